What follows belongs to an exercise in optimizing a design on an open flow for small area, a short achievable clock period and few clock cycles per item; a production flow would make more cautious choices.
The RTL was checked by simulation tests, not by an equivalence proof against the original design.
The runs stand in the order in which they began. Some may have run side by side, so a run need not build on the results above it, and the first need not be the original design.
Not every run is shown, and edits may drop behaviour that the tests do not exercise.
Power figures rest on the tool's default switching activity, not on a simulated workload.

===== design.v =====
module rs_parity (
    input  wire         clk,
    input  wire         rst,         
    input  wire         in_valid,
    output wire         in_ready,
    input  wire [31:0]  in_data,     
    input  wire [4:0]   in_k,        
    input  wire [3:0]   in_m,        
    output reg          out_valid,
    input  wire         out_ready,
    output reg  [255:0] out_data     
);
    function [7:0] gf_mul;
        input [7:0] a;
        input [7:0] b;
        integer i;
        reg [7:0] p;
        reg [7:0] x;
        begin
            p = 8'h00;
            x = a;
            for (i = 0; i < 8; i = i + 1) begin
                if (b[i])
                    p = p ^ x;
                x = {x[6:0], 1'b0} ^ (x[7] ? 8'h1D : 8'h00);
            end
            gf_mul = p;
        end
    endfunction
    function [7:0] gf_inv5;
        input [4:0] a;
        begin
            case (a)
                5'd1:  gf_inv5 = 8'h01;
                5'd2:  gf_inv5 = 8'h8e;
                5'd3:  gf_inv5 = 8'hf4;
                5'd4:  gf_inv5 = 8'h47;
                5'd5:  gf_inv5 = 8'ha7;
                5'd6:  gf_inv5 = 8'h7a;
                5'd7:  gf_inv5 = 8'hba;
                5'd8:  gf_inv5 = 8'had;
                5'd9:  gf_inv5 = 8'h9d;
                5'd10: gf_inv5 = 8'hdd;
                5'd11: gf_inv5 = 8'h98;
                5'd12: gf_inv5 = 8'h3d;
                5'd13: gf_inv5 = 8'haa;
                5'd14: gf_inv5 = 8'h5d;
                5'd15: gf_inv5 = 8'h96;
                5'd16: gf_inv5 = 8'hd8;
                5'd17: gf_inv5 = 8'h72;
                5'd18: gf_inv5 = 8'hc0;
                5'd19: gf_inv5 = 8'h58;
                5'd20: gf_inv5 = 8'he0;
                5'd21: gf_inv5 = 8'h3e;
                5'd22: gf_inv5 = 8'h4c;
                5'd23: gf_inv5 = 8'h66;
                5'd24: gf_inv5 = 8'h90;
                5'd25: gf_inv5 = 8'hde;
                5'd26: gf_inv5 = 8'h55;
                5'd27: gf_inv5 = 8'h80;
                5'd28: gf_inv5 = 8'ha0;
                5'd29: gf_inv5 = 8'h83;
                5'd30: gf_inv5 = 8'h4b;
                5'd31: gf_inv5 = 8'h2a;
                default: gf_inv5 = 8'h00;
            endcase
        end
    endfunction
    reg  [4:0]   beat;       
    reg  [4:0]   k_r;
    reg  [3:0]   m_r;
    reg  [255:0] acc;
    wire         take   = in_valid && in_ready;
    wire         first  = (beat == 5'd0);
    wire [4:0]   cur_k  = first ? in_k : k_r;
    wire [3:0]   cur_m  = first ? in_m : m_r;
    wire         last   = (beat == cur_k - 5'd1);
    wire [4:0]   base   = {1'b0, cur_m} + beat;
    reg  [7:0]   coef [0:7];
    reg  [255:0] acc_next;
    integer q, t;
    always @(*) begin
        for (q = 0; q < 8; q = q + 1)
            coef[q] = (q < cur_m) ? gf_inv5(q[4:0] ^ base) : 8'h00;
        acc_next = first ? 256'd0 : acc;
        for (q = 0; q < 8; q = q + 1)
            for (t = 0; t < 4; t = t + 1)
                acc_next[32*q + 8*t +: 8] = acc_next[32*q + 8*t +: 8]
                                          ^ gf_mul(coef[q], in_data[8*t +: 8]);
    end
    assign in_ready = !out_valid || out_ready;
    always @(posedge clk) begin
        if (rst) begin
            beat      <= 5'd0;
            out_valid <= 1'b0;
        end else begin
            if (out_valid && out_ready)
                out_valid <= 1'b0;
            if (take) begin
                if (first) begin
                    k_r <= in_k;
                    m_r <= in_m;
                end
                if (last) begin
                    beat      <= 5'd0;
                    out_valid <= 1'b1;
                end else begin
                    beat      <= beat + 5'd1;
                end
            end
        end
    end
    always @(posedge clk) begin
        if (take) begin
            if (last)
                out_data <= acc_next;
            else
                acc      <= acc_next;
        end
    end
endmodule

===== run.sh =====
#!/bin/bash
# synth_recipe.tcl (not shown) runs the flow's synth.tcl, then flattens the netlist and writes it again
# the make line also repeats each setting of config.mk as NAME=value (left out here)
make -C /OpenROAD-flow-scripts/flow DESIGN_CONFIG=/design/flow/config.mk WORK_HOME=/design/flow/orfs CLKGATE_MAP_FILE= SYNTH_SCRIPT=/design/flow/synth_recipe.tcl finish

===== config.mk =====
export PLATFORM = sky130hd
export DESIGN_NAME = rs_parity
export DESIGN_NICKNAME = rs_parity
export VERILOG_FILES = /design/flow/design.v
export SDC_FILE = /design/flow/constraint.sdc
export NUM_CORES = 4
export LEC_CHECK = 0
export CAP_MARGIN = 30
export CORE_MARGIN = 2
export CORE_UTILIZATION = 30
export SLEW_MARGIN = 30

===== constraint.sdc =====
create_clock -name core_clock -period 12.0 [get_ports {clk}]
set_input_delay 2.4000 -clock core_clock [delete_from_list [all_inputs] [get_ports {clk}]]
set_output_delay 2.4000 -clock core_clock [all_outputs]
set_load 0.01 [all_outputs]

==> results of run 1 <==
sequential cells by signal, indices dropped and copies added, names as in the netlist:
register / cells
out_valid: 1
acc: 256
m_r: 4
out_data: 256
k_r: 5
beat: 5
final cells by class:
type | instances | share of cell area [%]
sequential | 527 | 25.86
tap | 2340 | 4.803
multi-input combinational | 5422 | 58.11
clock inverter | 54 | 0.9052
inverter | 29 | 0.1909
timing repair buffer | 484 | 7.207
clock buffer | 73 | 2.892
antenna | 6 | 0.02463
synth_stat cells, types with 37 or more instances:
library cell and count:
a21oi_1 93, a22oi_1 129, buf_1 117, buf_2 84
clkbuf_1 320, edfxtp_1 521, mux2_2 41, nand2_1 2119
nand2b_1 37, nand3_1 61, nor2_1 155, o21ai_0 280
xnor2_1 1620, xnor3_1 41, xor2_1 334
worst paths after layout:
| kind | depth (start not counted) | from | slack [ns] | endpoint |
|---|---|---|---|---|
| worst min-delay path | 2 | beat[1] | 0.56 | beat[1] |
| worst min register to register | 2 | beat[1] | 0.56 | beat[1] |
| worst max register to register | 18 | beat[1] | 3.08 | out_data[205] |
| worst max-delay path | 21 | in_m[0] | 2.58 | out_data[45] |
critical path: stages:
cell and delay, ns:
clkdlybuf4s50_1 0.61, nand2_1 0.08, nand2_1 0.09, ha_1 0.16, inv_1 0.06, fa_1 0.49, buf_4 0.34, inv_2 0.22
ha_1 0.67, nor2_1 0.75, a21o_1 0.16, o21ai_0 0.18, o21ai_0 0.46, and2_1 0.95, mux2_2 0.70, buf_4 0.37
nand2_1 0.10, xnor2_1 0.23, xnor2_1 0.16, xnor2_1 0.11, xnor2_1 0.50
logic make-up (layout without fill, tap and decap cells):
logic type / count (synthesis) / count (layout) / synth area share [%]
compound gates: 759 / 759 / 9.550
xor+xnor: 2022 / 2022 / 34.80
fa+ha+maj: 17 / 17 / 0.4144
buf+inv: 569 / 640 / 4.365
flops: 527 / 527 / 29.67
mux: 91 / 91 / 2.131
other cells: 0 / 6 / 0
simple gates: 2533 / 2533 / 19.07
routing by layer:
layer / track usage [%] / wire (um) / vias up
met5: 0.2646 / 110 / -
met3: 5.841 / 28700 / 892
met4: 19.25 / 20640 / 20
met1: 34.43 / 95540 / 23908
li1: - / - / 21250
met2: 40.51 / 107300 / 3472
through the flow:
stage          util [%]  setup WS [ns]
6_report          34.61          2.579
5_1_grt           34.60          2.563
4_1_cts           34.55          2.944
3_5_place_dp      33.23          2.208
3_3_place_gp      33.17          2.090
2_1_floorplan         -          1.381
placed cells by master (no fill, tap or decap), types with 22 or more instances in the layout:
master / synthesis / layout
o211ai_1: 29 / 29
nand2b_1: 37 / 37
and2_1: 30 / 30
o21ai_0: 280 / 278
inv_1: 25 / 24
buf_4: 17 / 182
clkbuf_16: 0 / 70
mux2_2: 41 / 41
xor2_1: 334 / 326
and3_1: 23 / 22
nand2_1: 2119 / 2119
nor2_1: 155 / 145
edfxtp_1: 521 / 521
nand3_1: 61 / 61
xnor3_1: 41 / 41
a21oi_1: 93 / 90
mux2i_1: 35 / 33
nor2b_1: 23 / 23
xnor2_1: 1620 / 1612
clkdlybuf4s50_1: 0 / 270
a22oi_1: 129 / 129
==> run summary, run 1 <==
Outcome:
- The flow ran to the end and the layout has no timing, DRC or antenna violations.

Cells and area:
- Cells with a size suffix above 1 make up 7.816% of the layout.
- With fillers left out, the area of the finished cells amounts to 60960 sq um.
- The final net count is 6596.
- The fill cell instance count of the final layout is 18130.
- The multi-input combinational cell area is 35420 sq um.
- The synthesis-to-layout area growth is 14.71%.
- The count of cells in the finished layout, fillers not included, comes to 8935.
- Across the whole layout, storage elements account for 15770 sq um.

CTS:
- No sink is reached through more buffers than the 3 on the longest clock path.
- The post-cts hold buffer count is 0.
- The number of clock sinks is 527.
- The root buffer cell chosen for the clock tree is clkbuf_16.
- The clock tree from TritonCTS is built.
- The clock slew seen by the registers of the worst setup and hold paths is 0.06 ns.
- The number of gates resized after CTS was 0.
- The H-tree generated during clock tree synthesis spans 3 levels.
- Buffers added to address setup during post-CTS repair amount to 0.
- TritonCTS created 70 clock buffers.
- The clock latency reported for the late side of the worst-skew pair is 0.73 ns.

Worst setup path:
- The class of the most critical setup path is primary input to flop.
- Data on the critical path is required at its endpoint by 12.41 ns.
- For the worst setup path, the data arrival time is 9.83 ns.
- STA classifies the critical path startpoint as a primary input.
- The worst setup path is captured at a flop.
- The worst-path maximum fanout is 21.

Logic synthesis:
- Sorting the synthesized cells by area gives the leading types as edfxtp_1 (29%), xnor2_1 (27%), nand2_1 (15%), xor2_1 (5.5%), o21ai_0 (2.6%).
- In the synthesized netlist the dominant register cell turns out to be edfxtp_1.
- The gate count of the mapped netlist is 6518.
- The number of synthesis warnings is 2.
- Counting flops with a built-in enable in the synthesized netlist gives 521.
- The synthesized design contains 527 register bits.
- In this run the cell area of the synthesized design comes to 53140 sq um.
- The synthesized design spends more area on one cell type than any other, namely edfxtp_1.
- The mean post-synth cell area is 8.153 sq um.
- The fraction of post-synthesis cell area in the top cell type by area is 29.44%.
- The number of nets in the synthesized netlist is 6580.
- The sequential element share of the synthesized area is 29.67%.
- The number of distinct library cell variants in the gate-level netlist after synthesis is 103.
- The proportion of synthesized flip-flops having asynchronous set or reset is 0%.

Global route:
- Entering global routing, the biggest net connects 136 pins.
- Global routing consumed, over all layers together, 27.05% of the routing resources.
- Global routing finished with a remaining overflow of 0.
- The first global-routing pass estimated 353700 um of wire.
- The via count of the first global-routing pass is 46992.
- The initial antenna violation count is 18.

Drt:
- The detailed router finished its first iteration with 6833 violations.
- After detailed routing, the number of vias per cell comes to 5.545.
- The detail route stage leaves a number of antenna-violating nets equal to 0.
- The via count is 49542.
- The final layout contains routed wiring with a total length of 252300 um.
- After detailed routing, the average wire length per cell comes to 28.24 um.
- For this run, design rule violations remaining after detail routing come to 0.
- The number of detailed-routing iterations run before antenna repair is 12.

Placed design:
- Port buffering added 302 buffers.
- The final weighted congestion of routability-driven global placement is 1.030.
- Once placement completed, the tool counted placed cells totaling 8799.
- Once placement finished, the instance area stood at 58530 sq um.
- Detailed placement finished with a half-perimeter wire length of 166000 um.

STA:
- For this run, the top clock speed supported by timing is 106.1 MHz.
- The worst hold-check slack is 0.5609 ns.
- The clock arrives with 0.04083 ns of skew.
- Headroom to the max-slew limit came out at 24.60%.
- The accumulated negative setup slack is 0 ns.
- The total count of max-transition violations in the final report is 0.
- The number of hold-slack violations in the final timing report was 0.
- The measured slew at the worst slew-check pin is 1.131 ns.
- The post-route fraction of the period consumed by the critical path is 78.51%.
- The final number of setup-violating endpoints is 0.
- Setup repair after global routing left no endpoint under its margin.
- The shortest period the worst path allows is 9.421 ns.

Floorplanning:
- The number of top-level design ports is 303.
- From bottom edge to top edge, the die measures 424.9 um.
- The number of rows in the core area is 154.
- The placeable core region is 176100 sq um.
- The die area is 180500 sq um.
- Measured along the x axis, the die boundary spans 424.9 um.
- The initial core utilization is 30.17%.

Min path:
- The type of the most critical hold path is flop to flop.

Job:
- Max-cap violations in this run came to 0.
Testbench counts, summed over its fixed seeds: cycles 21,248, items 21,240.
Power of run 1 is not shown: the default activity estimate is doubtful for this run.
==> run 2, diff against run 1 <==
--- a/design.v
+++ b/design.v
@@ -3,5 +3,5 @@
     input  wire         rst,         
     input  wire         in_valid,
-    output wire         in_ready,
+    output reg          in_ready,
     input  wire [31:0]  in_data,     
     input  wire [4:0]   in_k,        
@@ -9,5 +9,5 @@
     output reg          out_valid,
     input  wire         out_ready,
-    output reg  [255:0] out_data     
+    output wire [255:0] out_data     
 );
     function [7:0] gf_mul;
@@ -67,54 +67,99 @@
         end
     endfunction
-    reg  [4:0]   beat;       
-    reg  [4:0]   k_r;
-    reg  [3:0]   m_r;
+    reg          i_first;    
+    reg  [4:0]   i_rem;      
+    reg  [4:0]   i_base;     
+    reg  [3:0]   i_m;        
+    wire         take   = in_valid && in_ready;
+    wire         n_last = i_first ? (in_k == 5'd1) : (i_rem == 5'd1);
+    wire [4:0]   n_base = i_first ? {1'b0, in_m} : i_base + 5'd1;
+    wire [3:0]   n_m    = i_first ? in_m : i_m;
+    reg          hv, tv;
+    reg  [31:0]  hd, td;
+    reg  [4:0]   hb, tb;     
+    reg  [3:0]   hm, tm;     
+    reg          hf, tf;     
+    reg          hl, tl;     
+    reg          hh;         
+    wire         h_big  = (hm > 4'd4);
+    wire         proc   = hv && !(out_valid && !out_ready);
+    wire         h_done = proc && (hh || !h_big);
+    wire         h_free = !hv || h_done;
     reg  [255:0] acc;
-    wire         take   = in_valid && in_ready;
-    wire         first  = (beat == 5'd0);
-    wire [4:0]   cur_k  = first ? in_k : k_r;
-    wire [3:0]   cur_m  = first ? in_m : m_r;
-    wire         last   = (beat == cur_k - 5'd1);
-    wire [4:0]   base   = {1'b0, cur_m} + beat;
-    reg  [7:0]   coef [0:7];
+    assign out_data = acc;
+    reg  [7:0]   coef [0:3];
+    reg  [7:0]   prod [0:3][0:3];
     reg  [255:0] acc_next;
+    wire         clr = proc && hf && !hh;
+    wire         g_lo = proc && !hh;
+    wire         g_hi = proc && hh;
     integer q, t;
     always @(*) begin
-        for (q = 0; q < 8; q = q + 1)
-            coef[q] = (q < cur_m) ? gf_inv5(q[4:0] ^ base) : 8'h00;
-        acc_next = first ? 256'd0 : acc;
-        for (q = 0; q < 8; q = q + 1)
+        for (q = 0; q < 4; q = q + 1)
+            coef[q] = ((q + 4 * hh) < hm) ? gf_inv5((q[4:0] + {2'b0, hh, 2'b0}) ^ hb) : 8'h00;
+        for (q = 0; q < 4; q = q + 1)
             for (t = 0; t < 4; t = t + 1)
+                prod[q][t] = gf_mul(hd[8*t +: 8], coef[q]);
+        acc_next = clr ? 256'd0 : acc;
+        for (q = 0; q < 4; q = q + 1)
+            for (t = 0; t < 4; t = t + 1) begin
                 acc_next[32*q + 8*t +: 8] = acc_next[32*q + 8*t +: 8]
-                                          ^ gf_mul(coef[q], in_data[8*t +: 8]);
+                                          ^ (g_lo ? prod[q][t] : 8'h00);
+                acc_next[32*(q+4) + 8*t +: 8] = acc_next[32*(q+4) + 8*t +: 8]
+                                          ^ (g_hi ? prod[q][t] : 8'h00);
+            end
     end
-    assign in_ready = !out_valid || out_ready;
+    always @(posedge clk)
+        acc <= acc_next;
+    reg          hv_n, tv_n;
+    always @(*) begin
+        if (h_free)
+            hv_n = tv || take;
+        else
+            hv_n = 1'b1;
+        if (h_free)
+            tv_n = tv && take;
+        else
+            tv_n = tv || take;
+    end
     always @(posedge clk) begin
         if (rst) begin
-            beat      <= 5'd0;
+            i_first   <= 1'b1;
+            hv        <= 1'b0;
+            tv        <= 1'b0;
+            hh        <= 1'b0;
             out_valid <= 1'b0;
+            in_ready  <= 1'b1;
         end else begin
-            if (out_valid && out_ready)
+            hv       <= hv_n;
+            tv       <= tv_n;
+            in_ready <= !(hv_n && tv_n);
+            if (h_done)
+                hh <= 1'b0;
+            else if (proc)
+                hh <= 1'b1;
+            if (h_done && hl)
+                out_valid <= 1'b1;
+            else if (out_ready)
                 out_valid <= 1'b0;
-            if (take) begin
-                if (first) begin
-                    k_r <= in_k;
-                    m_r <= in_m;
-                end
-                if (last) begin
-                    beat      <= 5'd0;
-                    out_valid <= 1'b1;
-                end else begin
-                    beat      <= beat + 5'd1;
-                end
-            end
+            if (take)
+                i_first <= n_last;
         end
     end
     always @(posedge clk) begin
         if (take) begin
-            if (last)
-                out_data <= acc_next;
-            else
-                acc      <= acc_next;
+            i_rem  <= i_first ? in_k - 5'd1 : i_rem - 5'd1;
+            i_base <= n_base;
+            i_m    <= n_m;
+        end
+        if (h_free) begin
+            if (tv) begin
+                hd <= td; hb <= tb; hm <= tm; hf <= tf; hl <= tl;
+            end else begin
+                hd <= in_data; hb <= n_base; hm <= n_m; hf <= i_first; hl <= n_last;
+            end
+        end
+        if ((h_free && tv) || (!h_free && take)) begin
+            td <= in_data; tb <= n_base; tm <= n_m; tf <= i_first; tl <= n_last;
         end
     end
==> run 2 against run 1 <==
Compared with the run above: via count fell by 30%; non-clock buffer count fell by 25; setup slack improved by 3.9 ns; sequential share of layout area fell by 5.5 points; fmax rose by 70%.
==> run summary, run 2 <==
STA:
- Derived from the worst setup path, the maximum achievable clock frequency is 180.2 MHz.
- The measured slew at the worst slew-check pin is 1.115 ns.
- The shortest period the worst path allows is 5.548 ns.
- On the final layout, the worst clock skew is 0.01875 ns.
- Measured against its own limit, the worst slew margin works out to 25.10%.
- The number of hold-slack violations in the final timing report is 0.
- Adding up every negative setup slack in the final design gives 0 ns.
- The total count of max-transition violations in the final report is 0.
- The post-route fraction of the period consumed by the critical path is 46.23%.
- The worst setup margin is 6.452 ns.
- Setup violations remaining at the end of the flow were counted as 0.
- Setup repair after global routing left no endpoint under its margin.

Logic synthesis:
- The mean post-synth cell area is 7.709 sq um.
- The most used flip-flop cell after synthesis is dfxtp_1.
- The synthesized design contains 100 enable-type register cells.
- The synthesized area is 34120 sq um.
- The number of synthesis warnings is 3.
- The post-synthesis net count is 4486.
- Of the post-synthesis cell area, the dominant cell type holds 17.38%.
- By area the synthesized netlist is led by xnor2_1 (17%), dfxtp_1 (15%), edfxtp_1 (8.8%), nand2_1 (7.6%), nor2_1 (6.4%).
- Yosys instantiated no cell more often than nand2_1.
- Of the synthesized area, sequential elements account for 24.17%.
- The gate count of the mapped netlist is 4426.
- The number of distinct library cell variants in the gate-level netlist after synthesis is 86.
- The count of state elements after synthesis is 362.
- Of all cell types, the one taking the most synthesized area is xnor2_1.
- After synthesis, the share of flip-flops with an asynchronous set or reset is 0%.
- After synthesis, the most frequently instantiated cells are nand2_1 (692), xnor2_1 (677), nor2_1 (581), clkbuf_1 (262), dfxtp_1 (262).

Cells and area:
- The synthesis-to-layout area growth is 19.03%.
- The layout has 11710 filler cells.
- The largest registers in the layout are acc x256, hd x32, td x32.
- The library cell used most frequently in the layout, excluding fill and tap cells, is nand2_1.
- The ratio of cells with drive above 1 in the final layout is 8.609%.
- Cells fill 36.05% of the core in the end.
- The flip-flop count of the largest register after layout is 256.
- In the layout the commonest cells are nand2_1 (691), xnor2_1 (643), nor2_1 (574), clkdlybuf4s50_1 (302), dfxtp_1 (261).
- The final net count is 4637.
- More flip-flops sit in one register than any other, and that register is acc.

Job:
- The count of maximum capacitance violations is 0.

Drt:
- In this run the remaining antenna-violating nets after routing total 0.
- In the routed layout, each cell is associated on average with a via count of 5.714.
- The via count is 34897.
- The starting DRC count in detailed routing is 5041.
- The final routed wire length divided by cell count is 27.32 um.
- The number of remaining DRC errors is 0.
- The total length of routed wires is 166800 um.
- For this run, the detailed router's first-pass iteration total came to 6.

Floorplanning:
- 303 I/O pins were placed.
- Row generation in the floorplan step produced 123 rows.
- The die extent in x is 341.2 um.
- The die covers 116400 sq um.
- The initial core utilization is 30.29%.
- The placeable core region is 112700 sq um.
- The height of the die is 341.2 um.

Placed design:
- The detailed-placement wirelength estimate is 115900 um.
- In this run the tool buffered the top-level ports with 302 buffer cells.
- Routability-driven placement finished with a final weighted congestion of 1.055.
- OpenSTA, run right after detailed placement, puts the worst setup slack at 6.042 ns.

Worst setup path:
- The worst-path maximum fanout is 19.
- For the worst setup path, the data required time is 12.46 ns.
- The launching point of the worst reg2reg path is hb[0].
- Tracing the worst setup path back leads to its startpoint at hb[0].
- The critical path startpoint category is a flop.
- The class of the most critical setup path is flop to flop.
- The signal arrival time at the worst endpoint is 6.01 ns.
- The critical path capture point type is a flop.

Global route:
- The via count of the first global-routing pass is 32030.
- For this run, the total global-route usage over all layers was measured as 27.56%.
- The initial antenna violation count came to 9.
- The wire length of the first global-routing pass is 234700 um.
- The total congestion overflow is 0.
- The maximum number of pins on one net before global-route repair is 121.

Min path:
- The type of the most critical hold path is flop to flop.
- The startpoint of the tightest hold check path is acc[128].

CTS:
- The buffer cell driving the clock tree root is clkbuf_16.
- The number of setup buffers added after CTS is 0.
- The number of clock sinks is 362.
- The clock latency reported for the late side of the worst-skew pair is 0.59 ns.
- The H-tree was split into 2 levels.
- The deepest clock path buffer count is 3.
- For this design, the CTS-stage hold fixing added 0 buffers.
- The clock slew seen by the registers of the worst setup and hold paths is 0.06 ns.
- In this run, post-CTS repair resized a total of 0 instances.
- TritonCTS built the clock tree.
- The clock buffer count from CTS is 39.

Outcome:
- The run finished with no timing, DRC or antenna violations.
-- run 2: routing by layer --
metal / part of all wire, % / track usage [%] / routed length (um)
met1: 38 / 34.60 / 63040
met2: 40 / 39.01 / 67540
met3: 14 / 11.23 / 23870
met4: 7.4 / 17.04 / 12260
met5: 0.068 / 0.3268 / 114
-- run 2: worst max-delay path, cell delays in order, from the launching register on --
cell and delay, ns:
edfxtp_1 0.38, buf_4 0.23, inv_1 0.29, ha_1 0.47
inv_1 0.21, a21oi_1 0.50, a311o_1 0.52, nand2_1 0.57
buf_4 0.39, nor3_1 0.16, xnor3_1 0.44, xnor2_1 0.15
xnor2_1 0.70, mux2i_1 0.17, o22a_1 0.23
-- run 2: cells by family (layout without fill, tap and decap cells) --
| logic type | Yosys count | in the layout | share of synthesized area [%] |
|---|---|---|---|
| AO/OA/AOI/OAI | 804 | 804 | 15.14 |
| XOR/XNOR | 963 | 963 | 28.07 |
| adder cells (fa/ha/maj) | 15 | 15 | 0.5501 |
| buffers and inverters | 394 | 568 | 4.628 |
| flip-flops | 362 | 362 | 24.17 |
| multiplexers | 173 | 173 | 5.735 |
| other | 0 | 7 | 0 |
| AND/OR/NAND/NOR | 1715 | 1715 | 21.69 |
-- run 2: area by class of cell --
cell class | instances | area [sq um] | share of cell area (%)
Sequential cell | 362 | 8252 | 20.32
Inverter | 45 | 168.9 | 0.4159
Timing Repair Buffer | 459 | 4205 | 10.35
Clock inverter | 13 | 103.9 | 0.2557
Antenna cell | 7 | 17.52 | 0.04313
Tap cell | 1500 | 1877 | 4.621
Multi-Input combinational cell | 3670 | 24900 | 61.31
Clock buffer | 51 | 1091 | 2.686
-- run 2: path summary, 6_finish.rpt --
kind / depth (start not counted) / slack [ns] / endpoint
min reg2reg: 2 / 0.47 / acc[128]
max reg2reg: 14 / 6.45 / acc[77]
max: 14 / 6.45 / acc[77]
min: 2 / 0.47 / acc[128]
-- run 2: per-stage QoR --
step           cell area [sq um]  std cells  hold slack [ns]
2_1_floorplan              34120       4426           0.4888
3_3_place_gp               39170       6036           0.4601
3_5_place_dp               39280       6036           0.4637
4_1_cts                    40480       6100           0.4727
5_1_grt                    40600       6100           0.4812
6_report                   40610       6107           0.4680
Testbench counts for the RTL of run 2, summed over its fixed seeds: cycles 25,030, items 21,240.
Power of run 2 is not shown: the default activity estimate is doubtful for this run.
==> run 3, diff against run 2 <==
--- a/design.v
+++ b/design.v
@@ -81,15 +81,15 @@
     reg          hf, tf;     
     reg          hl, tl;     
+    reg          hg, tg;     
     reg          hh;         
-    wire         h_big  = (hm > 4'd4);
+    reg  [7:0]   cr [0:3];   
     wire         proc   = hv && !(out_valid && !out_ready);
-    wire         h_done = proc && (hh || !h_big);
+    wire         h_done = proc && (hh || !hg);
     wire         h_free = !hv || h_done;
     reg  [255:0] acc;
     assign out_data = acc;
-    reg  [7:0]   coef [0:3];
     reg  [7:0]   prod [0:3][0:3];
     reg  [255:0] acc_next;
-    wire         clr = proc && hf && !hh;
+    wire         clr  = proc && hf && !hh;
     wire         g_lo = proc && !hh;
     wire         g_hi = proc && hh;
@@ -97,8 +97,6 @@
     always @(*) begin
         for (q = 0; q < 4; q = q + 1)
-            coef[q] = ((q + 4 * hh) < hm) ? gf_inv5((q[4:0] + {2'b0, hh, 2'b0}) ^ hb) : 8'h00;
-        for (q = 0; q < 4; q = q + 1)
             for (t = 0; t < 4; t = t + 1)
-                prod[q][t] = gf_mul(hd[8*t +: 8], coef[q]);
+                prod[q][t] = gf_mul(hd[8*t +: 8], cr[q]);
         acc_next = clr ? 256'd0 : acc;
         for (q = 0; q < 4; q = q + 1)
@@ -113,4 +111,7 @@
         acc <= acc_next;
     reg          hv_n, tv_n;
+    reg  [4:0]   c_base;
+    reg  [3:0]   c_m;
+    reg          c_half;
     always @(*) begin
         if (h_free)
@@ -123,4 +124,18 @@
             tv_n = tv || take;
     end
+    always @(*) begin
+        if (hv && hg && !hh) begin
+            c_base = hb; c_m = hm; c_half = 1'b1;
+        end else if (hv && tv) begin
+            c_base = tb; c_m = tm; c_half = 1'b0;
+        end else begin
+            c_base = n_base; c_m = n_m; c_half = 1'b0;
+        end
+    end
+    always @(posedge clk)
+        if (!hv || proc)
+            for (q = 0; q < 4; q = q + 1)
+                cr[q] <= ((q + 4 * c_half) < c_m)
+                       ? gf_inv5((q[4:0] + {2'b0, c_half, 2'b0}) ^ c_base) : 8'h00;
     always @(posedge clk) begin
         if (rst) begin
@@ -155,11 +170,13 @@
         if (h_free) begin
             if (tv) begin
-                hd <= td; hb <= tb; hm <= tm; hf <= tf; hl <= tl;
+                hd <= td; hb <= tb; hm <= tm; hf <= tf; hl <= tl; hg <= tg;
             end else begin
                 hd <= in_data; hb <= n_base; hm <= n_m; hf <= i_first; hl <= n_last;
+                hg <= (n_m > 4'd4);
             end
         end
         if ((h_free && tv) || (!h_free && take)) begin
             td <= in_data; tb <= n_base; tm <= n_m; tf <= i_first; tl <= n_last;
+            tg <= (n_m > 4'd4);
         end
     end
==> flow/run.sh (new file) <==
#!/bin/bash
set -euo pipefail
bash standard.sh SETUP_SLACK_MARGIN=8.4 finish > standard_flow.log 2>&1
==> standard.sh (new file) <==
#!/bin/bash
# synth_recipe.tcl (not shown) runs the flow's synth.tcl, then flattens the netlist and writes it again
# the make line also repeats each setting of config.mk as NAME=value (left out here)
make -C /OpenROAD-flow-scripts/flow DESIGN_CONFIG=/design/flow/config.mk WORK_HOME=/design/flow/orfs CLKGATE_MAP_FILE= SYNTH_SCRIPT=/design/flow/synth_recipe.tcl "${@:-finish}"
removed: run.sh
==> run 3 against run 2 <==
Compared with the run above: still clean on timing, DRC and antenna; flip-flop and latch count increased by 34; fmax up 52%; final cell count decreased by 1.3%; critical path type is now primary input to flop; critical endpoint is now cr[0][0].
==> run summary, run 3 <==
CTS:
- The clock passes through at most 3 buffers.
- The H-tree generated during clock tree synthesis spans 2 levels.
- The clock latency reported for the late side of the worst-skew pair is 0.66 ns.
- After clock tree synthesis, the clock-pin slew on the worst setup and hold paths is 0.06 ns.
- For this design, the sink count on the clock tree is 396.
- The clock buffer count from CTS is 49.
- TritonCTS built the clock tree.
- Buffers inserted to repair hold after CTS numbered 0.
- The buffer cell driving the clock tree root is clkbuf_16.

Global route:
- The initial antenna violation count is 4.
- The wire length of the first global-routing pass is 190200 um.
- Entering global routing, the biggest net connects 76 pins.
- The via count of the first global-routing pass is 28865.
- Across every metal layer, demand over resource in global routing totals 22.20%.
- The total congestion overflow is 0.

Placed design:
- Port buffering added 302 buffers.
- Timing analysis after detailed placement gives a worst setup slack of 6.276 ns.
- The detailed-placement wirelength estimate is 77870 um.
- The final weighted congestion of routability-driven global placement is 0.8944.
- The placed cell count is 5796.

Logic synthesis:
- By instance count, the leading cell after synthesis is nand2_1.
- The complex-gate fraction of the synthesized area is 12.37%.
- The mapped netlist covers 32840 sq um.
- The fraction of post-synthesis cell area in the top cell type by area is 21.12%.
- By area the synthesized netlist is led by xnor2_1 (21%), dfxtp_1 (16%), nand2_1 (14%), edfxtp_1 (12%), xor2_1 (6.9%).
- For this run, the register share of the synthesized area comes to 28.22%.
- The mean post-synth cell area is 7.528 sq um.
- The simple-gate portion of the synthesized area is 20.70%.
- The gate count of the mapped netlist is 4363.
- Sorting the synthesized cells by how often they occur yields nand2_1 (1232), xnor2_1 (792), dfxtp_1 (262), xor2_1 (257), nor2_1 (241).
- The most used flip-flop cell after synthesis is dfxtp_1.
- By area, the combinational part of the netlist is dominated by XOR/XNOR gates.
- The number of different library cells used by synthesis comes to 70.
- The synthesized netlist devotes 0.6019% of its cell area to adder and majority cells.
- The multiplexer area fraction after synthesis is 3.650%.
- Summed over all instances, the cell type with the most area after synthesis is xnor2_1.
- Counting every net in the synthesized netlist gives 4423.
- The xor/xnor share of the synthesized area is 29.35%.
- The proportion of synthesized flip-flops having asynchronous set or reset is 0%.
- The count of state elements after synthesis is 396.
- The number of synthesis warnings is 3.
- The number of enable flip-flop cells after synthesis is 134.

Drt:
- For this run, design rule violations remaining after detail routing come to 0.
- The via count is 31268.
- Dividing the detail-routed wire length by the instance count gives 21.42 um.
- In the routed layout, each cell is associated on average with a via count of 5.186.
- The post-route antenna net violation count is 0.
- The starting DRC count in detailed routing is 3184.
- Summed over all layers, the routed wires come to 129100 um.
- The number of detailed-routing iterations run before antenna repair is 8.

STA:
- The worst setup margin is 8.345 ns.
- The number of hold-slack violations in the final timing report was 0.
- The measured slew at the worst slew-check pin is 1.042 ns.
- The total count of max-transition violations in the final report came to 0.
- Adding up every negative setup slack in the final design gives 0 ns.
- Setup repair after global routing could not meet its margin everywhere.
- Hold timing on the final database bottoms out at a slack of 0.4656 ns.
- The shortest period the worst path allows is 3.655 ns.
- The worst slew margin relative to its limit is 30.02%.
- The final number of setup-violating endpoints is 0.
- Based on the critical path, the design can be clocked at up to 273.6 MHz.
- After layout, the worst path uses 30.46% of the clock period.
- On the final layout, the worst clock skew is 0.04072 ns.

Floorplanning:
- In this run the count of I/O pins placed on the die edge is 303.
- Row generation in the floorplan step produced 121 rows.
- From left edge to right edge, the die measures 334.9 um.
- The die area is 112100 sq um.
- The placeable core region is 108700 sq um.
- The initial core utilization is 30.21%.
- The height of the die is 334.9 um.

Worst setup path:
- The setup path with the least slack is of type primary input to flop.
- By instance count, the cell type seen most on the critical path is buf_6.
- On the critical path, the stage with the largest delay is an instance of mux2_4.
- STA puts the critical path data arrival time at 4.04 ns.
- Together, buffers and inverters on the worst path number 3.
- The critical path capture point type is a flop.
- The required time at the worst-slack endpoint is 12.38 ns.
- The reg-to-reg setup timing slack is 8.42 ns.
- Along the worst path, the maximum fanout reaches 7.
- The maximum single-stage delay on the critical path is 0.29 ns.
- The worst setup path is launched from a primary input.
- Walking the worst path, the cells encountered are buf_6 > mux2_4 > o2bb2ai_4 > buf_12 > buf_6 > ha_4 > nand2_1 > nand3_1 > a32oi_2 > nor2_1.
- The family with the most delay on the worst path is compound AO/OA/AOI/OAI gates.

Cells and area:
- The count of placed standard cells in the final layout, fillers left out is 6029.
- Relative to the synthesized area, the layout overhead comes to 22.18%.
- In the layout the commonest cells are nand2_1 (1218), xnor2_1 (776), xor2_1 (254), nor2_1 (230), buf_4 (228).
- The most common cell after layout, fill and taps aside is nand2_1.
- acc holds more flip-flops than any other register.
- Of the cells placed in the final design, the portion with a size suffix greater than 1 is 20.20%.
- The register with the most flip-flops in the layout has 256 of them.
- After the last flow step, the layout net total stands at 4639.
- The repair_antennas step left the layout with diodes totalling 0.

Outcome:
- The run finished with no timing, DRC or antenna violations.

Job:
- The count of maximum capacitance violations is 0.

Min path:
- The type of the most critical hold path is flop to flop.
## run 3: cell types whose count changed after synthesis, moves of 40 or more
cell	change
buf_1	+40
nand2_1	+540
nor2_1	-340
nor2b_1	-60
nor3_1	-60
xnor2_1	+115
xnor3_1	-73
xor2_1	+55
## run 3: worst paths after layout
kind / depth (start not counted) / startpoint / endpoint
setup reg to reg: 9 / hh / cr[3][4]
setup / recovery: 10 / in_m[1] / cr[0][0]
hold reg to reg: 2 / acc[144] / acc[144]
hold / removal: 2 / acc[144] / acc[144]
## run 3: stage by stage
step                      utilization (%)  cell area, sq um
after floorplan                         -             33140
after global placement              34.08             37040
after detailed placement            34.10             37070
after CTS                           36.53             39710
after global routing                36.92             40130
final                               36.92             40130
## run 3: layer usage
metal	GRT usage, %	routed length, um	part of all wire (%)	vias to the layer above
li1	-	-	-	14644
met1	29.07	53120	41	14779
met2	34.69	57130	44	1514
met3	4.204	11650	9.0	325
met4	11.36	7192	5.6	6
met5	0	37	0.029	-
## run 3: kinds of logic after synthesis
group | Yosys count
compound gates | 652
xor+xnor | 1071
fa+ha+maj | 16
buf+inv | 423
flops | 396
mux | 113
simple gates | 1692
## run 3: worst reg2reg max path, cell delays in order (launching register included)
cell and delay [ns]:
dfxtp_1 0.94, nand2b_1 0.42, mux2i_1 0.81, a2bb2oi_4 0.23, buf_12 0.21, nand2_4 0.14, o21ai_1 0.20, o21ai_1 0.12
a31oi_1 0.16, a311oi_1 0.08
## run 3: final cells by class
class / instances / area [sq um]
clock buffers: 65 / 1346
inverters: 57 / 239.0
well taps: 1414 / 1769
repair buffers: 521 / 4116
repair inverters: 1 / 7.507
clock inverters: 22 / 276.5
multi-input cells: 3553 / 22850
flip-flops and latches: 396 / 9524
fillers: 11195 / 68570
## run 3: what timing repair did
action / CTS / global route
pin swaps: 39 / 24
gates cloned: 22 / 2
setup endpoints to repair: 635 / 107
resized for setup: 1402 / 57
setup buffers: 101 / 20
Testbench counts for the RTL of run 3, summed over its fixed seeds: cycles 25,030, items 21,240.
Power of run 3 is not shown: the default activity estimate is doubtful for this run.
==> run 4, diff against run 3 <==
--- a/design.v
+++ b/design.v
@@ -69,9 +69,9 @@
     reg          i_first;    
     reg  [4:0]   i_rem;      
-    reg  [4:0]   i_base;     
+    reg  [4:0]   i_nb;       
     reg  [3:0]   i_m;        
     wire         take   = in_valid && in_ready;
     wire         n_last = i_first ? (in_k == 5'd1) : (i_rem == 5'd1);
-    wire [4:0]   n_base = i_first ? {1'b0, in_m} : i_base + 5'd1;
+    wire [4:0]   n_base = i_first ? {1'b0, in_m} : i_nb;
     wire [3:0]   n_m    = i_first ? in_m : i_m;
     reg          hv, tv;
@@ -124,11 +124,20 @@
             tv_n = tv || take;
     end
+    wire         c_self = hv && hg && !hh;
+    wire         c_in0  = !c_self && !(hv && tv) && i_first;
+    reg  [7:0]   c_reg [0:3];    
+    reg  [7:0]   c_pin [0:3];    
     always @(*) begin
-        if (hv && hg && !hh) begin
+        if (c_self) begin
             c_base = hb; c_m = hm; c_half = 1'b1;
         end else if (hv && tv) begin
             c_base = tb; c_m = tm; c_half = 1'b0;
         end else begin
-            c_base = n_base; c_m = n_m; c_half = 1'b0;
+            c_base = i_nb; c_m = i_m; c_half = 1'b0;
+        end
+        for (q = 0; q < 4; q = q + 1) begin
+            c_reg[q] = ((q + 4 * c_half) < c_m)
+                     ? gf_inv5((q[4:0] + {2'b0, c_half, 2'b0}) ^ c_base) : 8'h00;
+            c_pin[q] = (q < in_m) ? gf_inv5(q[4:0] ^ {1'b0, in_m}) : 8'h00;
         end
     end
@@ -136,6 +145,5 @@
         if (!hv || proc)
             for (q = 0; q < 4; q = q + 1)
-                cr[q] <= ((q + 4 * c_half) < c_m)
-                       ? gf_inv5((q[4:0] + {2'b0, c_half, 2'b0}) ^ c_base) : 8'h00;
+                cr[q] <= c_in0 ? c_pin[q] : c_reg[q];
     always @(posedge clk) begin
         if (rst) begin
@@ -165,5 +173,5 @@
         if (take) begin
             i_rem  <= i_first ? in_k - 5'd1 : i_rem - 5'd1;
-            i_base <= n_base;
+            i_nb   <= n_base + 5'd1;
             i_m    <= n_m;
         end
==> flow/run.sh (replaced) <==
#!/bin/bash
set -euo pipefail
W=$PWD
export MY_ABC_SCRIPT=$W/flow/map.abc
bash standard.sh SYNTH_SCRIPT=$W/flow/synth.tcl SETUP_SLACK_MARGIN=8.4 finish > standard_flow.log 2>&1
==> flow/map.abc (new file) <==
strash
&get -n
&fraig -x
&put
dc2
strash
&get -n
&dch -f
&nf -D 3000
&put
==> flow/synth.tcl (new file) <==
proc synth {args} { yosys synth -nofsm -noshare {*}$args }
# ORFS's synth.tcl as it is, except that its ABC call uses the script MY_ABC_SCRIPT
set my_fh [open $::env(SCRIPTS_DIR)/synth.tcl r]
set my_txt [read $my_fh]
close $my_fh
set my_txt [string map [list {source $::env(SCRIPTS_DIR)/synth_preamble.tcl} \
  "source \$::env(SCRIPTS_DIR)/synth_preamble.tcl\nlset abc_args 1 \$::env(MY_ABC_SCRIPT)"] $my_txt]
uplevel #0 $my_txt
# left out here: clear keep_hierarchy, flatten, clean up, hide names made inside functions, write 1_2_yosys.v
==> run 4 against run 3 <==
Compared with the run above: critical path type unchanged; synthesized cell count decreased by 18%; worst hold slack got worse by 0.0033 ns; wire length decreased by 15%; flip-flop and latch count unchanged; global-route usage decreased by 0.83 points; largest cell class unchanged; via count decreased by 16%; non-clock buffer count decreased by 94; first-iteration DRC count decreased by 31%.
==> run summary, run 4 <==
Outcome:
- The run finished with no timing, DRC or antenna violations.

STA:
- The measured slew at the worst slew-check pin is 0.9820 ns.
- The shortest period the worst path allows is 3.601 ns.
- Setup violations remaining at the end of the flow were counted as 0.
- The worst hold-check slack is 0.4622 ns.
- The final critical path takes up 30.01% of the cycle.
- Measured against its own limit, the worst slew margin works out to 34.53%.
- On the final layout, the worst clock skew is 0.02284 ns.
- Based on the critical path, the design can be clocked at up to 277.7 MHz.
- Setup repair after global routing could not meet its margin everywhere.
- The number of hold-slack violations in the final timing report is 0.
- The total count of max-transition violations in the final report is 0.
- Setup total negative slack on the finished layout was measured at 0 ns.

Cells and area:
- From synthesis to final layout, the design area changed by 23.22%.
- The register containing the most flip-flops in the final layout is acc.
- The fill cell instance count of the final layout is 9932.
- The net count of the finished layout is 4134.
- Once layout is complete, the utilization of the core stands at 37.37%.
- Leaving out fill and tap cells, the most frequent cell in the layout is nand2_1.
- Leaving out fill and tap cells, the most frequent cells in the layout are nand2_1 (1429), xnor2_1 (710), xor2_1 (393), buf_2 (258), nor2_1 (182).
- The ratio of cells with drive above 1 in the final layout is 16.37%.
- The flip-flop count of the largest register after layout is 256.
- After routing the design area is 36190 sq um.

CTS:
- TritonCTS created 48 clock buffers.
- The buffer cell driving the clock tree root is clkbuf_16.
- The H-tree level count is 2.
- The deepest clock path buffer count is 3.
- The clock latency reported for the late side of the worst-skew pair is 0.65 ns.
- The post-cts hold buffer count is 0.
- Clock-pin slew was measured on the worst setup and hold paths at 0.06 ns.
- TritonCTS built the clock tree.
- CTS saw 396 sinks.

Logic synthesis:
- The biggest area contributor in the post-synthesis netlist is xnor2_1.
- Dividing the synthesized area by the synthesized cell count gives 8.181 sq um.
- The sequential element share of the synthesized area is 31.56%.
- The number of enable flip-flop cells after synthesis is 134.
- The number of distinct library cell variants in the gate-level netlist after synthesis is 53.
- The gate count of the mapped netlist is 3590.
- The post-synthesis net count is 3648.
- Among all flip-flop cells after synthesis, the most frequent one is dfxtp_1.
- Ranked by instance count, the synthesized netlist is headed by nand2_1 (1468), xnor2_1 (712), xor2_1 (404), dfxtp_1 (262), nor2_1 (185).
- Of the post-synthesis cell area, the dominant cell type holds 21.23%.
- The count of state elements after synthesis is 396.
- The proportion of synthesized flip-flops having asynchronous set or reset is 0%.
- The most repeated cell in the gate-level netlist after synthesis is nand2_1.
- Yosys attributes the largest share of cell area to xnor2_1 (21%), nand2_1 (19%), dfxtp_1 (18%), edfxtp_1 (14%), xor2_1 (12%).
- For this run, the number of Yosys warnings is 5.
- In this run the cell area of the synthesized design comes to 29370 sq um.

Placed design:
- The final weighted congestion of routability-driven global placement is 0.9219.
- After legalization and detailed placement, the total HPWL measured 66430 um.
- Once placement finished, the instance area stood at 34810 sq um.
- The port buffer count is 302.

Floorplanning:
- Row generation in the floorplan step produced 114 rows.
- The placeable core region is 96850 sq um.
- The die area is 100400 sq um.
- The height of the die is 316.9 um.
- The initial utilization of the core area, before any placement, comes to 30.32%.
- In this run the horizontal extent of the chip is 316.9 um.
- The number of top-level design ports is 303.

Global route:
- The via count of the first global-routing pass is 25459.
- The wire length of the first global-routing pass is 162800 um.
- The total congestion overflow is 0.
- The initial antenna violation count came to 4.
- The aggregate global-route resource usage is 21.36%.
- The maximum number of pins on one net before global-route repair is 63.

Power and ir drop:
- Cell internal power was estimated by the tool at 5892 uW.
- Combinational logic burns 67.6% of the power.
- The sequential group share of total power is 19.4%.
- The share of total power in the clock network is 13.0%.
- The analysis attributes to cell leakage a power of 0.01443 uW.
- The worst supply voltage drop on vdd is 134.5 uV.
- The power per cell area is 316.2 nW/um^2.
- In this run switching power makes up 48.51% of total power.
- The net switching component of the power is 5550 uW.

Drt:
- The number of remaining DRC errors is 0.
- The final route contains 26405 vias.
- The pre-antenna-repair detailed-routing pass consisted of 6 iterations.
- The total length of routed wires is 110300 um.
- Dividing the detail-routed via count by the number of cells gives 4.899.
- For this block, the initial DRC count from the detailed router was 2205.
- After detailed routing, the average wire length per cell comes to 20.46 um.
- Once detail routing completed, the nets flagged for antenna violations numbered 0.

Worst setup path:
- The maximum single-stage delay on the critical path is 0.50 ns.
- The signal on the critical path passes through clkdlybuf4s50_1 > buf_8 > nor2b_2 > o21ai_1 > o311ai_0.
- Along the worst path, the maximum fanout reaches 19.
- The cell with the biggest individual delay on the critical path is clkdlybuf4s50_1.
- STA classifies the critical path startpoint as a primary input.
- The critical path capture point type is a flop.
- For the worst setup path, the data arrival time is 4.00 ns.
- STA puts the critical path data required time at 12.40 ns.
- The class of the most critical setup path is primary input to flop.

Min path:
- The min-delay analysis places its worst path in the category flop to flop.

Job:
- The count of maximum capacitance violations is 0.
==> run 4: changes by cell type after synthesis, moves of 54 or more <==
| cell | before | now |
|---|---|---|
| o211ai_1 | 66 | 2 |
| a21oi_1 | 225 | 60 |
| xor2_1 | 257 | 404 |
| buf_1 | 71 | 0 |
| o21ai_0 | 153 | 69 |
| clkbuf_1 | 237 | 0 |
| mux2_2 | 54 | 0 |
| xnor2_1 | 792 | 712 |
| inv_1 | 54 | 0 |
| nor2_1 | 241 | 185 |
| nand3_1 | 87 | 13 |
| nand2_1 | 1232 | 1468 |
==> run 4: final timing paths <==
| check | from | endpoint | slack [ns] | cells past startpoint |
|---|---|---|---|---|
| min | acc[28] | acc[28] | 0.46 | 2 |
| max reg2reg | hd[20] | acc[147] | 8.48 | 9 |
| max | in_m[1] | cr[1][6] | 8.40 | 5 |
| min reg2reg | acc[28] | acc[28] | 0.46 | 2 |
==> run 4: cell families (layout without fill, tap and decap cells) <==
family                     after synthesis  after routing  synth area share (%)
buffers and inverters                   16            530                0.2045
and+or+nand+nor                       1727           1734                 22.72
DFF                                    396            396                 31.56
adders and majority gates               13             13                0.5538
muxes                                   49             49                 1.849
other                                    0              2                     0
xor gates and xnor gates              1190           1190                 39.05
AOI/OAI and AO/OA                      199            200                 4.064
==> run 4: area by class of cell <==
cell class	instances	area (sq um)	share of cell area, %
timing repair inverter	1	8.758	0.02420
antenna	2	5.005	0.01383
tap	1276	1597	4.412
inverter	16	73.82	0.2040
clock inverter	26	260.3	0.7192
sequential	396	9428	26.05
multi-input combinational	3186	20540	56.76
timing repair buffer	427	2964	8.191
clock buffer	60	1311	3.623
==> run 4: metal layers <==
layer | share of wire, % | vias up | track usage, % | routed length [um]
met5 | 0.024 | - | 0 | 26
met4 | 3.7 | 4 | 7.762 | 4045
met3 | 8.3 | 253 | 4.454 | 9136
met2 | 45 | 1072 | 33.94 | 49290
met1 | 43 | 12624 | 28.56 | 47800
li1 | - | 12452 | - | -
==> run 4: critical path, delay by kind of cell <==
kind	cells	cell delay [ns]
buffers and inverters	2	0.69
AOI/OAI and AO/OA	2	0.61
and+or+nand+nor	1	0.27
==> run 4: repair_timing <==
| item | in CTS | in global routing |
|---|---|---|
| gates resized for setup | 1212 | 21 |
| setup buffers | 26 | 16 |
| endpoints found under the setup margin | 643 | 174 |
| gates cloned | 12 | 1 |
| pin swaps | 5 | 3 |
| hold endpoints to repair | 0 | 0 |
==> run 4: stage by stage <==
| step | worst slack, ns | cells | power, uW |
|---|---|---|---|
| 2_1_floorplan | 7.242 | 3590 | 7391 |
| 3_3_place_gp | 6.126 | 5243 | 10090 |
| 3_5_place_dp | 6.078 | 5245 | 10140 |
| 4_1_cts | 8.405 | 5369 | 11470 |
| 5_1_grt | 8.313 | 5389 | 12230 |
| 6_report | 8.399 | 5390 | 11440 |
==> run 4: power groups by stage <==
stage          clock network (uW)  logic [uW]  registers [uW]
2_1_floorplan                   0        4900            2490
3_3_place_gp                    0        7840            2250
3_5_place_dp                    0        7900            2240
4_1_cts                      1530        7700            2240
6_report                     1490        7730            2230
5_1_grt                      1570        8390            2270
Testbench counts for the RTL of run 4, summed over its fixed seeds: cycles 25,030, items 21,240.
==> run 5, diff against run 4 <==
--- a/design.v
+++ b/design.v
@@ -11,21 +11,4 @@
     output wire [255:0] out_data     
 );
-    function [7:0] gf_mul;
-        input [7:0] a;
-        input [7:0] b;
-        integer i;
-        reg [7:0] p;
-        reg [7:0] x;
-        begin
-            p = 8'h00;
-            x = a;
-            for (i = 0; i < 8; i = i + 1) begin
-                if (b[i])
-                    p = p ^ x;
-                x = {x[6:0], 1'b0} ^ (x[7] ? 8'h1D : 8'h00);
-            end
-            gf_mul = p;
-        end
-    endfunction
     function [7:0] gf_inv5;
         input [4:0] a;
@@ -78,5 +61,5 @@
     reg  [31:0]  hd, td;
     reg  [4:0]   hb, tb;     
-    reg  [3:0]   hm, tm;     
+    reg  [3:0]   hm;         
     reg          hf, tf;     
     reg          hl, tl;     
@@ -89,4 +72,8 @@
     reg  [255:0] acc;
     assign out_data = acc;
+    reg  [7:0]   dx   [0:3][0:7];    
+    reg  [7:0]   dxs  [0:3][0:3];    
+    reg  [2:0]   sel  [0:3][0:3];    
+    wire [7:0]   pick [0:3][0:3][0:3];   
     reg  [7:0]   prod [0:3][0:3];
     reg  [255:0] acc_next;
@@ -94,9 +81,35 @@
     wire         g_lo = proc && !hh;
     wire         g_hi = proc && hh;
-    integer q, t;
+    integer q, t, k, r;
+    always @(*) begin
+        for (t = 0; t < 4; t = t + 1) begin
+            dx[t][0] = hd[8*t +: 8];
+            for (k = 1; k < 8; k = k + 1)
+                dx[t][k] = {dx[t][k-1][6:0], 1'b0} ^ (dx[t][k-1][7] ? 8'h1D : 8'h00);
+            for (r = 0; r < 4; r = r + 1)
+                dxs[t][r] = dx[t][2*r] ^ dx[t][2*r+1];
+        end
+        for (q = 0; q < 4; q = q + 1)
+            for (r = 0; r < 4; r = r + 1)
+                sel[q][r] = {cr[q][2*r] & cr[q][2*r+1], !cr[q][2*r] & cr[q][2*r+1],
+                             cr[q][2*r] & !cr[q][2*r+1]};
+    end
+    genvar gq, gt, gr;
+    generate
+        for (gq = 0; gq < 4; gq = gq + 1) begin : g_q
+            for (gt = 0; gt < 4; gt = gt + 1) begin : g_t
+                for (gr = 0; gr < 4; gr = gr + 1) begin : g_r
+                    rs_pick u_pick (
+                        .a0(dx[gt][2*gr]), .a1(dx[gt][2*gr+1]), .a2(dxs[gt][gr]),
+                        .s(sel[gq][gr]), .y(pick[gq][gt][gr])
+                    );
+                end
+            end
+        end
+    endgenerate
     always @(*) begin
         for (q = 0; q < 4; q = q + 1)
             for (t = 0; t < 4; t = t + 1)
-                prod[q][t] = gf_mul(hd[8*t +: 8], cr[q]);
+                prod[q][t] = pick[q][t][0] ^ pick[q][t][1] ^ pick[q][t][2] ^ pick[q][t][3];
         acc_next = clr ? 256'd0 : acc;
         for (q = 0; q < 4; q = q + 1)
@@ -132,5 +145,5 @@
             c_base = hb; c_m = hm; c_half = 1'b1;
         end else if (hv && tv) begin
-            c_base = tb; c_m = tm; c_half = 1'b0;
+            c_base = tb; c_m = i_m; c_half = 1'b0;
         end else begin
             c_base = i_nb; c_m = i_m; c_half = 1'b0;
@@ -178,5 +191,5 @@
         if (h_free) begin
             if (tv) begin
-                hd <= td; hb <= tb; hm <= tm; hf <= tf; hl <= tl; hg <= tg;
+                hd <= td; hb <= tb; hm <= i_m; hf <= tf; hl <= tl; hg <= tg;
             end else begin
                 hd <= in_data; hb <= n_base; hm <= n_m; hf <= i_first; hl <= n_last;
@@ -184,8 +197,17 @@
             end
         end
-        if ((h_free && tv) || (!h_free && take)) begin
-            td <= in_data; tb <= n_base; tm <= n_m; tf <= i_first; tl <= n_last;
+        if (take) begin
+            td <= in_data; tb <= n_base; tf <= i_first; tl <= n_last;
             tg <= (n_m > 4'd4);
         end
     end
 endmodule
+module rs_pick (
+    input  wire [7:0] a0,
+    input  wire [7:0] a1,
+    input  wire [7:0] a2,
+    input  wire [2:0] s,
+    output wire [7:0] y
+);
+    assign y = ~((a0 & {8{s[0]}}) | (a1 & {8{s[1]}}) | (a2 & {8{s[2]}}));
+endmodule
==> flow/run.sh (replaced) <==
#!/bin/bash
# Layout: the standard flow (standard.sh), with these changes:
#  - every port still gets its buffer, but buffer_ports starts from buf_2;
set -euo pipefail
W=$PWD
export MY_ABC_SCRIPT=$W/flow/map.abc
bash standard.sh SYNTH_SCRIPT=$W/flow/synth.tcl \
  "BUFFER_PORTS_ARGS=-buffer_cell sky130_fd_sc_hd__buf_2" \
  SETUP_SLACK_MARGIN=8.4 finish > standard_flow.log 2>&1
--- a/config.mk
+++ b/config.mk
@@ -9,3 +9,6 @@
 export CORE_MARGIN = 2
 export CORE_UTILIZATION = 30
+export CTS_CLUSTER_DIAMETER = 120
+export CTS_CLUSTER_SIZE = 30
 export SLEW_MARGIN = 30
+export SYNTH_HIERARCHICAL = 1
==> run 5 against run 4 <==
Compared with the run above: die area is 8.9% lower; global-route usage is 3.4 points higher; register-to-register slack worse by 0.11 ns; area after synthesis is 9.0% lower; worst hold slack better by 0.0076 ns.
==> run summary, run 5 <==
Outcome:
- The run finished with no timing, DRC or antenna violations.

CTS:
- The clock reaches the later pin of the worst-skew pair after 0.64 ns.
- The tree is rooted in a clkbuf_16.
- CTS built an H-tree with a depth of 1.
- The clock passes through at most 3 buffers.
- In this run, post-CTS hold repair placed 0 buffers.
- In this run, CTS created clock tree buffers numbering 23.
- The clock tree from TritonCTS is built.
- The number of clock sinks is 392.
- The clock slew seen by the registers of the worst setup and hold paths is 0.11 ns.

Logic synthesis:
- The gate count of the mapped netlist is 2754.
- Each instance of the synthesized netlist takes up on average 9.702 sq um.
- The commonest cells after synthesis are xnor2_1 (685), a222oi_1 (512), nand2_1 (329), dfxtp_1 (262), nor2_1 (151).
- The number of synthesis warnings is 21.
- The fraction of post-synthesis cell area in the top cell type by area is 22.45%.
- The largest area contributor in the netlist is xnor2_1.
- Counting flops and latches in the post-synthesis netlist gives 392.
- Of the synthesized area, sequential elements account for 34.24%.
- The post-synthesis net count is 2812.
- Ranked by total cell area, the synthesized netlist is headed by xnor2_1 (22%), dfxtp_1 (20%), a222oi_1 (19%), edfxtp_1 (15%), nand2_1 (4.6%).
- In the synthesized netlist the async set-or-reset flop fraction comes to 0%.
- The synthesized area is 26720 sq um.
- In the post-synthesis netlist, the cell with the most instances is xnor2_1.
- Counting flops with a built-in enable in the synthesized netlist gives 130.
- After synthesis, the netlist uses 52 different library cells.
- In the synthesized netlist the dominant register cell turns out to be dfxtp_1.

Worst setup path:
- STA puts the critical path data arrival time at 4.14 ns.
- The setup path with the least slack is of type flop to flop.
- The worst setup path is launched from a flop.
- The required time at the worst-slack endpoint is 12.52 ns.
- Along the worst path, the maximum fanout reaches 17.
- The critical path capture point type is a flop.

Drt:
- The first routing iteration left 7485 violations.
- The count of nets left with antenna violations once routing finished came out at 0.
- Across all layers, the routed design uses 27852 vias.
- Summed over all layers, the routed wires come to 120400 um.
- Dividing the detail-routed via count by the number of cells gives 6.337.
- The number of detailed-routing iterations run before antenna repair is 20.
- Dividing the detail-routed wire length by the instance count gives 27.39 um.
- The number of remaining DRC errors is 0.

Cells and area:
- Of the cells placed in the final design, the portion with a size suffix greater than 1 is 19.71%.
- The multi-input combinational cell area is 18490 sq um.
- The footprint of the flip-flops and latches is 9166 sq um.
- Ranked by flip-flop count, first place goes to acc.
- The end-of-flow core utilization is 37.68%.
- After routing the design area is 33300 sq um.
- For this run, the post-layout net count is 3270.
- The count of placed standard cells in the final layout, fillers left out is 4395.
- After filler insertion, the fill cell instance count of the layout stands at 8946.
- Leaving out fill and tap cells, the most frequent cell in the layout is xnor2_1.
- Leaving out fill and tap cells, the most frequent cells in the layout are xnor2_1 (636), a222oi_1 (512), nand2_1 (326), buf_2 (299), dfxtp_1 (250).
- The flip-flop count of the largest register after layout is 256.
- The synthesis-to-layout area growth is 24.62%.

Job:
- Max-cap violations in this run came to 0.

Floorplanning:
- The placeable core region is 88370 sq um.
- The number of top-level design ports is 303.
- The height of the die is 302.4 um.
- The initial utilization of the core area, before any placement, comes to 30.24%.
- The die area is 91470 sq um.
- The die extent in x is 302.4 um.
- The number of rows in the core area is 109.

STA:
- At the pin with the least slew margin, the transition time is 1.157 ns.
- The total count of max-transition violations in the final report was 0.
- Dividing the final minimum period by the clock period gives 30.23%.
- Setup violations remaining at the end of the flow were counted as 0.
- For the final database, setup skew stands at 0.04774 ns.
- The number of hold-slack violations in the final timing report is 0.
- Setup repair after global routing could not meet its margin everywhere.
- The shortest period the worst path allows is 3.627 ns.
- Derived from the worst setup path, the maximum achievable clock frequency is 275.7 MHz.
- Adding up every negative setup slack in the final design gives 0 ns.
- In this run the tightest slew margin relative to its limit is 22.85%.

Global route:
- The aggregate global-route resource usage is 24.79%.
- The via count of the first global-routing pass is 26497.
- Global routing finished with a remaining overflow of 0.
- The first global-routing pass estimated 173800 um of wire.
- The maximum number of pins on one net before global-route repair is 65.
- The initial antenna violation count is 8.

Placed design:
- Once placement finished, the instance area stood at 30880 sq um.
- Detailed placement finished with a half-perimeter wire length of 72020 um.
- The final weighted congestion of routability-driven global placement is 0.9469.
- The port buffer count is 302.
- In this run, placement finished with an instance count of 4302.

Min path:
- The type of the most critical hold path is flop to flop.
[run 5: path summary, 6_finish.rpt]
| path | from | endpoint | slack [ns] | cells after the start |
|---|---|---|---|---|
| setup / recovery | hd[7] | acc[39] | 8.37 | 9 |
| hold / removal | acc[203] | acc[203] | 0.47 | 2 |
| setup reg to reg | hd[7] | acc[39] | 8.37 | 9 |
| hold reg to reg | acc[203] | acc[203] | 0.47 | 2 |
[run 5: timing repair]
action,4_1_cts,5_1_grt
gates resized for setup,88,65
endpoints found under the setup margin,291,200
cloned,9,1
setup buffers,29,8
pin swaps,4,2
[run 5: metrics by stage]
| step | setup WS, ns | hold slack, ns |
|---|---|---|
| detailed placement | 6.320 | 0.4584 |
| global route | 8.345 | 0.4916 |
| floorplan | 6.814 | 0.4537 |
| CTS | 8.380 | 0.4761 |
| global placement | 6.372 | 0.4547 |
| finish | 8.373 | 0.4698 |
[run 5: layout make-up]
class / count / share of cell area (%)
Antenna cell: 3 / 0.02255
Clock buffer: 29 / 1.826
Clock inverter: 11 / 0.7365
Inverter: 54 / 0.6839
Multi-Input combinational cell: 2312 / 55.51
Sequential cell: 392 / 27.53
Tap cell: 1165 / 4.378
Timing Repair Buffer: 429 / 9.311
[run 5: logic make-up after synthesis]
kind of cell / share of synthesized area [%]
buffers and inverters: 0.7586
xor gates and xnor gates: 26.55
and+or+nand+nor: 11.95
DFF: 34.24
AOI/OAI and AO/OA: 23.87
adders and majority gates: 0.6087
muxes: 2.018
[run 5: Yosys stat by module (local to each module, per instance)]
module | cells | cell area, sq um | flip-flops and latches | copies in the design
rs_pick | 8 | 80.08 | 0 | 64
rs_parity | 2242 | 21600 | 392 | 1
[run 5: worst max-delay path, cell delays in order, from the launching register on]
cell and delay [ns]:
edfxtp_1 0.53, buf_4 0.28, xnor2_2 0.46, xnor2_2 0.23
xnor2_1 0.69, a222oi_1 0.20, xor2_1 0.22, xnor2_1 0.44
nand2_1 0.24, xor2_1 0.21
[run 5: metal layers]
layer,routed length (um),track usage [%]
met5,61,0
met4,6811,12.16
met3,16000,7.626
met2,50430,36.16
met1,47050,33.10
Testbench counts for the RTL of run 5, summed over its fixed seeds: cycles 25,030, items 21,240.
Power of run 5 is not shown: the default activity estimate is doubtful for this run.
==> run 6, diff against run 5 <==
--- a/design.v
+++ b/design.v
@@ -75,5 +75,4 @@
     reg  [7:0]   dxs  [0:3][0:3];    
     reg  [2:0]   sel  [0:3][0:3];    
-    wire [7:0]   pick [0:3][0:3][0:3];   
     reg  [7:0]   prod [0:3][0:3];
     reg  [255:0] acc_next;
@@ -94,22 +93,12 @@
                 sel[q][r] = {cr[q][2*r] & cr[q][2*r+1], !cr[q][2*r] & cr[q][2*r+1],
                              cr[q][2*r] & !cr[q][2*r+1]};
-    end
-    genvar gq, gt, gr;
-    generate
-        for (gq = 0; gq < 4; gq = gq + 1) begin : g_q
-            for (gt = 0; gt < 4; gt = gt + 1) begin : g_t
-                for (gr = 0; gr < 4; gr = gr + 1) begin : g_r
-                    rs_pick u_pick (
-                        .a0(dx[gt][2*gr]), .a1(dx[gt][2*gr+1]), .a2(dxs[gt][gr]),
-                        .s(sel[gq][gr]), .y(pick[gq][gt][gr])
-                    );
-                end
+        for (q = 0; q < 4; q = q + 1)
+            for (t = 0; t < 4; t = t + 1) begin
+                prod[q][t] = 8'h00;
+                for (r = 0; r < 4; r = r + 1)
+                    prod[q][t] = prod[q][t] ^ ((dx[t][2*r]   & {8{sel[q][r][0]}})
+                                             | (dx[t][2*r+1] & {8{sel[q][r][1]}})
+                                             | (dxs[t][r]    & {8{sel[q][r][2]}}));
             end
-        end
-    endgenerate
-    always @(*) begin
-        for (q = 0; q < 4; q = q + 1)
-            for (t = 0; t < 4; t = t + 1)
-                prod[q][t] = pick[q][t][0] ^ pick[q][t][1] ^ pick[q][t][2] ^ pick[q][t][3];
         acc_next = clr ? 256'd0 : acc;
         for (q = 0; q < 4; q = q + 1)
@@ -203,11 +192,2 @@
     end
 endmodule
-module rs_pick (
-    input  wire [7:0] a0,
-    input  wire [7:0] a1,
-    input  wire [7:0] a2,
-    input  wire [2:0] s,
-    output wire [7:0] y
-);
-    assign y = ~((a0 & {8{s[0]}}) | (a1 & {8{s[1]}}) | (a2 & {8{s[2]}}));
-endmodule
--- a/config.mk
+++ b/config.mk
@@ -12,3 +12,2 @@
 export CTS_CLUSTER_SIZE = 30
 export SLEW_MARGIN = 30
-export SYNTH_HIERARCHICAL = 1
==> run 6 against run 5 <==
Compared with the run above: final area up 3.2%; flip-flop and latch count is the same; synthesized cell count is 32% higher; utilization fell by 2.1 points; fmax increased by 2.4%; critical endpoint is now out_data[166]; largest cell class unchanged; highest routed layer unchanged.
==> run summary, run 6 <==
Drt:
- The starting DRC count in detailed routing is 2507.
- After detailed routing, the average wire length per cell comes to 19.50 um.
- For this block, the routed nets add up to 104300 um of wire.
- Once detail routing completed, the nets flagged for antenna violations numbered 0.
- The via count is 26105.
- After detailed routing, the number of remaining DRC violations is 0.
- Using the TritonRoute via totals, the vias-per-cell ratio works out to 4.879.
- The number of detailed-routing iterations run before antenna repair is 5.

STA:
- For the pin with the worst max-slew slack, the measured transition is 1.066 ns.
- Setup repair after global routing could not meet its margin everywhere.
- The accumulated negative setup slack is 0 ns.
- The final number of setup-violating endpoints is 0.
- The number of hold-slack violations in the final timing report is 0.
- The worst-case clock skew is 0.03115 ns.
- The worst hold-check slack is 0.4717 ns.
- The total count of max-transition violations in the final report was 0.
- The post-route fraction of the period consumed by the critical path is 29.52%.
- Measured against its own limit, the worst slew margin works out to 28.48%.
- After layout, the minimum clock period comes to 3.542 ns.
- The achievable frequency is 282.3 MHz.

Worst setup path:
- Along the worst path, the maximum fanout reaches 2.
- The number of buffers and inverters on the critical path is 1.
- STA puts the critical path data arrival time at 1.14 ns.
- The worst setup path is of the flop to output pin kind.
- The cell with the biggest individual delay on the critical path is dfxtp_1.
- The critical path startpoint category is a flop.
- In this design, the largest share of critical-path delay is due to flip-flops.
- Walking the worst path, the cells encountered are buf_2.
- The required time at the worst-slack endpoint is 9.60 ns.
- The critical path capture point type is an output pin.
- The maximum single-stage delay on the critical path is 0.38 ns.

Logic synthesis:
- The most used flip-flop cell after synthesis is dfxtp_1.
- The commonest cells after synthesis are nand2_1 (1420), xnor2_1 (775), xor2_1 (386), dfxtp_1 (262), nor2_1 (216).
- The largest total area in the synthesized netlist belongs to xnor2_1.
- The simple-gate portion of the synthesized area is 22.88%.
- Counting flops with a built-in enable in the synthesized netlist gives 130.
- The post-synthesis adder-cell area fraction is 0.5557%.
- The post-synthesis net count is 3695.
- The number of synthesis warnings is 8.
- The multiplexer area fraction after synthesis is 1.808%.
- Summed over its instances, the top area cell type makes up 23.19% of the synthesized netlist area.
- The average instance in the mapped netlist occupies 8.049 sq um.
- By area, the combinational part of the netlist is dominated by XOR/XNOR gates.
- The xor/xnor share of the synthesized area is 38.51%.
- The gate count of the mapped netlist is 3637.
- Synthesis inferred 392 register bits.
- Counting flops with an async set or reset pin after synthesis yields a share of 0%.
- The complex-gate fraction of the synthesized area is 4.753%.
- Summing every instance area after synthesis gives 29270 sq um.
- The sequential element share of the synthesized area is 31.25%.
- The most common cell in the synthesized netlist is nand2_1.
- Yosys attributes the largest share of cell area to xnor2_1 (23%), nand2_1 (18%), dfxtp_1 (18%), edfxtp_1 (13%), xor2_1 (12%).
- Yosys mapped the design onto 53 distinct sky130hd cell types.

Job:
- The count of maximum capacitance violations is 0.

Min path:
- The worst hold path belongs to the class flop to flop.

Global route:
- The aggregate global-route resource usage is 19.70%.
- The initial antenna violation count is 3.
- The first global-routing pass estimated 152000 um of wire.
- Entering global routing, the biggest net connects 87 pins.
- The total congestion overflow is 0.
- The via count of the first global-routing pass is 24184.

CTS:
- The clock slew seen by the registers of the worst setup and hold paths is 0.12 ns.
- The clock passes through at most 3 buffers.
- Clock tree synthesis found a total of 392 sinks.
- TritonCTS built the clock tree.
- The buffer cell driving the clock tree root is clkbuf_16.
- The H-tree level count is 1.
- Counting the buffers created by CTS gives 21.
- The post-cts hold buffer count is 0.
- The clock latency reported for the late side of the worst-skew pair is 0.62 ns.

Cells and area:
- Of the cells placed in the final design, the portion with a size suffix greater than 1 is 11.81%.
- The count of placed standard cells in the final layout, fillers left out is 5350.
- The top cell types in the final layout, fill and taps aside, are nand2_1 (1417), xnor2_1 (770), xor2_1 (377), buf_2 (301), dfxtp_1 (254).
- The final net count is 4118.
- Leaving out fill and tap cells, the most frequent cell in the layout is nand2_1.
- The register containing the most flip-flops in the final layout is acc.
- The synthesis-to-layout area growth is 17.38%.
- 0 antenna diodes ended up in the layout.
- The sequential cells in the finished layout cover a total of 9161 sq um.
- The fill cell instance count of the final layout is 10087.
- The register with the most flip-flops in the layout has 256 of them.
- Summing all multi-input logic gate instances after layout gives 20400 sq um.

Placed design:
- The final weighted congestion of routability-driven global placement is 0.9305.
- The count of buffers added on input and output ports is 302.
- Including well taps, the total number of placed cells is 5288.
- The wire-length estimate of the detail-placed layout is 64880 um.

Floorplanning:
- The floorplan step defined a die boundary enclosing 100100 sq um.
- The die extent in x is 316.4 um.
- The height of the die is 316.4 um.
- The initial core utilization is 30.27%.
- In this run the count of I/O pins placed on the die edge is 303.
- The number of rows in the core area is 114.
- The placeable core region is 96710 sq um.

Outcome:
- The run finished with no timing, DRC or antenna violations.
-- run 6: changes by cell type in the layout (fill, tap and decap cells not counted), sizes merged, moves of 11 or more --
cell	delta
nor2	+65
xnor2	+90
clkinv	-33
xor3	+19
o21ai	+29
nand2	+1090
nor3	-109
xor2	+261
o22ai	+11
buf	-35
a222oi	-512
nor2b	-28
and2	-13
xnor3	+29
-- run 6: kinds of logic (layout without fill, tap and decap cells) --
| group | Yosys count | count (layout) |
|---|---|---|
| fa+ha+maj | 13 | 13 |
| flops | 392 | 392 |
| mux | 48 | 48 |
| buf+inv | 19 | 451 |
| compound gates | 228 | 230 |
| xor+xnor | 1209 | 1209 |
| simple gates | 1728 | 1731 |
-- run 6: final cells by class --
cell class | count | share of cell area, %
inverter | 19 | 0.2221
clock buffer | 26 | 1.675
timing repair buffer | 395 | 6.842
sequential | 392 | 26.66
multi-input combinational | 3231 | 59.36
tap | 1276 | 4.646
clock inverter | 11 | 0.5935
-- run 6: per-stage QoR --
stage	instance area (sq um)	utilization (%)	setup slack [ns]
6_report	34360	35.53	8.458
5_1_grt	34360	35.53	8.352
4_1_cts	34070	35.22	8.393
3_5_place_dp	33150	34.28	6.691
3_3_place_gp	33110	34.24	6.746
2_1_floorplan	29330	-	7.430
-- run 6: per-layer routing --
metal	global-route usage, %	vias up	share of wire, %
met5	0	-	0.021
met4	6.389	4	3.4
met3	2.557	224	8.2
li1	-	12423	-
met2	31.63	1077	45
met1	27.32	12377	44
-- run 6: path summary, 6_finish.rpt --
check,endpoint,slack [ns],depth (start not counted),start
worst max-delay path,out_data[166],8.46,1,acc[166]
worst min-delay path,acc[240],0.47,2,acc[240]
worst max register to register,acc[226],8.48,8,hd[7]
worst min register to register,acc[240],0.47,2,acc[240]
-- run 6: timing repair --
item / in CTS / in global routing
gates cloned: 4 / 4
setup buffers: 4 / 12
resized for setup: 21 / 23
pin swaps: 3 / 1
endpoints found under the setup margin: 314 / 229
Testbench counts for the RTL of run 6, summed over its fixed seeds: cycles 25,030, items 21,240.
Power of run 6 is not shown: the default activity estimate is doubtful for this run.
==> run 7, diff against run 6 <==
--- a/design.v
+++ b/design.v
@@ -50,4 +50,20 @@
         end
     endfunction
+    function [7:0] gf_xk;
+        input [7:0] d;
+        input [2:0] k;
+        begin
+            case (k)
+                3'd0: gf_xk = {^(d & 8'h80), ^(d & 8'h40), ^(d & 8'h20), ^(d & 8'h10), ^(d & 8'h08), ^(d & 8'h04), ^(d & 8'h02), ^(d & 8'h01)};
+                3'd1: gf_xk = {^(d & 8'h40), ^(d & 8'h20), ^(d & 8'h10), ^(d & 8'h88), ^(d & 8'h84), ^(d & 8'h82), ^(d & 8'h01), ^(d & 8'h80)};
+                3'd2: gf_xk = {^(d & 8'h20), ^(d & 8'h10), ^(d & 8'h88), ^(d & 8'hc4), ^(d & 8'hc2), ^(d & 8'h41), ^(d & 8'h80), ^(d & 8'h40)};
+                3'd3: gf_xk = {^(d & 8'h10), ^(d & 8'h88), ^(d & 8'hc4), ^(d & 8'he2), ^(d & 8'h61), ^(d & 8'ha0), ^(d & 8'h40), ^(d & 8'h20)};
+                3'd4: gf_xk = {^(d & 8'h88), ^(d & 8'hc4), ^(d & 8'he2), ^(d & 8'h71), ^(d & 8'hb0), ^(d & 8'h50), ^(d & 8'h20), ^(d & 8'h10)};
+                3'd5: gf_xk = {^(d & 8'hc4), ^(d & 8'he2), ^(d & 8'h71), ^(d & 8'h38), ^(d & 8'hd8), ^(d & 8'ha8), ^(d & 8'h10), ^(d & 8'h88)};
+                3'd6: gf_xk = {^(d & 8'he2), ^(d & 8'h71), ^(d & 8'h38), ^(d & 8'h1c), ^(d & 8'h6c), ^(d & 8'hd4), ^(d & 8'h88), ^(d & 8'hc4)};
+                3'd7: gf_xk = {^(d & 8'h71), ^(d & 8'h38), ^(d & 8'h1c), ^(d & 8'h8e), ^(d & 8'h36), ^(d & 8'h6a), ^(d & 8'hc4), ^(d & 8'he2)};
+            endcase
+        end
+    endfunction
     reg          i_first;    
     reg  [4:0]   i_rem;      
@@ -75,4 +91,5 @@
     reg  [7:0]   dxs  [0:3][0:3];    
     reg  [2:0]   sel  [0:3][0:3];    
+    wire [7:0]   pick [0:3][0:3][0:3];   
     reg  [7:0]   prod [0:3][0:3];
     reg  [255:0] acc_next;
@@ -83,7 +100,6 @@
     always @(*) begin
         for (t = 0; t < 4; t = t + 1) begin
-            dx[t][0] = hd[8*t +: 8];
-            for (k = 1; k < 8; k = k + 1)
-                dx[t][k] = {dx[t][k-1][6:0], 1'b0} ^ (dx[t][k-1][7] ? 8'h1D : 8'h00);
+            for (k = 0; k < 8; k = k + 1)
+                dx[t][k] = gf_xk(hd[8*t +: 8], k[2:0]);
             for (r = 0; r < 4; r = r + 1)
                 dxs[t][r] = dx[t][2*r] ^ dx[t][2*r+1];
@@ -93,12 +109,22 @@
                 sel[q][r] = {cr[q][2*r] & cr[q][2*r+1], !cr[q][2*r] & cr[q][2*r+1],
                              cr[q][2*r] & !cr[q][2*r+1]};
+    end
+    genvar gq, gt, gr;
+    generate
+        for (gq = 0; gq < 4; gq = gq + 1) begin : g_q
+            for (gt = 0; gt < 4; gt = gt + 1) begin : g_t
+                for (gr = 0; gr < 4; gr = gr + 1) begin : g_r
+                    rs_pick u_pick (
+                        .a0(dx[gt][2*gr]), .a1(dx[gt][2*gr+1]), .a2(dxs[gt][gr]),
+                        .s(sel[gq][gr]), .y(pick[gq][gt][gr])
+                    );
+                end
+            end
+        end
+    endgenerate
+    always @(*) begin
         for (q = 0; q < 4; q = q + 1)
-            for (t = 0; t < 4; t = t + 1) begin
-                prod[q][t] = 8'h00;
-                for (r = 0; r < 4; r = r + 1)
-                    prod[q][t] = prod[q][t] ^ ((dx[t][2*r]   & {8{sel[q][r][0]}})
-                                             | (dx[t][2*r+1] & {8{sel[q][r][1]}})
-                                             | (dxs[t][r]    & {8{sel[q][r][2]}}));
-            end
+            for (t = 0; t < 4; t = t + 1)
+                prod[q][t] = pick[q][t][0] ^ pick[q][t][1] ^ pick[q][t][2] ^ pick[q][t][3];
         acc_next = clr ? 256'd0 : acc;
         for (q = 0; q < 4; q = q + 1)
@@ -192,2 +218,11 @@
     end
 endmodule
+module rs_pick (
+    input  wire [7:0] a0,
+    input  wire [7:0] a1,
+    input  wire [7:0] a2,
+    input  wire [2:0] s,
+    output wire [7:0] y
+);
+    assign y = ~((a0 & {8{s[0]}}) | (a1 & {8{s[1]}}) | (a2 & {8{s[2]}}));
+endmodule
--- a/config.mk
+++ b/config.mk
@@ -9,5 +9,6 @@
 export CORE_MARGIN = 2
 export CORE_UTILIZATION = 30
-export CTS_CLUSTER_DIAMETER = 120
-export CTS_CLUSTER_SIZE = 30
+export CTS_CLUSTER_DIAMETER = 100
+export CTS_CLUSTER_SIZE = 24
 export SLEW_MARGIN = 30
+export SYNTH_HIERARCHICAL = 1
==> run 7 against run 6 <==
Compared with the run above: final area decreased by 5.7%; setup slack about the same; utilization increased by 1.1 points; fmax about the same.
==> run summary, run 7 <==
Outcome:
- The run finished with no timing, DRC or antenna violations.

Global route:
- In the global route stage, overall resource usage came out at 23.38%.
- The initial antenna violation count is 2.
- The total congestion overflow is 0.
- Entering global routing, the biggest net connects 82 pins.
- The wire length of the first global-routing pass is 166000 um.
- The via count of the first global-routing pass came to 25082.

Logic synthesis:
- By count the netlist is led by xnor2_1 (595), a222oi_1 (512), nand2_1 (349), dfxtp_1 (262), xor2_1 (223).
- The proportion of synthesized flip-flops having asynchronous set or reset is 0%.
- For this run, the number of Yosys warnings is 21.
- The gate count of the mapped netlist is 2755.
- In this run, distinct cell masters in the synthesized netlist total 53.
- Dividing the synthesized area by the synthesized cell count gives 9.710 sq um.
- By instance count, the leading cell after synthesis is xnor2_1.
- Counting flops with a built-in enable in the synthesized netlist gives 130.
- The largest family of logic cells by synthesized area is XOR/XNOR gates.
- The complex-gate fraction of the synthesized area is 24.05%.
- The largest area contributor in the netlist is dfxtp_1.
- The synthesized netlist devotes 26.78% of its cell area to XOR and XNOR gates.
- The most used flip-flop cell after synthesis is dfxtp_1.
- The sequential element share of the synthesized area is 34.20%.
- The multiplexer area fraction after synthesis is 2.053%.
- The simple-gate portion of the synthesized area is 11.84%.
- Synthesis inferred 392 register bits.
- The post-synthesis adder-cell area fraction is 0.6080%.
- Summed over its instances, the top area cell type makes up 19.61% of the synthesized netlist area.
- By area the synthesized netlist is led by dfxtp_1 (20%), xnor2_1 (19%), a222oi_1 (19%), edfxtp_1 (15%), xor2_1 (7.3%).
- The synthesized area is 26750 sq um.
- The post-synthesis net count is 2813.

Min path:
- The type of the most critical hold path is flop to flop.

Power and ir drop:
- The standby leakage power is 0.01135 uW.
- The net switching component of the power is 5391 uW.
- The power per cell area is 321.2 nW/um^2.
- The worst supply voltage drop on vdd is 188.3 uV.
- The internal power of the cells totals 5017 uW.
- Of the total power, combinational logic draws 70.7%.
- The switching share of power is 51.80%.
- The sequential group share of total power is 20.2%.
- The share of total power in the clock network is 9.1%.

Job:
- Across the run, the number of max-cap violations was 0.

Worst setup path:
- The worst setup path is of the primary input to flop kind.
- The critical path startpoint category is a primary input.
- The required time at the worst-slack endpoint is 12.32 ns.
- The signal arrival time at the worst endpoint is 3.86 ns.
- The worst-path maximum fanout is 20.
- The critical path capture point type is a flop.

Drt:
- After the first detailed-routing iteration, the DRC count stood at 7073.
- Using the TritonRoute via totals, the vias-per-cell ratio works out to 6.264.
- The total length of routed wires is 114900 um.
- For this block, the via count after detailed routing is 27435.
- The post-route antenna net violation count is 0.
- For this run, the detailed router's first-pass iteration total came to 19.
- Dividing the detail-routed wire length by the instance count gives 26.23 um.
- The number of remaining DRC errors is 0.

STA:
- Setup repair after global routing could not meet its margin everywhere.
- Derived from the worst setup path, the maximum achievable clock frequency is 282.3 MHz.
- In this run the tightest slew margin relative to its limit is 26.22%.
- The measured slew at the worst slew-check pin is 1.107 ns.
- The total count of max-transition violations in the final report is 0.
- The shortest period the worst path allows is 3.542 ns.
- The number of hold-slack violations in the final timing report is 0.
- The post-route fraction of the period consumed by the critical path is 29.52%.
- The final number of setup-violating endpoints is 0.
- The accumulated negative setup slack is 0 ns.
- Clock skew on the completed layout was measured at 0.02343 ns.
- Across all hold checks on the routed design, the worst slack comes to 0.4696 ns.

Cells and area:
- acc holds more flip-flops than any other register.
- The fill cell instance count of the final layout is 9019.
- The flip-flop count of the largest register after layout is 256.
- In the final layout, the share of cells above drive strength 1 is 16.99%.
- The end-of-flow core utilization is 36.66%.
- From synthesis to final layout, the design area changed by 21.12%.
- The library cell used most frequently in the layout, excluding fill and tap cells, is xnor2_1.
- The final net count is 3256.
- In the layout the commonest cells are xnor2_1 (578), a222oi_1 (512), nand2_1 (347), buf_2 (302), dfxtp_1 (258).

CTS:
- The H-tree level count is 1.
- No sink is reached through more buffers than the 3 on the longest clock path.
- The clock buffer count from CTS is 25.
- TritonCTS built the clock tree.
- CTS saw 392 sinks.
- After clock tree synthesis, the flow added hold-fix buffers numbering 0.
- The buffer cell driving the clock tree root is clkbuf_16.
- The clock latency reported for the late side of the worst-skew pair is 0.60 ns.
- The clock slew seen by the registers of the worst setup and hold paths is 0.09 ns.

Placed design:
- The detailed-placement wirelength estimate is 70050 um.
- Routability-driven placement finished with a final weighted congestion of 0.9493.
- Input and output buffers added on the ports amount to 302.

Floorplanning:
- The placeable core region is 88370 sq um.
- The die extent in x is 302.6 um.
- The die area is 91580 sq um.
- The die is 302.6 um tall.
- Once the floorplan was initialized, standard cells occupied 30.27% of the core.
- 303 I/O pins were placed.
- The floorplan has 109 rows.
run 7: modules after synthesis (local to each module, per instance):
module | cells | flops+latches | cell area [sq um]
rs_parity | 2243 | 392 | 21630
rs_pick | 8 | 0 | 80.08
run 7: area by class of cell:
type / count / area (sq um) / area share, %
multi-input cells: 2335 / 18080 / 55.80
flip-flops and latches: 392 / 9161 / 28.27
repair buffers: 411 / 2750 / 8.488
well taps: 1165 / 1458 / 4.499
clock buffers: 32 / 651.9 / 2.012
clock inverters: 10 / 165.2 / 0.5097
inverters: 33 / 128.9 / 0.3977
diodes: 2 / 5.005 / 0.01545
run 7: per-layer routing:
layer  global-route usage [%]  vias up  wire (um)  part of all wire (%)
met5                   0.4658        -          0                     0
met4                    7.284        0       4613                   4.0
met3                    4.898      361      14460                    13
met2                    35.68     2107      49730                    43
met1                    32.82    13033      46100                    40
li1                         -    11934          -                     -
run 7: power groups by stage:
stage	Clock, uW	Combinational [uW]	Sequential (uW)
3_5_place_dp	0	7050	2130
5_1_grt	1030	7760	2150
2_1_floorplan	0	4410	2280
6_report	951	7360	2100
4_1_cts	982	7130	2100
3_3_place_gp	0	6960	2120
run 7: logic make-up (layout without fill, tap and decap cells):
| kind of cell | after synthesis | in the layout |
|---|---|---|
| other | 0 | 2 |
| AO/OA/AOI/OAI | 723 | 724 |
| buffers and inverters | 33 | 486 |
| AND/OR/NAND/NOR | 726 | 730 |
| XOR/XNOR | 818 | 818 |
| multiplexers | 50 | 50 |
| adder cells (fa/ha/maj) | 13 | 13 |
| flip-flops | 392 | 392 |
run 7: final timing paths:
kind,startpoint,endpoint,slack [ns],cells past startpoint
worst max register to register,hd[19],acc[86],8.47,8
worst min-delay path,acc[242],acc[242],0.47,2
worst max-delay path,in_m[1],cr[2][4],8.46,6
worst min register to register,acc[242],acc[242],0.47,2
run 7: metrics by stage:
| step | std cells | area (sq um) | setup slack (ns) | total power (uW) |
|---|---|---|---|---|
| floorplan | 2755 | 26780 | 3.018 | 6692 |
| global placement | 4298 | 30560 | 6.445 | 9080 |
| detailed placement | 4310 | 30890 | 6.395 | 9180 |
| CTS | 4363 | 31990 | 8.401 | 10220 |
| global route | 4378 | 32400 | 8.364 | 10940 |
| finish | 4380 | 32400 | 8.458 | 10410 |
run 7: worst max-delay path, stage by stage:
cell	delay (ns)
buf_2	0.33
nand2b_1	0.27
o21ai_0	0.16
o21ai_1	0.41
a21o_1	0.13
o21ai_0	0.14
run 7: timing repair:
item | CTS | global route
gates cloned | 5 | 1
setup endpoints to repair | 288 | 138
setup buffers | 6 | 10
gates resized for setup | 38 | 26
pin swaps | 2 | 3
Testbench counts for the RTL of run 7, summed over its fixed seeds: cycles 25,030, items 21,240.

## afterwards: timing with drivers on the ports
How much do the figures lean on ideal ports? The routed layouts below were timed once more, with nothing changed but the port constraints.
Step 1 (the two cells are an assumption about what drives the block):
set clk [get_ports {clk}]
set_driving_cell -lib_cell sky130_fd_sc_hd__clkbuf_16 $clk
set_driving_cell -lib_cell sky130_fd_sc_hd__buf_2 [delete_from_list [all_inputs] $clk]
Step 2 moves the port delays by t, midway between the first and last clock arrival at a register: inputs arrive t later, outputs are due t later. That takes back most of the time a late clock gives input paths.
Three values: no drivers, after step 1, after step 2; two values: the first two.
run | t, ns | setup WS [ns] | hold WS [ns] | worst setup path after step 2 | cell pins on the clock port's net
run 1 | 0.794 | 2.579 / 2.642 / 1.848 | 0.561 / 0.561 / 0.561 | input to register | 1
run 2 | 0.651 | 6.452 / 6.452 / 6.027 | 0.468 / 0.468 / 0.468 | input to register | 1
run 3 | 0.700 | 8.345 / 8.368 / 7.669 | 0.466 / 0.466 / 0.466 | input to register | 1
run 4 | 0.702 | 8.399 / 8.377 / 7.731 | 0.462 / 0.462 / 0.462 | input to register | 1
run 5 | 0.672 | 8.373 / 8.363 / 7.825 | 0.470 / 0.470 / 0.470 | input to register | 1
run 6 | 0.667 | 8.458 / 8.393 / 7.841 | 0.472 / 0.472 / 0.472 | input to register | 1
run 7 | 0.655 | 8.458 / 8.403 / 7.844 | 0.470 / 0.470 / 0.470 | input to register | 1
After both steps setup and hold are still met in every run listed. For run 1, which loses most, drivers alone change the setup slack by +0.063 ns; drivers and shift together by -0.731 ns.
